Source: an optimization exercise on an open RTL-to-GDS flow (aim: small area, a short achievable clock period and few clock cycles per item). Production flows keep margins and buffers that such runs may drop. Only simulation tests tie the RTL to the original design; equivalence was not proved. Order is by start time. A run may have started before the one above it ended, and the first run may already hold edits. The series may have gaps, and a smaller design here may also do less where the tests do not look.

==> flow/design.v <==
module mx_dot_acc (
    input  wire         clk,
    input  wire         rst,         
    input  wire         in_valid,
    output wire         in_ready,
    input  wire         in_first,    
    input  wire         in_last,     
    input  wire [31:0]  acc_init,    
    input  wire [127:0] w_data,      
    input  wire [7:0]   w_scale,     
    input  wire [255:0] a_data,      
    input  wire [7:0]   a_scale,     
    input  wire [7:0]   skip_t,      
    output reg          out_valid,
    output reg  [31:0]  out_acc
);
    localparam [31:0] QNAN = 32'h7FC0_0000;
    assign in_ready = 1'b1;
    wire accept = in_valid & in_ready;
    function [3:0] e2m1_mag;
        input [2:0] c;
        begin
            if (c[2:1] == 2'b00)
                e2m1_mag = {3'b000, c[0]};
            else
                e2m1_mag = {2'b01, c[0]} << (c[2:1] - 2'd1);
        end
    endfunction
    function [17:0] e4m3_mag;
        input [6:0] c;
        begin
            if (c[6:3] == 4'd0)
                e4m3_mag = {15'd0, c[2:0]};
            else
                e4m3_mag = {14'd0, 1'b1, c[2:0]} << (c[6:3] - 4'd1);
        end
    endfunction
    reg signed [27:0] blk_sum;
    reg               blk_nan;
    integer           i;
    reg  [3:0]        wm;
    reg  [17:0]       am;
    reg  [21:0]       prod;
    always @* begin
        blk_sum = 28'sd0;
        blk_nan = (w_scale == 8'hFF) || (a_scale == 8'hFF);
        for (i = 0; i < 32; i = i + 1) begin
            wm   = e2m1_mag(w_data[4*i +: 3]);
            am   = e4m3_mag(a_data[8*i +: 7]);
            prod = wm * am;
            if (a_data[8*i +: 7] == 7'h7F)
                blk_nan = 1'b1;
            if (w_data[4*i+3] ^ a_data[8*i+7])
                blk_sum = blk_sum - $signed({6'd0, prod});
            else
                blk_sum = blk_sum + $signed({6'd0, prod});
        end
    end
    wire blk_skip = (w_scale != 8'hFF) && (a_scale != 8'hFF) &&
                    ((w_scale < skip_t) || (a_scale < skip_t));
    reg               s1_valid, s1_first, s1_last, s1_skip, s1_nan;
    reg        [31:0] s1_init;
    reg signed [27:0] s1_sum;
    reg        [8:0]  s1_sexp;
    always @(posedge clk) begin
        if (rst) begin
            s1_valid <= 1'b0;
        end else begin
            s1_valid <= accept;
        end
        if (accept) begin
            s1_first <= in_first;
            s1_last  <= in_last;
            s1_init  <= acc_init;
            s1_skip  <= blk_skip;
            s1_nan   <= blk_nan;
            s1_sum   <= blk_sum;
            s1_sexp  <= {1'b0, w_scale} + {1'b0, a_scale};
        end
    end
    reg        [31:0] cv_val;
    reg               cv_neg;
    reg        [26:0] cv_mag;
    reg        [4:0]  cv_p;
    reg        [26:0] cv_norm;
    reg        [24:0] cv_mant;
    reg               cv_inc;
    reg signed [11:0] cv_exp;
    integer           j;
    always @* begin
        cv_neg  = s1_sum[27];
        cv_mag  = cv_neg ? -s1_sum[26:0] : s1_sum[26:0];
        cv_p    = 5'd0;
        for (j = 0; j < 27; j = j + 1)
            if (cv_mag[j])
                cv_p = j[4:0];
        cv_norm = cv_mag << (5'd26 - cv_p);
        cv_inc  = cv_norm[2] & (cv_norm[3] | cv_norm[1] | cv_norm[0]);
        cv_mant = {1'b0, cv_norm[26:3]} + {24'd0, cv_inc};
        cv_exp  = $signed({7'd0, cv_p}) + $signed({3'd0, s1_sexp}) - 12'sd137
                  + $signed({11'd0, cv_mant[24]});
        if (s1_nan)
            cv_val = QNAN;
        else if (cv_mag == 27'd0)
            cv_val = 32'h0000_0000;
        else if (cv_exp >= 12'sd255)
            cv_val = {cv_neg, 8'hFF, 23'd0};
        else if (cv_exp <= 12'sd0)
            cv_val = {cv_neg, 31'd0};
        else if (cv_mant[24])
            cv_val = {cv_neg, cv_exp[7:0], 23'd0};
        else
            cv_val = {cv_neg, cv_exp[7:0], cv_mant[22:0]};
    end
    reg        s2_valid, s2_first, s2_last, s2_skip;
    reg [31:0] s2_init, s2_val;
    always @(posedge clk) begin
        if (rst) begin
            s2_valid <= 1'b0;
        end else begin
            s2_valid <= s1_valid;
        end
        if (s1_valid) begin
            s2_first <= s1_first;
            s2_last  <= s1_last;
            s2_skip  <= s1_skip;
            s2_init  <= s1_init;
            s2_val   <= cv_val;
        end
    end
    reg [31:0] acc;
    wire [31:0] init_c = (s2_init[30:23] == 8'h00) ? {s2_init[31], 31'd0} :
                         (s2_init[30:23] == 8'hFF && s2_init[22:0] != 23'd0) ? QNAN :
                         s2_init;
    wire [31:0] base = s2_first ? init_c : acc;
    reg [31:0] ad_res;
    reg [31:0] ad_x, ad_y;           
    reg        ad_sub;
    reg [7:0]  ad_d;
    reg [27:0] ad_mx, ad_my, ad_sum;
    reg [26:0] ad_shout;
    reg [4:0]  ad_lz;
    reg [26:0] ad_norm;
    reg [24:0] ad_mant;
    reg        ad_inc;
    reg signed [10:0] ad_exp;
    integer    k;
    always @* begin
        ad_x = base;
        ad_y = s2_val;
        ad_sub = 1'b0; ad_d = 8'd0; ad_mx = 28'd0; ad_my = 28'd0; ad_sum = 28'd0;
        ad_shout = 27'd0; ad_lz = 5'd0; ad_norm = 27'd0; ad_mant = 25'd0;
        ad_inc = 1'b0; ad_exp = 11'sd0;
        if ((base[30:23] == 8'hFF && base[22:0] != 23'd0) ||
            (s2_val[30:23] == 8'hFF && s2_val[22:0] != 23'd0)) begin
            ad_res = QNAN;
        end else if (base[30:23] == 8'hFF && s2_val[30:23] == 8'hFF) begin
            ad_res = (base[31] == s2_val[31]) ? base : QNAN;
        end else if (base[30:23] == 8'hFF) begin
            ad_res = base;
        end else if (s2_val[30:23] == 8'hFF) begin
            ad_res = s2_val;
        end else if (base[30:0] == 31'd0 && s2_val[30:0] == 31'd0) begin
            ad_res = {base[31] & s2_val[31], 31'd0};
        end else if (base[30:0] == 31'd0) begin
            ad_res = s2_val;
        end else if (s2_val[30:0] == 31'd0) begin
            ad_res = base;
        end else begin
            if (s2_val[30:0] > base[30:0]) begin
                ad_x = s2_val;
                ad_y = base;
            end
            ad_sub = ad_x[31] ^ ad_y[31];
            ad_d   = ad_x[30:23] - ad_y[30:23];
            ad_mx  = {1'b0, 1'b1, ad_x[22:0], 3'b000};
            if (ad_d >= 8'd27) begin
                ad_my = 28'd1;   
            end else begin
                {ad_my, ad_shout} = {1'b0, 1'b1, ad_y[22:0], 3'b000, 27'd0} >> ad_d;
                ad_my[0] = ad_my[0] | (|ad_shout);
            end
            ad_sum = ad_sub ? ad_mx - ad_my : ad_mx + ad_my;
            if (ad_sum == 28'd0) begin
                ad_res = 32'h0000_0000;
            end else begin
                ad_exp = $signed({3'd0, ad_x[30:23]});
                if (ad_sum[27]) begin
                    ad_norm = ad_sum[27:1] | {26'd0, ad_sum[0]};
                    ad_exp  = ad_exp + 11'sd1;
                end else begin
                    ad_lz = 5'd0;
                    for (k = 0; k < 27; k = k + 1)
                        if (ad_sum[k])
                            ad_lz = 5'd26 - k[4:0];
                    ad_norm = ad_sum[26:0] << ad_lz;
                    ad_exp  = ad_exp - $signed({6'd0, ad_lz});
                end
                ad_inc  = ad_norm[2] & (ad_norm[3] | ad_norm[1] | ad_norm[0]);
                ad_mant = {1'b0, ad_norm[26:3]} + {24'd0, ad_inc};
                ad_exp  = ad_exp + $signed({10'd0, ad_mant[24]});
                if (ad_exp >= 11'sd255)
                    ad_res = {ad_x[31], 8'hFF, 23'd0};
                else if (ad_exp <= 11'sd0)
                    ad_res = {ad_x[31], 31'd0};
                else if (ad_mant[24])
                    ad_res = {ad_x[31], ad_exp[7:0], 23'd0};
                else
                    ad_res = {ad_x[31], ad_exp[7:0], ad_mant[22:0]};
            end
        end
    end
    wire [31:0] acc_next = s2_skip ? base : ad_res;
    always @(posedge clk) begin
        if (rst) begin
            out_valid <= 1'b0;
        end else begin
            out_valid <= s2_valid & s2_last;
        end
        if (s2_valid) begin
            acc     <= acc_next;
            out_acc <= acc_next;
        end
    end
endmodule
==> flow/run.sh <==
#!/bin/bash
# synth_recipe.tcl (not shown) runs the flow's synth.tcl, then flattens the netlist and writes it again
# the make line also repeats each setting of config.mk as NAME=value (left out here)
make -C /OpenROAD-flow-scripts/flow DESIGN_CONFIG=/design/flow/config.mk WORK_HOME=/design/flow/orfs CLKGATE_MAP_FILE= SYNTH_SCRIPT=/design/flow/synth_recipe.tcl finish
==> flow/config.mk <==
export PLATFORM = sky130hd
export DESIGN_NAME = mx_dot_acc
export DESIGN_NICKNAME = mx_dot_acc
export VERILOG_FILES = /design/flow/design.v
export SDC_FILE = /design/flow/constraint.sdc
export NUM_CORES = 4
export LEC_CHECK = 0
export CAP_MARGIN = 20
export CORE_MARGIN = 2
export CORE_UTILIZATION = 40
export SLEW_MARGIN = 20
==> flow/constraint.sdc <==
create_clock -name core_clock -period 40.0 [get_ports {clk}]
set_input_delay 8.0000 -clock core_clock [delete_from_list [all_inputs] [get_ports {clk}]]
set_output_delay 8.0000 -clock core_clock [all_outputs]
set_load 0.01 [all_outputs]
==> results of run 1 <==
## flip-flops by register name, indices dropped and copies added (netlist names)
| name | count |
|---|---|
| out_acc | 32 |
| out_valid | 1 |
| s1_first | 1 |
| s1_init | 32 |
| s1_last | 1 |
| s1_nan | 1 |
| s1_sexp | 9 |
| s1_skip | 1 |
| s1_sum | 28 |
| s1_valid | 1 |
| s2_first | 1 |
| s2_init | 32 |
| s2_last | 1 |
| s2_skip | 1 |
| s2_val | 32 |
| s2_valid | 1 |
## cell families after synthesis
kind of cell | count (synthesis)
other | 1
DFF | 175
and+or+nand+nor | 8097
xor gates and xnor gates | 1826
adders and majority gates | 3042
muxes | 285
buffers and inverters | 3129
AOI/OAI and AO/OA | 4399
## path summary, 6_finish.rpt
check,end,slack [ps],cells past startpoint
hold reg to reg,s2_init[2],400,0
hold / removal,s2_init[2],400,0
setup / recovery,s1_sum[27],2220,135
setup reg to reg,out_acc[17],19510,65
## worst max-delay path, delay by kind of cell
kind / cells / cell delay, ps
adder cells (fa/ha/maj): 36 / 12200
buffers and inverters: 5 / 830
XOR/XNOR: 24 / 4920
AND/OR/NAND/NOR: 35 / 5680
AO/OA/AOI/OAI: 35 / 6340
## repair_timing
item | CTS | global route
resized for setup | 0 | 140
setup endpoints to repair | 0 | 8
setup buffers | 0 | 1
## area by class of cell
type                            count  area share, %
Multi-Input combinational cell  17650          82.48
Inverter                         2587          6.127
Tap cell                         4816          3.802
Timing Repair Buffer              633          3.765
Sequential cell                   175          3.297
Clock buffer                       17         0.2684
Clock inverter                     15         0.1374
Antenna cell                       79         0.1247
## metal layers
| metal | vias up | routed length (um) | track usage (%) |
|---|---|---|---|
| met3 | 517 | 21190 | 1.648 |
| met2 | 3282 | 203500 | 38.54 |
| met4 | 26 | 16060 | 8.026 |
| met5 | - | 165 | 0 |
| li1 | 70860 | - | - |
| met1 | 66250 | 211600 | 32.79 |
## synth_stat cells (all sizes together), types with 192 or more instances
cell / count
nor2b: 333
o31ai: 192
a21o: 225
a21oi: 1080
nand2: 3086
nand3: 330
clkbuf: 425
a21boi: 485
or3: 300
o21ai: 1338
o21bai: 201
ha: 1958
and2: 428
fa: 1059
xnor2: 1065
nor2: 2144
inv: 2585
xor2: 755
nand2b: 201
nor3: 552
## metrics by stage
stage	instances	utilization, %
5_1_grt	25960	43.32
2_1_floorplan	20950	-
3_5_place_dp	25860	43.02
6_report	25970	43.33
4_1_cts	25890	43.19
3_3_place_gp	25860	43.00
==> impl_metrics.ini, run 1 <==
[clock_network]
clkLatencyLatePin_ps = 490
cts_root_buf = clkbuf_16
cts.clk_slew.worst_paths_ps = 100
cts_inserted_buffers = 17
ctsHoldBuffers = 0
cts_num_sinks = 175
cts_tree = built
htreeDepth = 4
cts_max_path_buffers = 2

[placement]
io_buffers = 477
gp_congestion = 0.9675
place_ws_ps = 695.5
place_area_um2 = 157400
dp.final_hpwl_mm = 390.6

[cells_and_area]
final_nets = 24530
drive_above_1_share_pct = 2.942
regArea_um2 = 5226
design_area_um2 = 158500
fillers = 37890
multi_input_area_um2 = 130700
syn_to_final_growth_pct = 7.722
final_cell_mix = nand2_1 (3083), inv_1 (2581), nor2_1 (2134)
layout_commonest_cell = nand2_1

[synth]
synth_xor_area_share_pct = 10.93
yosys-top-cells-area = ha_1 (17%), fa_1 (14%), nand2_1 (7.9%)
syn_area_per_cell_um2 = 7.022
synth_comb_area_leader = adder cells
yosys_warnings = 1
synth.top_cell.area_share_pct = 16.65
syn_nets = 24420
synth_top_area_cell = ha_1
async_reset_ff_share_pct = 0
synth-seq-cells = 175
syn-cell-area_um2 = 147100
ys_types = 129
synthFlopType = edfxtp_1
synth_edf_count = 172
ys_seq_area_share_pct = 3.551
synthAdderAreaFrac_pct = 31.23
synthMuxAreaShare_pct = 2.260
yosys.area_share.simple_pct = 25.23
synth_compound_area_share_pct = 18.72
syn_inst = 20950

[run]
drv_cap = 0

[route]
avgRoutedWirePerCell_um = 17.42
wl_mm = 452.5
drc = 0
final_antenna_net_count = 0
drt_iter0_drc = 10200
vias_per_cell = 5.427
drt_pass1_iterations = 8
num_vias = 140900

[worst_setup_path]
critPathArrivalTime_ps = 38000
slowest_stage = or4_1
crit_required_ps = 40230
startpoint_type = primary input
crit_path_max_incr_delay_ps = 530
cp-end-kind = flip-flop
cp_max_fo = 8
reg2reg_from = s2_init[3]
crit_type = in2reg
cp_common_cell = ha_1
critPathLaunch = a_data[12]

[global_routing]
grt_max_degree = 82
antenna_found_initial = 74
grtUsageTotal_pct = 23.60
grt_pass1_wl_mm = 720.0
grt_overflow_total = 0
grt_pass1_vias = 132700

[floorplanning]
die_w_um = 610.5
initial_core_util_pct = 40.22
coreArea_um2 = 365800
num_rows = 222
dieArea_um2 = 372700
die_h_um = 610.5
num_io_pins = 479

[outcome]
status = timing/DRC/antenna clean

[timing]
fin_crit_sh_pct = 94.44
hold_slack_ps = 405.0
drv_slew = 0
hold_viol_final = 0
tns_ps = 0
tightestPinTransition_ps = 1163
min_period_ps = 37780
clock.fmax_mhz = 26.47
fin_skew_ps = 34.17
relSlewSlack_pct = 20.49
layout_setup_ws_ps = 2223
rsz0062_at_grt = no
setup_viol = 0

[worst_hold_path]
min-delay-path-class = reg2reg
worstHoldStart = s1_init[2]
Testbench counts, summed over its fixed seeds: cycles 27,192, blocks 27,168.
Power of run 1 is left out: the tool's default activity adds up to more than one toggle a clock period on the data nets, which glitch-free logic cannot reach.
## Run 2: large edit since run 1, in outline
flow/design.v: 225 -> 1607 lines; modules unchanged: 0
  mx_dot_acc: edited, 225 -> 1607 lines, shown in part
==> module mx_dot_acc, changes in run 2, first 56 of 1564 lines <==
@@ -13,50 +13,1454 @@
     input  wire [7:0]   skip_t,      
     output reg          out_valid,
-    output reg  [31:0]  out_acc
+    output reg  [31:0]  out_acc      
 );
     localparam [31:0] QNAN = 32'h7FC0_0000;
     assign in_ready = 1'b1;
-    wire accept = in_valid & in_ready;
-    function [3:0] e2m1_mag;
-        input [2:0] c;
-        begin
-            if (c[2:1] == 2'b00)
-                e2m1_mag = {3'b000, c[0]};
-            else
-                e2m1_mag = {2'b01, c[0]} << (c[2:1] - 2'd1);
-        end
-    endfunction
-    function [17:0] e4m3_mag;
-        input [6:0] c;
+    reg         r_valid, r_first, r_last;
+    reg [31:0]  r_init;
+    reg [127:0] r_w;
+    reg [255:0] r_a;
+    reg [7:0]   r_ws, r_as, r_t;
+    always @(posedge clk) begin
+        r_valid <= in_valid & ~rst;
+        r_first <= in_first;
+        r_last  <= in_last;
+        r_init  <= acc_init;
+        r_w     <= w_data;
+        r_a     <= a_data;
+        r_ws    <= w_scale;
+        r_as    <= a_scale;
+        r_t     <= skip_t;
+    end
+    function [11:0] elem;
+        input [3:0] w;
+        input [7:0] a;
+        reg [1:0] wsig, wsh;
+        reg [3:0] asig, ash;
+        reg [5:0] p;
         begin
-            if (c[6:3] == 4'd0)
-                e4m3_mag = {15'd0, c[2:0]};
-            else
-                e4m3_mag = {14'd0, 1'b1, c[2:0]} << (c[6:3] - 4'd1);
+            wsig = {w[2] | w[1], w[0]};
+            wsh  = (w[2:1] == 2'd0) ? 2'd0 : w[2:1] - 2'd1;
+            asig = {|a[6:3], a[2:0]};
+            ash  = (a[6:3] == 4'd0) ? 4'd0 : a[6:3] - 4'd1;
+            p    = wsig * asig;
+            elem[11:7] = {3'd0, wsh} + {1'b0, ash};
+            elem[6:0]  = (w[3] ^ a[7]) ? -{1'b0, p} : {1'b0, p};
         end
     endfunction
--- a/flow/config.mk
+++ b/flow/config.mk
@@ -6,4 +6,5 @@
 export NUM_CORES = 4
 export LEC_CHECK = 0
+export ABC_AREA = 1
 export CAP_MARGIN = 20
 export CORE_MARGIN = 2
==> run 2 against run 1 <==
Against the previous run:
- still clean on timing, DRC and antenna
- clock skew down 15 ps
- register-to-register slack improved by 5100 ps
- worst hold slack got worse by 83 ps
- routed wire length is 36% lower
- critical endpoint is now out_acc[15]
==> impl_metrics.ini, run 2 <==
[clock_network]
cts_tree = built
post_cts_resized = 0
cts_max_path_buffers = 3
clkLatencyLatePin_ps = 710
htreeDepth = 3
ctsHoldBuffers = 0
cts.clk_slew.worst_paths_ps = 70
cts_inserted_buffers = 71
cts_num_sinks = 618
cts_setup_buffers = 0
cts_root_buf = clkbuf_16

[worst_setup_path]
worst-r2r-cell-count = 80
reg2reg_slack_ps = 24580
startpoint_type = flip-flop
crit_path_max_incr_delay_ps = 660
cp_max_fo = 82
cp-end-kind = flip-flop
timing.rr.end = out_acc[15]
crit_type = reg2reg
crit_required_ps = 40540
reg2reg_from = s2_first
cp_common_cell = nand2_1
critPathArrivalTime_ps = 15960
slowest_stage = nand2_4

[timing]
setup_viol = 0
clock.fmax_mhz = 64.87
drv_slew = 0
hold_viol_final = 0
tns_ps = 0
min_period_ps = 15420
relSlewSlack_pct = 20.95
fin_skew_ps = 19.62
rsz0062_at_grt = no
tightestPinTransition_ps = 1175
fin_crit_sh_pct = 38.54
hold_slack_ps = 322.2

[route]
avgRoutedWirePerCell_um = 19.99
final_antenna_net_count = 0
num_vias = 74900
drt_pass1_iterations = 8
vias_per_cell = 5.138
drt_iter0_drc = 6053
drc = 0
wl_mm = 291.3

[cells_and_area]
design_area_um2 = 87090
final_cell_mix = nand2_1 (2682), inv_1 (2247), nor2_1 (1317)
syn_to_final_growth_pct = 12.54
layout_commonest_cell = nand2_1
largest_register_ffs = 256
drive_above_1_share_pct = 3.453
largest_register = r_a
top_regs = r_a: 256 flops, r_w: 128 flops
final_nets = 13620

[floorplanning]
num_io_pins = 479
num_rows = 161
initial_core_util_pct = 40.23
dieArea_um2 = 197000
die_h_um = 443.9
coreArea_um2 = 192400
die_w_um = 443.9

[global_routing]
grt_max_degree = 83
met2_usage_pct = 48.80
use_met1_pct = 36.35
use_met3_pct = 5.026
grt_busiest_layer = met2
grtUsageTotal_pct = 29.01
grt_pass1_vias = 72590
antenna_found_initial = 7
grt_overflow_total = 0
grt_pass1_wl_mm = 434.7

[synth]
synth_most_common_cell = nand2_1
synth-seq-cells = 618
syn_inst = 11630
synth.top_cell.area_share_pct = 19.43
ys_seq_area_share_pct = 16.40
yosys_warnings = 2
async_reset_ff_share_pct = 0
synth_top_area_cell = fa_1
syn_nets = 13250
yosys-top-cells-count = nand2_1 (2682), inv_1 (2247), nor2_1 (1319), o21ai_0 (1022), fa_1 (751)
syn_area_per_cell_um2 = 6.656
ys_types = 79
synthFlopType = dfxtp_1
syn-cell-area_um2 = 77390
yosys-top-cells-area = fa_1 (19%), dfxtp_1 (15%), nand2_1 (13%)
synth_edf_count = 32

[placement]
place_area_um2 = 84690
gp_congestion = 1.072
io_buffers = 477
dp.final_hpwl_mm = 254.1

[worst_hold_path]
hold_end = s1_last
worstHoldStart = r_last
min-delay-path-class = reg2reg
hold_depth = 0

[run]
drv_cap = 0

[outcome]
status = timing/DRC/antenna clean
## run 2: changes by cell type after synthesis, moves of 401 or more
cell | before | now
ha_1 | 1958 | 424
xnor2_1 | 1065 | 53
nor2_1 | 2142 | 1319
dfxtp_1 | 3 | 586
a21oi_1 | 1079 | 503
a21boi_0 | 482 | 7
nor3_1 | 551 | 83
xor2_1 | 755 | 294
and2_1 | 428 | 3
nand2_1 | 3083 | 2682
## run 2: critical path, delay by kind of cell (launching register included)
kind | cells | cell delay (ps)
AND/OR/NAND/NOR | 42 | 7310
AO/OA/AOI/OAI | 19 | 3230
buffers and inverters | 12 | 2590
adder cells (fa/ha/maj) | 5 | 1280
flip-flops | 1 | 310
XOR/XNOR | 2 | 430
## run 2: layer usage
layer | vias up | part of all wire [%] | wire length, um
met5 | - | 0.035 | 102
met4 | 8 | 5.1 | 14980
met3 | 434 | 6.2 | 18090
met2 | 2352 | 46 | 135400
met1 | 35090 | 42 | 122800
li1 | 37010 | - | -
## run 2: cells by family (layout without fill, tap and decap cells)
group | count (synthesis) | after routing | synth area share (%)
compound gates | 1981 | 1981 | 13.99
xor+xnor | 351 | 351 | 4.011
fa+ha+maj | 1175 | 1175 | 26.28
buf+inv | 2539 | 2961 | 12.55
flops | 618 | 618 | 16.40
mux | 46 | 46 | 0.5949
other cells | 1 | 3 | 0.004845
simple gates | 4916 | 4916 | 26.17
## run 2: how the worst max path moves through the flow
| stage | start | to | slack, ps | cells after the start |
|---|---|---|---|---|
| 2_1_floorplan | s2_first | out_acc[10] | 28450 | 84 |
| 3_3_place_gp | s2_first | out_acc[4] | 25080 | 79 |
| 3_5_place_dp | s2_first | out_acc[4] | 24840 | 80 |
| 4_1_cts | s2_first | out_acc[4] | 24790 | 80 |
| 5_1_grt | s2_first | out_acc[5] | 23070 | 81 |
| 6_report | s2_first | out_acc[15] | 24580 | 80 |
## run 2: layout make-up
class | count | area (um^2)
antenna | 2 | 5.005
clock buffer | 87 | 1937
clock inverter | 38 | 452.9
fill | 19730 | 105300
inverter | 2310 | 8681
multi-input combinational | 8470 | 55020
sequential | 618 | 12690
tap | 2526 | 3161
timing repair buffer | 526 | 5142
## run 2: per-stage QoR
step                worst slack [ps]  utilization, %  std cells
floorplan                      28450               -      11630
global placement               25080           44.02      14450
detailed placement             24840           44.02      14450
CTS                            24790           45.27      14580
global route                   23070           45.27      14580
finish                         24580           45.27      14580
Testbench counts for the RTL of run 2, summed over its fixed seeds: cycles 27,200, blocks 27,168.
Power of run 2 is left out for the same reason.
==> run 3, diff against run 2 <==
--- a/flow/design.v
+++ b/flow/design.v
@@ -19,7 +19,9 @@
     reg         r_valid, r_first, r_last;
     reg [31:0]  r_init;
-    reg [127:0] r_w;
-    reg [255:0] r_a;
+    reg [95:0]  r_w;     
+    reg [223:0] r_a;     
+    reg [31:0]  r_sg;    
     reg [7:0]   r_ws, r_as, r_t;
+    integer     ii;
     always @(posedge clk) begin
         r_valid <= in_valid & ~rst;
@@ -27,6 +29,9 @@
         r_last  <= in_last;
         r_init  <= acc_init;
-        r_w     <= w_data;
-        r_a     <= a_data;
+        for (ii = 0; ii < 32; ii = ii + 1) begin
+            r_w[3*ii +: 3] <= w_data[4*ii +: 3];
+            r_a[7*ii +: 7] <= a_data[8*ii +: 7];
+            r_sg[ii]       <= w_data[4*ii+3] ^ a_data[8*ii+7];
+        end
         r_ws    <= w_scale;
         r_as    <= a_scale;
@@ -34,6 +39,7 @@
     end
     function [11:0] elem;
-        input [3:0] w;
-        input [7:0] a;
+        input [2:0] w;
+        input [6:0] a;
+        input       sg;
         reg [1:0] wsig, wsh;
         reg [3:0] asig, ash;
@@ -46,5 +52,5 @@
             p    = wsig * asig;
             elem[11:7] = {3'd0, wsh} + {1'b0, ash};
-            elem[6:0]  = (w[3] ^ a[7]) ? -{1'b0, p} : {1'b0, p};
+            elem[6:0]  = sg ? -{1'b0, p} : {1'b0, p};
         end
     endfunction
@@ -54,5 +60,5 @@
     always @* begin
         for (i = 0; i < 32; i = i + 1) begin
-            el = elem(r_w[4*i +: 4], r_a[8*i +: 8]);
+            el = elem(r_w[3*i +: 3], r_a[7*i +: 7], r_sg[i]);
             row[i] = {{16{el[6]}}, el[6:0]} << el[11:7];
             row[i][22] = ~row[i][22];
@@ -1448,6 +1454,4 @@
     assign csa_a = {1'b0, tc1334, ts1385, ts1383, ts1381, ts1379, ts1377, ts1375, ts1373, ts1371, ts1369, ts1367, ts1365, ts1363, ts1361, ts1359, ts1357, ts1355, ts1353, ts1351, ts1349, ts1347, ts1345, ts1343, ts1341, ts1339, ts1337, ts1283};
     assign csa_b = {1'b0, tc1386, tc1384, tc1382, tc1380, tc1378, tc1376, tc1374, tc1372, tc1370, tc1368, tc1366, tc1364, tc1362, tc1360, tc1358, tc1356, tc1354, tc1352, tc1350, tc1348, tc1346, tc1344, tc1342, tc1340, tc1338, tc1336, ts1335};
-    wire [27:0] csa_sum = csa_a + csa_b;
-    wire [27:0] blk_sum = {~csa_sum[27], csa_sum[26:0]};
     reg blk_nan;
     integer n;
@@ -1455,5 +1459,5 @@
         blk_nan = (r_ws == 8'hFF) || (r_as == 8'hFF);
         for (n = 0; n < 32; n = n + 1)
-            if (r_a[8*n +: 7] == 7'h7F)
+            if (r_a[7*n +: 7] == 7'h7F)
                 blk_nan = 1'b1;
     end
@@ -1463,8 +1467,8 @@
                          (r_init[30:23] == 8'hFF && r_init[22:0] != 23'd0) ? QNAN :
                          r_init;
-    reg               s1_valid, s1_first, s1_last, s1_skip, s1_nan;
-    reg        [31:0] s1_init;
-    reg signed [27:0] s1_sum;
-    reg        [8:0]  s1_sexp;
+    reg        s1_valid, s1_first, s1_last, s1_skip, s1_nan;
+    reg [31:0] s1_init;
+    reg [27:0] s1_ca, s1_cb;
+    reg [8:0]  s1_sexp;
     always @(posedge clk) begin
         s1_valid <= r_valid & ~rst;
@@ -1474,133 +1478,168 @@
         s1_skip  <= blk_skip;
         s1_nan   <= blk_nan;
-        s1_sum   <= blk_sum;
+        s1_ca    <= csa_a;
+        s1_cb    <= csa_b;
         s1_sexp  <= {1'b0, r_ws} + {1'b0, r_as};
     end
-    reg        [31:0] cv_val;
-    reg               cv_neg;
-    reg        [26:0] cv_mag;
-    reg        [4:0]  cv_p;
-    reg        [26:0] cv_norm;
-    reg        [24:0] cv_mant;
-    reg               cv_inc;
-    reg signed [11:0] cv_exp;
-    integer           j;
+    wire [27:0] csa_sum = s1_ca + s1_cb;
+    wire [27:0] blk_sum = {~csa_sum[27], csa_sum[26:0]};
+    wire        cv_neg  = blk_sum[27];
+    wire [26:0] cv_mag  = cv_neg ? -blk_sum[26:0] : blk_sum[26:0];
+    reg  [4:0]  cv_lz;
+    integer     j;
     always @* begin
-        cv_neg  = s1_sum[27];
-        cv_mag  = cv_neg ? -s1_sum[26:0] : s1_sum[26:0];
-        cv_p    = 5'd0;
+        cv_lz = 5'd0;
         for (j = 0; j < 27; j = j + 1)
             if (cv_mag[j])
-                cv_p = j[4:0];
-        cv_norm = cv_mag << (5'd26 - cv_p);
-        cv_inc  = cv_norm[2] & (cv_norm[3] | cv_norm[1] | cv_norm[0]);
-        cv_mant = {1'b0, cv_norm[26:3]} + {24'd0, cv_inc};
-        cv_exp  = $signed({7'd0, cv_p}) + $signed({3'd0, s1_sexp}) - 12'sd137
-                  + $signed({11'd0, cv_mant[24]});
-        if (s1_nan)
+                cv_lz = 5'd26 - j[4:0];
+    end
+    wire [26:0] cv_norm = cv_mag << cv_lz;
+    reg        s2_valid, s2_first, s2_last, s2_skip, s2_nan, s2_neg;
+    reg [31:0] s2_init;
+    reg [26:0] s2_norm;
+    reg [4:0]  s2_lz;
+    reg [8:0]  s2_sexp;
+    always @(posedge clk) begin
+        s2_valid <= s1_valid & ~rst;
+        s2_first <= s1_first;
+        s2_last  <= s1_last;
+        s2_skip  <= s1_skip;
+        s2_nan   <= s1_nan;
+        s2_init  <= s1_init;
+        s2_neg   <= cv_neg;
+        s2_norm  <= cv_norm;
+        s2_lz    <= cv_lz;
+        s2_sexp  <= s1_sexp;
+    end
+    wire               cv_zero = ~s2_norm[26];
+    wire               cv_inc  = s2_norm[2] & (s2_norm[3] | s2_norm[1] | s2_norm[0]);
+    wire        [24:0] cv_mant = {1'b0, s2_norm[26:3]} + {24'd0, cv_inc};
+    wire signed [11:0] cv_exp  = $signed({3'd0, s2_sexp}) - $signed({7'd0, s2_lz}) - 12'sd111
+                                 + $signed({11'd0, cv_mant[24]});
+    reg  [31:0] cv_val;
+    always @* begin
+        if (s2_nan)
             cv_val = QNAN;
-        else if (cv_mag == 27'd0)
+        else if (cv_zero)
             cv_val = 32'h0000_0000;
         else if (cv_exp >= 12'sd255)
-            cv_val = {cv_neg, 8'hFF, 23'd0};
+            cv_val = {s2_neg, 8'hFF, 23'd0};
         else if (cv_exp <= 12'sd0)
-            cv_val = {cv_neg, 31'd0};
+            cv_val = {s2_neg, 31'd0};
         else if (cv_mant[24])
-            cv_val = {cv_neg, cv_exp[7:0], 23'd0};
+            cv_val = {s2_neg, cv_exp[7:0], 23'd0};
         else
-            cv_val = {cv_neg, cv_exp[7:0], cv_mant[22:0]};
+            cv_val = {s2_neg, cv_exp[7:0], cv_mant[22:0]};
     end
-    reg        s2_valid, s2_first, s2_last, s2_skip;
-    reg [31:0] s2_init, s2_val;
+    reg        s3_valid, s3_first, s3_last, s3_skip;
+    reg [31:0] s3_init, s3_val;
     always @(posedge clk) begin
-        s2_valid <= s1_valid & ~rst;
-        s2_first <= s1_first;
-        s2_last  <= s1_last;
-        s2_skip  <= s1_skip;
-        s2_init  <= s1_init;
-        s2_val   <= cv_val;
+        s3_valid <= s2_valid & ~rst;
+        s3_first <= s2_first;
+        s3_last  <= s2_last;
+        s3_skip  <= s2_skip;
+        s3_init  <= s2_init;
+        s3_val   <= cv_val;
     end
-    wire [31:0] base = s2_first ? s2_init : out_acc;
+    wire [31:0] base = s3_first ? s3_init : out_acc;
+    wire        bs = base[31];
+    wire [7:0]  be = base[30:23];
+    wire [22:0] bf = base[22:0];
+    wire        vs = s3_val[31];
+    wire [7:0]  ve = s3_val[30:23];
+    wire [22:0] vf = s3_val[22:0];
+    wire        b_zero = (be == 8'd0);
+    wire        v_zero = (ve == 8'd0);
+    wire        b_max  = (be == 8'hFF);
+    wire        v_max  = (ve == 8'hFF);
+    wire        b_nan  = b_max & bf[22];
+    wire        v_nan  = v_max & vf[22];
+    wire [8:0]  dbv  = {1'b0, be} - {1'b0, ve};
+    wire [8:0]  dvb  = {1'b0, ve} - {1'b0, be};
+    wire        b_ge = ~dbv[8];
+    wire [7:0]  d    = b_ge ? dbv[7:0] : dvb[7:0];
+    wire [23:0] mb   = {1'b1, bf};
+    wire [23:0] mv   = {1'b1, vf};
+    wire [23:0] mbig = b_ge ? mb : mv;
+    wire [23:0] msml = b_ge ? mv : mb;
+    wire [7:0]  ebig = b_ge ? be : ve;
+    wire        sbig = b_ge ? bs : vs;
+    wire        esub = bs ^ vs;
+    wire [4:0]  dsh  = (d > 8'd31) ? 5'd31 : d[4:0];
+    wire [53:0] shw  = {msml, 3'b000, 27'd0} >> dsh;
+    wire [26:0] al   = {shw[53:28], shw[27] | (|shw[26:0])};
+    wire [27:0] fsum = esub ? {1'b0, mbig, 3'b000} - {1'b0, al}
+                            : {1'b0, mbig, 3'b000} + {1'b0, al};
+    reg  [26:0] fn;
+    reg  signed [10:0] fe;
+    always @* begin
+        if (fsum[27]) begin
+            fn = {fsum[27:2], fsum[1] | fsum[0]};
+            fe = $signed({3'd0, ebig}) + 11'sd1;
+        end else if (fsum[26]) begin
+            fn = fsum[26:0];
+            fe = $signed({3'd0, ebig});
+        end else begin
+            fn = {fsum[25:0], 1'b0};
+            fe = $signed({3'd0, ebig}) - 11'sd1;
+        end
+    end
+    wire        f_inc  = fn[2] & (fn[3] | fn[1] | fn[0]);
+    wire [24:0] f_mant = {1'b0, fn[26:3]} + {24'd0, f_inc};
+    wire signed [10:0] f_exp = fe + $signed({10'd0, f_mant[24]});
+    wire [31:0] f_res = (f_exp >= 11'sd255) ? {sbig, 8'hFF, 23'd0} :
+                        (f_exp <= 11'sd0)   ? {sbig, 31'd0} :
+                        f_mant[24]          ? {sbig, f_exp[7:0], 23'd0} :
+                                              {sbig, f_exp[7:0], f_mant[22:0]};
+    wire        d0   = (dbv == 9'd0);
+    wire [24:0] na   = {mbig, 1'b0};
+    wire [24:0] nb   = d0 ? {msml, 1'b0} : {1'b0, msml};
+    wire [24:0] xab  = na - nb;
+    wire [24:0] xba  = nb - na;
+    wire        xneg = d0 & xab[24];     
+    wire [24:0] nx   = xneg ? xba : xab;
+    wire        nsgn = xneg ? ~sbig : sbig;
+    reg  [4:0]  nlz;
+    integer     m;
+    always @* begin
+        nlz = 5'd0;
+        for (m = 0; m < 25; m = m + 1)
+            if (nx[m])
+                nlz = 5'd24 - m[4:0];
+    end
+    wire [24:0] nsh    = nx << nlz;
+    wire        n_inc  = nx[24] & nx[0] & nx[1];
+    wire [24:0] n_mant = nx[24] ? ({1'b0, nx[24:1]} + {24'd0, n_inc}) : {1'b0, nsh[24:1]};
+    wire signed [10:0] n_exp = $signed({3'd0, ebig}) - $signed({6'd0, nlz})
+                               + $signed({10'd0, n_mant[24]});
+    wire [31:0] n_res = (nx == 25'd0)       ? 32'h0000_0000 :
+                        (n_exp >= 11'sd255) ? {nsgn, 8'hFF, 23'd0} :
+                        (n_exp <= 11'sd0)   ? {nsgn, 31'd0} :
+                        n_mant[24]          ? {nsgn, n_exp[7:0], 23'd0} :
+                                              {nsgn, n_exp[7:0], n_mant[22:0]};
+    wire near = esub & (d0 | (dbv == 9'd1) | (dvb == 9'd1));
     reg [31:0] ad_res;
-    reg [31:0] ad_x, ad_y;           
-    reg        ad_sub;
-    reg [7:0]  ad_d;
-    reg [27:0] ad_mx, ad_my, ad_sum;
-    reg [26:0] ad_shout;
-    reg [4:0]  ad_lz;
-    reg [26:0] ad_norm;
-    reg [24:0] ad_mant;
-    reg        ad_inc;
-    reg signed [10:0] ad_exp;
-    integer    k;
     always @* begin
-        ad_x = base;
-        ad_y = s2_val;
-        ad_sub = 1'b0; ad_d = 8'd0; ad_mx = 28'd0; ad_my = 28'd0; ad_sum = 28'd0;
-        ad_shout = 27'd0; ad_lz = 5'd0; ad_norm = 27'd0; ad_mant = 25'd0;
-        ad_inc = 1'b0; ad_exp = 11'sd0;
-        if ((base[30:23] == 8'hFF && base[22:0] != 23'd0) ||
-            (s2_val[30:23] == 8'hFF && s2_val[22:0] != 23'd0)) begin
+        if (b_nan || v_nan)
             ad_res = QNAN;
-        end else if (base[30:23] == 8'hFF && s2_val[30:23] == 8'hFF) begin
-            ad_res = (base[31] == s2_val[31]) ? base : QNAN;
-        end else if (base[30:23] == 8'hFF) begin
+        else if (b_max && v_max)
+            ad_res = (bs == vs) ? base : QNAN;
+        else if (b_max)
             ad_res = base;
-        end else if (s2_val[30:23] == 8'hFF) begin
-            ad_res = s2_val;
-        end else if (base[30:0] == 31'd0 && s2_val[30:0] == 31'd0) begin
-            ad_res = {base[31] & s2_val[31], 31'd0};
-        end else if (base[30:0] == 31'd0) begin
-            ad_res = s2_val;
-        end else if (s2_val[30:0] == 31'd0) begin
+        else if (v_max)
+            ad_res = s3_val;
+        else if (b_zero && v_zero)
+            ad_res = {bs & vs, 31'd0};
+        else if (b_zero)
+            ad_res = s3_val;
+        else if (v_zero)
             ad_res = base;
-        end else begin
-            if (s2_val[30:0] > base[30:0]) begin
-                ad_x = s2_val;
-                ad_y = base;
-            end
-            ad_sub = ad_x[31] ^ ad_y[31];
-            ad_d   = ad_x[30:23] - ad_y[30:23];
-            ad_mx  = {1'b0, 1'b1, ad_x[22:0], 3'b000};
-            if (ad_d >= 8'd27) begin
-                ad_my = 28'd1;   
-            end else begin
-                {ad_my, ad_shout} = {1'b0, 1'b1, ad_y[22:0], 3'b000, 27'd0} >> ad_d;
-                ad_my[0] = ad_my[0] | (|ad_shout);
-            end
-            ad_sum = ad_sub ? ad_mx - ad_my : ad_mx + ad_my;
-            if (ad_sum == 28'd0) begin
-                ad_res = 32'h0000_0000;
-            end else begin
-                ad_exp = $signed({3'd0, ad_x[30:23]});
-                if (ad_sum[27]) begin
-                    ad_norm = ad_sum[27:1] | {26'd0, ad_sum[0]};
-                    ad_exp  = ad_exp + 11'sd1;
-                end else begin
-                    ad_lz = 5'd0;
-                    for (k = 0; k < 27; k = k + 1)
-                        if (ad_sum[k])
-                            ad_lz = 5'd26 - k[4:0];
-                    ad_norm = ad_sum[26:0] << ad_lz;
-                    ad_exp  = ad_exp - $signed({6'd0, ad_lz});
-                end
-                ad_inc  = ad_norm[2] & (ad_norm[3] | ad_norm[1] | ad_norm[0]);
-                ad_mant = {1'b0, ad_norm[26:3]} + {24'd0, ad_inc};
-                ad_exp  = ad_exp + $signed({10'd0, ad_mant[24]});
-                if (ad_exp >= 11'sd255)
-                    ad_res = {ad_x[31], 8'hFF, 23'd0};
-                else if (ad_exp <= 11'sd0)
-                    ad_res = {ad_x[31], 31'd0};
-                else if (ad_mant[24])
-                    ad_res = {ad_x[31], ad_exp[7:0], 23'd0};
-                else
-                    ad_res = {ad_x[31], ad_exp[7:0], ad_mant[22:0]};
-            end
-        end
+        else
+            ad_res = near ? n_res : f_res;
     end
-    wire [31:0] acc_next = s2_skip ? base : ad_res;
+    wire [31:0] acc_next = s3_skip ? base : ad_res;
     always @(posedge clk) begin
-        out_valid <= s2_valid & s2_last & ~rst;
-        if (s2_valid)
+        out_valid <= s3_valid & s3_last & ~rst;
+        if (s3_valid)
             out_acc <= acc_next;
     end
==> flow/flow/run.sh (new file) <==
#!/bin/bash
# The standard layout (standard.sh, its synthesis unchanged), with:
#  - the combinational logic of the synthesized netlist re-mapped by a
#    stronger ABC area script (flow/reabc.sh); registers are kept by name;
#  - ORFS's timing repair asked to leave a setup margin, so that
#    repair_timing works on paths well inside the clock period;
#  - the smallest buffer on each port.
# The SDC and the clock period are unchanged.
set -euo pipefail
cd "$(dirname "$0")/.."
KNOBS=(SETUP_SLACK_MARGIN=31 "BUFFER_PORTS_ARGS=-buffer_cell sky130_fd_sc_hd__buf_1")
R=orfs/results/sky130hd/mx_dot_acc/base
bash standard.sh "${KNOBS[@]}" synth > flow_synth.log 2>&1
cp $R/1_2_yosys.v orfs/1_2_yosys_standard.v
bash flow/reabc.sh orfs/1_2_yosys_standard.v orfs/1_2_yosys_reabc.v \
    "$FLOW_HOME/platforms/sky130hd/lib/sky130_fd_sc_hd__tt_025C_1v80.lib" orfs/reabc > flow_reabc.log 2>&1 \
  && [[ -s orfs/1_2_yosys_reabc.v ]] \
  && cp orfs/1_2_yosys_reabc.v $R/1_2_yosys.v && touch $R/1_2_yosys.v \
  || echo "re-mapping failed: the standard netlist is laid out" >> flow_reabc.log
bash standard.sh "${KNOBS[@]}" finish > flow_layout.log 2>&1
==> flow/flow/reabc.sh (new file) <==
#!/bin/bash
# Re-maps the combinational logic of a synthesized netlist with a stronger
# ABC area script; registers (and tie cells) are kept as they are, by name.
# usage: reabc.sh NETLIST_IN NETLIST_OUT LIBERTY WORKDIR
set -euo pipefail
IN=$1; OUT=$2; LIB=$3; W=$4
mkdir -p "$W"
DU=$(grep -o 'cell *( *"\?sky130_fd_sc_hd__[A-Za-z0-9_]*' "$LIB" | sed 's/.*\(sky130_fd_sc_hd__[A-Za-z0-9_]*\)/\1/' | grep -E 'lpflow|probe' | sort -u | sed 's/^/-dont_use /' | tr '\n' ' ')
cat > "$W/area.abc" <<'EOS'
&get -n
&st
&dch -f
&nf -a
&mfs
&put
topo
buffer -c
upsize -c
dnsize -c
EOS
printf 'set_driving_cell sky130_fd_sc_hd__buf_1\nset_load 5\n' > "$W/abc.constr"
cat > "$W/reabc.ys" <<EOS
read_liberty -ignore_miss_func $LIB
read_verilog $IN
hierarchy -top mx_dot_acc
setattr -mod -set keep_hierarchy 1 sky130_fd_sc_hd__*df* sky130_fd_sc_hd__conb_1
flatten
opt_clean
abc -liberty $LIB -script $W/area.abc -constr $W/abc.constr -D 40000 $DU
opt_clean -purge
stat -liberty $LIB
select mx_dot_acc
write_verilog -noattr -nohex -nodec -selected $OUT
EOS
Y=yosys
[[ -n "${FLOW_HOME:-}" && -x "$FLOW_HOME/../tools/install/yosys/bin/yosys" ]] && Y="$FLOW_HOME/../tools/install/yosys/bin/yosys"
"$Y" -l "$W/reabc.log" -q "$W/reabc.ys"
==> flow/standard.sh (new file) <==
#!/bin/bash
# synth_recipe.tcl (not shown) runs the flow's synth.tcl, then flattens the netlist and writes it again
# the make line also repeats each setting of config.mk as NAME=value (left out here)
make -C /OpenROAD-flow-scripts/flow DESIGN_CONFIG=/design/flow/config.mk WORK_HOME=/design/flow/orfs CLKGATE_MAP_FILE= SYNTH_SCRIPT=/design/flow/synth_recipe.tcl "${@:-finish}"
--- a/flow/config.mk
+++ b/flow/config.mk
@@ -8,5 +8,5 @@
 export ABC_AREA = 1
 export CAP_MARGIN = 20
-export CORE_MARGIN = 2
-export CORE_UTILIZATION = 40
+export CORE_MARGIN = 4
+export CORE_UTILIZATION = 45
 export SLEW_MARGIN = 20
removed: flow/run.sh
==> run 3 against run 2 <==
Against the previous run:
- sequential cell count up 73
- first-iteration DRC count up 22%
- area after synthesis down 1.2%
- cell count down 1.2%
- setup slack better by 5700 ps
- synthesized cell count down 1.2%
- count of clock-buffer cells in the layout up 17
- sequential share of layout area up 1.3 points
- critical path depth down 36
- clock skew up 40 ps
==> impl_metrics.ini, run 3 <==
[route]
drc = 0
vias_per_cell = 5.848
drt_pass1_iterations = 10
avgRoutedWirePerCell_um = 22.38
num_vias = 84230
final_antenna_net_count = 0
drt_iter0_drc = 7414
wl_mm = 322.4

[timing]
drv_slew = 0
rsz0062_at_grt = yes
min_period_ps = 9723
fin_crit_sh_pct = 24.31
tightestPinTransition_ps = 1352
relSlewSlack_pct = 9.244
fin_skew_ps = 59.60
tns_ps = 0
hold_viol_final = 0
setup_viol = 0
clock.fmax_mhz = 102.8

[worst_setup_path]
cp-end-kind = flip-flop
cpLargestDelayFamily = compound AO/OA/AOI/OAI gates
startpoint_type = flip-flop
crit_type = reg2reg
slowest_stage = or4_4
cp_common_cell = buf_6
cp_max_fo = 5
cp_num_buf_inv = 10
critPathArrivalTime_ps = 10150
crit_required_ps = 40430
crit_path_max_incr_delay_ps = 570

[floorplanning]
dieArea_um2 = 176600
die_h_um = 420.2
num_io_pins = 479
initial_core_util_pct = 45.23
coreArea_um2 = 169100
num_rows = 151
die_w_um = 420.2

[clock_network]
cts_num_sinks = 691
cts_tree = built
clkLatencyLatePin_ps = 750
cts_root_buf = clkbuf_16
cts.clk_slew.worst_paths_ps = 70
htreeDepth = 3
cts_max_path_buffers = 3
cts_inserted_buffers = 74

[cells_and_area]
multi_input_area_um2 = 63210
regArea_um2 = 14160
final_cell_mix = nand2_1 (1834), nor2_1 (1681), o21ai_0 (1046)
largest_register_ffs = 224
fillers = 16930
layout_commonest_cell = nand2_1
drive_above_1_share_pct = 10.13
final_nets = 12560
top_regs = r_a: 224 flops, r_w: 96 flops
largest_register = r_a
syn_to_final_growth_pct = 16.53

[outcome]
status = timing/DRC/antenna clean

[placement]
dp.final_hpwl_mm = 266.4
gp_congestion = 1.048
io_buffers = 477

[synth]
syn_inst = 11490
syn_area_per_cell_um2 = 6.656
syn_nets = 11930
syn-cell-area_um2 = 76480
yosys_warnings = 2

[global_routing]
grt_pass1_vias = 76160
grtUsageTotal_pct = 34.61
grt_max_degree = 67
grt_overflow_total = 0
grt_pass1_wl_mm = 466.0
antenna_found_initial = 8

[worst_hold_path]
min-delay-path-class = reg2reg

[run]
drv_cap = 0
## run 3: area by class of cell
cell class              count  area share [%]
clock inverters            31          0.5125
clock buffers             104           2.437
repair buffers            855           6.126
diodes                      7         0.01966
multi-input cells       10270           70.93
flip-flops and latches    691           15.89
inverters                 230          0.9730
well taps                2218           3.114
## run 3: worst paths after layout
| kind | startpoint | slack, ps | end | cells past startpoint |
|---|---|---|---|---|
| min | s2_init[20] | 320 | s3_init[20] | 0 |
| min reg2reg | s2_init[20] | 320 | s3_init[20] | 0 |
| max | s3_first | 30280 | out_acc[24] | 44 |
| max reg2reg | s3_first | 30280 | out_acc[24] | 44 |
## run 3: layer usage
layer	track usage, %	vias up	share of wire (%)
met2	55.81	3249	44
met5	0	-	0.0081
met3	5.703	761	7.3
met1	43.22	38950	41
li1	-	41270	-
met4	21.08	4	7.2
## run 3: per-stage QoR
stage / util (%) / hold WS (ps) / cell area, um^2 / std cells / worst slack [ps]
after floorplan: - / 309.6 / 76490 / 11490 / 31000
after global placement: 47.53 / 309.9 / 80380 / 13950 / 26530
after detailed placement: 47.54 / 312.1 / 80390 / 13950 / 26980
after CTS: 52.23 / 310.8 / 88310 / 14360 / 30550
after global routing: 52.69 / 322.0 / 89100 / 14400 / 29990
final: 52.70 / 315.4 / 89120 / 14400 / 30280
## run 3: repair_timing
action | 4_1_cts | 5_1_grt
gates resized for setup | 498 | 117
endpoints found under the setup margin | 65 | 78
gates cloned | 28 | 1
hold buffers | 0 | 0
pin swaps | 170 | 63
setup buffers | 249 | 36
Testbench counts for the RTL of run 3, summed over its fixed seeds: cycles 27,208, blocks 27,168.
Power of run 3 is left out for the same reason.
==> run 4, diff against run 3 <==
==> flow/flow/run.sh (replaced) <==
#!/bin/bash
# The standard layout (standard.sh, its synthesis unchanged), with:
#  - ORFS's timing repair asked to leave a setup margin, so that
#    repair_timing works on paths well inside the clock period;
#  - the smallest buffer on each port.
# The SDC and the clock period are unchanged.
set -euo pipefail
cd "$(dirname "$0")/.."
KNOBS=(SETUP_SLACK_MARGIN=31 "BUFFER_PORTS_ARGS=-buffer_cell sky130_fd_sc_hd__buf_1")
bash standard.sh "${KNOBS[@]}" finish > flow_layout.log 2>&1
removed: flow/flow/reabc.sh
==> run 4 against run 3 <==
Against the previous run:
- still clean on timing, DRC and antenna
- register-to-register slack about the same
- setup slack worse by 3.4 ps
- sequential share of layout area decreased by 1.1 points
- global-route usage is 1.8 points higher
- synthesized cell count grew 9.3%
- area after synthesis rose by 8.2%
- first-iteration DRC count grew 7.9%
==> impl_metrics.ini, run 4 <==
[synth]
synthAdderAreaFrac_pct = 25.11
yosys-top-cells-area = fa_1 (18%), dfxtp_1 (16%), nand2_1 (13%)
syn_nets = 14210
synth_top_area_cell = fa_1
synth_most_common_cell = nand2_1
ys_types = 75
yosys_warnings = 2
yosys-top-cells-count = nand2_1 (2961), inv_1 (2351), nor2_1 (1380), o21ai_0 (1010), fa_1 (755)
synth_compound_area_share_pct = 14.15
yosys.area_share.simple_pct = 27.22
synth_xor_area_share_pct = 3.651
syn-cell-area_um2 = 82720
synthMuxAreaShare_pct = 0.3645
synth_comb_area_leader = simple AND/OR/NAND/NOR gates
ys_seq_area_share_pct = 17.11
syn_inst = 12560
synth-seq-cells = 691
synth_edf_count = 32
syn_area_per_cell_um2 = 6.588
synth.top_cell.area_share_pct = 18.27
async_reset_ff_share_pct = 0
synthFlopType = dfxtp_1

[placement]
io_buffers = 477
dp.final_hpwl_mm = 298.3
dp_cells = 15280
gp_congestion = 1.106

[timing]
fin_crit_sh_pct = 24.32
drv_slew = 0
clock.fmax_mhz = 102.8
relSlewSlack_pct = 14.73
fin_skew_ps = 80.64
min_period_ps = 9727
tns_ps = 0
tightestPinTransition_ps = 1271
hold_slack_ps = 298.8
rsz0062_at_grt = yes
setup_viol = 0
hold_viol_final = 0

[clock_network]
ctsHoldBuffers = 0
cts_num_sinks = 691
cts_root_buf = clkbuf_16
cts.clk_slew.worst_paths_ps = 60
cts_tree = built
cts_inserted_buffers = 78
clkLatencyLatePin_ps = 770
cts_max_path_buffers = 3
htreeDepth = 3

[global_routing]
grt_pass1_vias = 82500
grt_max_degree = 37
antenna_found_initial = 15
grt_overflow_total = 0
grtUsageTotal_pct = 36.36
grt_pass1_wl_mm = 519.5

[worst_setup_path]
crit_type = reg2reg
cp_common_cell = nand2_1
slowest_stage = nor4_4
reg2reg_from = s3_first
critPathArrivalTime_ps = 10220
cpLargestDelayFamily = simple AND/OR/NAND/NOR gates
crit_required_ps = 40490
cp_num_buf_inv = 13
cp-end-kind = flip-flop
critPathLaunch = s3_first
startpoint_type = flip-flop
crit_path_max_incr_delay_ps = 410
cp_max_fo = 20

[cells_and_area]
final_cells = 15780
syn_to_final_growth_pct = 15.71
final_nets = 14890
top_regs = r_a: 224 flops, r_w: 96 flops
drive_above_1_share_pct = 8.582
largest_register_ffs = 224
largest_register = r_a
layout_commonest_cell = nand2_1
final_cell_mix = nand2_1 (2860), inv_1 (2314), nor2_1 (1339)

[worst_hold_path]
min-delay-path-class = reg2reg
worstHoldStart = s2_init[15]

[floorplanning]
die_w_um = 436.8
coreArea_um2 = 182900
initial_core_util_pct = 45.23
num_rows = 157
die_h_um = 436.8
dieArea_um2 = 190800
num_io_pins = 479

[route]
vias_per_cell = 5.455
drt_iter0_drc = 8002
drc = 0
avgRoutedWirePerCell_um = 22.65
drt_pass1_iterations = 8
final_antenna_net_count = 0
num_vias = 86050
wl_mm = 357.2

[run]
drv_cap = 0

[outcome]
status = timing/DRC/antenna clean
run 4: final timing paths:
check	cells after the start	slack (ps)	endpoint
max	72	30270	out_acc[12]
min	0	300	s3_init[15]
max reg2reg	72	30270	out_acc[12]
min reg2reg	0	300	s3_init[15]
run 4: kinds of logic (layout without fill, tap and decap cells):
family	Yosys count	count (layout)
other	1	5
multiplexers	30	30
flip-flops	691	691
XOR/XNOR	344	344
adder cells (fa/ha/maj)	1207	1207
AND/OR/NAND/NOR	5462	5474
AO/OA/AOI/OAI	2144	2144
buffers and inverters	2678	3416
run 4: through the flow:
stage	utilization (%)	area, um^2	worst slack (ps)
after floorplan	-	82890	31000
after CTS	51.65	94460	30570
after global placement	47.52	86910	26540
final	52.34	95720	30270
after detailed placement	47.52	86910	26380
after global routing	52.34	95710	29870
run 4: cell type report:
type                            count  area, um^2
Sequential cell                   691       14160
Tap cell                         2464        3083
Fill cell                       18230       87160
Antenna cell                        4       10.01
Timing Repair Buffer              850        5274
Inverter                         2407        9151
Clock inverter                     40       563.0
Clock buffer                      105        2185
Timing Repair inverter             14       125.1
Multi-Input combinational cell   9200       61170
run 4: timing repair:
action | 4_1_cts | 5_1_grt
gates resized for setup | 607 | 188
pin swaps | 186 | 134
gates cloned | 33 | 3
setup buffers | 255 | 55
hold endpoints to repair | 0 | 0
endpoints found under the setup margin | 65 | 64
run 4: metal layers:
metal  wire [um]  vias up  global-route usage [%]
li1            -    40900                       -
met1      135500    40450                   43.44
met2      160100     3771                   58.95
met3       28370      933                   6.448
met4       33290        4                   26.43
met5          25        -                       0
Power of run 4 is left out for the same reason.
==> run 5, diff against run 4 <==
==> flow/flow/run.sh (replaced) <==
#!/bin/bash
# The standard layout (standard.sh, its synthesis unchanged), with:
#  - the combinational logic of the synthesized netlist re-mapped by a
#    stronger ABC area script (flow/reabc.sh); registers are kept by name;
#  - ORFS's timing repair asked to leave a setup margin, so that
#    repair_timing works on paths well inside the clock period;
#  - the smallest buffer on each port.
# The SDC and the clock period are unchanged.
set -euo pipefail
cd "$(dirname "$0")/.."
KNOBS=(SETUP_SLACK_MARGIN=32 "BUFFER_PORTS_ARGS=-buffer_cell sky130_fd_sc_hd__buf_1")
R=orfs/results/sky130hd/mx_dot_acc/base
bash standard.sh "${KNOBS[@]}" synth > flow_synth.log 2>&1
cp $R/1_2_yosys.v orfs/1_2_yosys_standard.v
bash flow/reabc.sh orfs/1_2_yosys_standard.v orfs/1_2_yosys_reabc.v \
    "$FLOW_HOME/platforms/sky130hd/lib/sky130_fd_sc_hd__tt_025C_1v80.lib" orfs/reabc > flow_reabc.log 2>&1 \
  && [[ -s orfs/1_2_yosys_reabc.v ]] \
  && cp orfs/1_2_yosys_reabc.v $R/1_2_yosys.v && touch $R/1_2_yosys.v \
  || echo "re-mapping failed: the standard netlist is laid out" >> flow_reabc.log
bash standard.sh "${KNOBS[@]}" finish > flow_layout.log 2>&1
==> flow/flow/reabc.sh (new file) <==
#!/bin/bash
# Re-maps the combinational logic of a synthesized netlist with a stronger
# ABC area script; registers (and tie cells) are kept as they are, by name.
# usage: reabc.sh NETLIST_IN NETLIST_OUT LIBERTY WORKDIR
set -euo pipefail
IN=$1; OUT=$2; LIB=$3; W=$4
mkdir -p "$W"
DU=$(grep -o 'cell *( *"\?sky130_fd_sc_hd__[A-Za-z0-9_]*' "$LIB" | sed 's/.*\(sky130_fd_sc_hd__[A-Za-z0-9_]*\)/\1/' | grep -E 'lpflow|probe' | sort -u | sed 's/^/-dont_use /' | tr '\n' ' ')
cat > "$W/area.abc" <<'EOS'
&get -n
&st
&dch -f
&nf -a -C 32 -F 8 -A 4 -p
&mfs
&put
topo
buffer -c
upsize -c
dnsize -c
EOS
printf 'set_driving_cell sky130_fd_sc_hd__buf_1\nset_load 5\n' > "$W/abc.constr"
cat > "$W/reabc.ys" <<EOS
read_liberty -ignore_miss_func $LIB
read_verilog $IN
hierarchy -top mx_dot_acc
setattr -mod -set keep_hierarchy 1 sky130_fd_sc_hd__*df* sky130_fd_sc_hd__conb_1
flatten
opt_clean
abc -liberty $LIB -script $W/area.abc -constr $W/abc.constr -D 40000 $DU
opt_clean -purge
stat -liberty $LIB
select mx_dot_acc
write_verilog -noattr -nohex -nodec -selected $OUT
EOS
Y=yosys
[[ -n "${FLOW_HOME:-}" && -x "$FLOW_HOME/../tools/install/yosys/bin/yosys" ]] && Y="$FLOW_HOME/../tools/install/yosys/bin/yosys"
"$Y" -l "$W/reabc.log" -q "$W/reabc.ys"
==> run 5 against run 4 <==
Against the previous run:
- clock skew shrank 17 ps
- synthesized cell count shrank 13%
- cell count shrank 13%
- sequential share of layout area grew 1.6 points
==> impl_metrics.ini, run 5 <==
[placement]
io_buffers = 477
place_ws_ps = 26580
gp_congestion = 1.045
dp_cells = 13360
dp.final_hpwl_mm = 273.3

[cells_and_area]
final_nets = 11850
syn_to_final_growth_pct = 13.69
fillers = 16770
final_cell_mix = nand2_1 (1484), nor2_1 (1384), o21ai_0 (946)
largest_register = r_a
top_regs = r_a: 224 flops, r_w: 96 flops
drive_above_1_share_pct = 8.399
regArea_um2 = 14160
largest_register_ffs = 224
finish.utilization_pct = 51.55
multi_input_area_um2 = 61450
final_cells = 13690
layout_commonest_cell = nand2_1

[timing]
hold_viol_final = 0
fin_skew_ps = 63.78
layout_setup_ws_ps = 29530
rsz0062_at_grt = yes
tightestPinTransition_ps = 1214
min_period_ps = 10470
clock.fmax_mhz = 95.53
setup_viol = 0
tns_ps = 0
drv_slew = 0
fin_crit_sh_pct = 26.17
relSlewSlack_pct = 18.37

[route]
wl_mm = 330.3
drt_pass1_iterations = 7
vias_per_cell = 5.908
avgRoutedWirePerCell_um = 24.14
drt_iter0_drc = 7120
drc = 0
final_antenna_net_count = 0
num_vias = 80850

[global_routing]
grt_pass1_vias = 73460
grt_busiest_layer = met2
grt_pass1_wl_mm = 471.1
grt_max_degree = 54
antenna_found_initial = 13
use_met1_pct = 41.50
use_met3_pct = 7.344
met2_usage_pct = 58.90
grtUsageTotal_pct = 35.80
grt_overflow_total = 0

[clock_network]
cts_root_buf = clkbuf_16
cts_tree = built
htreeDepth = 3
cts_max_path_buffers = 3
cts_num_sinks = 691
cts.clk_slew.worst_paths_ps = 60
cts_inserted_buffers = 76
clkLatencyLatePin_ps = 770
ctsHoldBuffers = 0

[outcome]
status = timing/DRC/antenna clean

[worst_setup_path]
crit_type = reg2reg
startpoint_type = flip-flop
cp-end-kind = flip-flop
crit_path_max_incr_delay_ps = 570
critPathArrivalTime_ps = 10950
cp_common_cell = buf_4
cp_max_fo = 15
crit_required_ps = 40480
slowest_stage = or4_4

[floorplanning]
dieArea_um2 = 175500
num_rows = 150
num_io_pins = 479
initial_core_util_pct = 45.35
die_w_um = 419.0
coreArea_um2 = 167600
die_h_um = 419.0

[synth]
syn-cell-area_um2 = 76000
yosys_warnings = 2
syn_nets = 11400
syn_area_per_cell_um2 = 6.936
syn_inst = 10960

[run]
drv_cap = 0

[worst_hold_path]
min-delay-path-class = reg2reg
run 5: repair_timing:
action,CTS,global route
setup buffers,105,43
gates resized for setup,245,194
pin swaps,75,106
gates cloned,18,0
setup endpoints to repair,102,131
endpoints found under the hold margin,0,0
run 5: per-stage QoR:
| step | instance area, um^2 | hold slack (ps) |
|---|---|---|
| after floorplan | 76070 | 309.5 |
| after global placement | 79780 | 310.0 |
| after detailed placement | 79780 | 312.1 |
| after CTS | 84950 | 319.2 |
| after global routing | 86390 | 319.5 |
| final | 86400 | 322.5 |
run 5: final timing paths:
kind / from / to / slack [ps] / cells past startpoint
max: s3_first / out_acc[5] / 29530 / 44
min: s1_init[11] / s2_init[11] / 320 / 0
max reg2reg: s3_first / out_acc[5] / 29530 / 44
min reg2reg: s1_init[11] / s2_init[11] / 320 / 0
run 5: cell type report:
class | instances | share of cell area, %
multi-input cells | 9633 | 71.12
flip-flops and latches | 691 | 16.39
repair buffers | 697 | 4.827
well taps | 2204 | 3.192
clock buffers | 95 | 2.424
inverters | 304 | 1.325
clock inverters | 45 | 0.6777
diodes | 17 | 0.04924
run 5: layer usage:
layer	vias to the layer above	part of all wire [%]	wire, um
li1	39380	-	-
met1	37680	39	129200
met4	6	8.5	27970
met5	-	0.011	37
met3	765	7.3	24050
met2	3017	45	149000
run 5: critical path, delay by kind of cell (launching register included):
family / cells / cell delay [ps]
and+or+nand+nor: 13 / 3660
DFF: 1 / 370
muxes: 1 / 310
buffers and inverters: 10 / 1730
xor gates and xnor gates: 3 / 370
AOI/OAI and AO/OA: 17 / 3710
Power of run 5 is left out for the same reason.
==> run 6, diff against run 5 <==
--- a/flow/flow/reabc.sh
+++ b/flow/flow/reabc.sh
@@ -11,5 +11,5 @@
 &st
 &dch -f
-&nf -a -C 32 -F 8 -A 4 -p
+&nf -a -R 20 -C 32 -F 8 -A 4 -p
 &mfs
 &put
==> run 6 against run 5 <==
Against the previous run:
- synthesized cell count up 0.19%
- global-route usage rose by 0.065 points
- area after synthesis fell by 1.2%
- clock skew shrank 15 ps
- routed wire length fell by 0.49%
- first-iteration DRC count grew 2.9%
- utilization about the same
- maximum frequency decreased by 6.1%
- non-clock buffer count rose by 84
- cell count grew 0.45%
- count of clock-buffer cells in the layout is 2 higher
- critical endpoint is now out_acc[19]
- highest routed layer unchanged
==> impl_metrics.ini, run 6 <==
[timing]
tightestPinTransition_ps = 1223
drv_slew = 0
min_period_ps = 11150
fin_crit_sh_pct = 27.86
setup_viol = 0
clock.fmax_mhz = 89.72
rsz0062_at_grt = yes
fin_skew_ps = 48.45
layout_setup_ws_ps = 28850
relSlewSlack_pct = 17.87
tns_ps = 0
hold_viol_final = 0

[clock_network]
clkLatencyLatePin_ps = 760
ctsHoldBuffers = 0
cts_root_buf = clkbuf_16
cts_max_path_buffers = 3
cts.clk_slew.worst_paths_ps = 60
cts_tree = built
cts_inserted_buffers = 75
cts_num_sinks = 691
htreeDepth = 3

[floorplanning]
num_rows = 149
dieArea_um2 = 173500
die_h_um = 416.5
num_io_pins = 479
initial_core_util_pct = 45.41
die_w_um = 416.5
coreArea_um2 = 165400

[synth]
syn-cell-area_um2 = 75090
syn_inst = 10980
syn_nets = 11420
yosys_warnings = 2
syn_area_per_cell_um2 = 6.840

[route]
drt_iter0_drc = 7328
drc = 0
wl_mm = 328.7
avgRoutedWirePerCell_um = 23.91
vias_per_cell = 5.909
final_antenna_net_count = 0
drt_pass1_iterations = 9
num_vias = 81240

[placement]
gp_congestion = 1.109
io_buffers = 477
place_ws_ps = 25850
dp.final_hpwl_mm = 274.1
dp_cells = 13370

[worst_setup_path]
slowest_stage = mux4_2
worst-r2r-cell-count = 52
startpoint_type = flip-flop
cp_num_buf_inv = 15
crit_type = reg2reg
reg2reg_from = s3_first
timing.rr.end = out_acc[19]
critPathArrivalTime_ps = 11720
cp-end-kind = flip-flop
reg2reg_slack_ps = 28850
cpLargestDelayFamily = compound AO/OA/AOI/OAI gates
crit_required_ps = 40570
cp_max_fo = 12
crit_path_max_incr_delay_ps = 540
cp_common_cell = buf_4

[global_routing]
grt_overflow_total = 0
grtUsageTotal_pct = 35.86
grt_max_degree = 57
grt_pass1_wl_mm = 470.5
grt_pass1_vias = 73520
antenna_found_initial = 8

[cells_and_area]
largest_register = r_a
fillers = 16670
syn_to_final_growth_pct = 13.56
largest_register_ffs = 224
final_nets = 11930
drive_above_1_share_pct = 8.115
top_regs = r_a: 224 flops, r_w: 96 flops
final_cell_mix = nand2_1 (1544), nor2_1 (1449), o21ai_0 (1043)
final_cells = 13750
layout_commonest_cell = nand2_1

[run]
drv_cap = 0

[worst_hold_path]
worstHoldStart = s2_init[17]
hold_depth = 0
min-delay-path-class = reg2reg
hold_end = s3_init[17]

[outcome]
status = timing/DRC/antenna clean
## run 6: worst reg2reg max path, delay by kind of cell (launching register included)
| kind | cells | cell delay [ps] |
|---|---|---|
| AO/OA/AOI/OAI | 16 | 3650 |
| XOR/XNOR | 3 | 520 |
| buffers and inverters | 15 | 2090 |
| flip-flops | 1 | 390 |
| multiplexers | 2 | 840 |
| AND/OR/NAND/NOR | 16 | 3470 |
## run 6: stage by stage
step	cell area (um^2)	hold slack, ps	util [%]
after floorplan	75130	309.6	-
after global placement	78880	309.9	47.70
after detailed placement	78880	312.1	47.70
after CTS	84000	318.0	50.79
after global routing	85260	329.2	51.56
final	85270	316.0	51.56
## run 6: layout make-up
type / instances / area, um^2 / area share [%]
Multi-Input combinational cell: 9686 / 60150 / 70.54
Antenna cell: 13 / 32.53 / 0.03815
Clock inverter: 37 / 494.2 / 0.5796
Inverter: 254 / 962.2 / 1.128
Sequential cell: 691 / 14160 / 16.60
Tap cell: 2189 / 2739 / 3.212
Timing Repair Buffer: 781 / 4676 / 5.484
Clock buffer: 97 / 2061 / 2.417
## run 6: worst max-delay path by stage
stage | from | to | slack (ps) | cells past startpoint
final | s3_first | out_acc[19] | 28850 | 52
after global routing | s3_first | out_acc[19] | 28500 | 55
after CTS | s3_first | out_acc[13] | 29210 | 47
after detailed placement | s3_first | out_acc[29] | 25850 | 38
after global placement | s3_first | out_acc[29] | 26060 | 38
after floorplan | s3_first | out_acc[29] | 29860 | 44
## run 6: per-layer routing
layer	track usage [%]	wire, um	part of all wire [%]
met3	6.922	23810	7.2
met2	58.77	147500	45
met5	0	54	0.016
met1	41.87	128500	39
met4	25.99	28870	8.8
## run 6: timing repair
action | 4_1_cts | 5_1_grt
setup endpoints to repair | 108 | 131
pin swaps | 73 | 83
cloned | 18 | 3
resized for setup | 185 | 145
setup buffers | 152 | 57
Power of run 6 is left out for the same reason.
==> run 7, diff against run 6 <==
--- a/flow/flow/run.sh
+++ b/flow/flow/run.sh
@@ -9,5 +9,5 @@
 set -euo pipefail
 cd "$(dirname "$0")/.."
-KNOBS=(SETUP_SLACK_MARGIN=32 "BUFFER_PORTS_ARGS=-buffer_cell sky130_fd_sc_hd__buf_1")
+KNOBS=(SETUP_SLACK_MARGIN=31 "BUFFER_PORTS_ARGS=-buffer_cell sky130_fd_sc_hd__buf_1")
 R=orfs/results/sky130hd/mx_dot_acc/base
 bash standard.sh "${KNOBS[@]}" synth > flow_synth.log 2>&1
--- a/flow/flow/reabc.sh
+++ b/flow/flow/reabc.sh
@@ -11,5 +11,5 @@
 &st
 &dch -f
-&nf -a -R 20 -C 32 -F 8 -A 4 -p
+&nf -a
 &mfs
 &put
--- a/flow/config.mk
+++ b/flow/config.mk
@@ -9,4 +9,4 @@
 export CAP_MARGIN = 20
 export CORE_MARGIN = 4
-export CORE_UTILIZATION = 45
+export CORE_UTILIZATION = 50
 export SLEW_MARGIN = 20
==> run 7 against run 6 <==
Against the previous run:
- clock skew down 20 ps
- via count rose by 5.1%
- first-iteration DRC count increased by 20%
- setup slack improved by 1300 ps
- cell area grew 3.6%
- largest cell class unchanged
==> impl_metrics.ini, run 7 <==
[timing]
hold_viol_final = 0
clock.fmax_mhz = 101.7
setup_viol = 0
tns_ps = 0
rsz0062_at_grt = yes
hold_slack_ps = 325.1
tightestPinTransition_ps = 1261
fin_skew_ps = 28.73
drv_slew = 0
relSlewSlack_pct = 15.06
fin_crit_sh_pct = 24.57
min_period_ps = 9829

[route]
num_vias = 85380
avgRoutedWirePerCell_um = 22.38
drc = 0
drt_pass1_iterations = 9
wl_mm = 317.2
drt_iter0_drc = 8759
final_antenna_net_count = 0
vias_per_cell = 6.024

[cells_and_area]
top_regs = r_a: 224 flops, r_w: 96 flops
final_nets = 12530
design_area_um2 = 88370
largest_register_ffs = 224
final_cells = 14170
drive_above_1_share_pct = 9.745
syn_to_final_growth_pct = 15.56
fillers = 14530
largest_register = r_a
layout_commonest_cell = nand2_1
final_cell_mix = nand2_1 (1835), nor2_1 (1692), o21ai_0 (1049)

[clock_network]
cts_max_path_buffers = 3
htreeDepth = 3
clkLatencyLatePin_ps = 720
cts.clk_slew.worst_paths_ps = 70
cts_tree = built
ctsHoldBuffers = 0
cts_num_sinks = 691
cts_inserted_buffers = 73
cts_root_buf = clkbuf_16

[synth]
syn_inst = 11490
syn-cell-area_um2 = 76480
yosys_warnings = 2
syn_area_per_cell_um2 = 6.656
syn_nets = 11930

[worst_setup_path]
critPathArrivalTime_ps = 10360
startpoint_type = flip-flop
reg2reg_slack_ps = 30170
crit_type = reg2reg
crit_path_max_incr_delay_ps = 540
slowest_stage = or4_4
cp_max_fo = 8
cp_common_cell = buf_6
cp-end-kind = flip-flop
crit_required_ps = 40530

[floorplanning]
num_io_pins = 479
die_w_um = 399.1
coreArea_um2 = 151900
die_h_um = 399.1
num_rows = 143
dieArea_um2 = 159300
initial_core_util_pct = 50.34

[outcome]
status = timing/DRC/antenna clean

[global_routing]
grt_pass1_wl_mm = 458.4
use_met3_pct = 7.261
grt_overflow_total = 0
met2_usage_pct = 59.27
grtUsageTotal_pct = 37.44
grt_busiest_layer = met2
grt_max_degree = 119
use_met1_pct = 46.67
grt_pass1_vias = 76140
antenna_found_initial = 8

[worst_hold_path]
min-delay-path-class = reg2reg

[placement]
io_buffers = 477
place_area_um2 = 80130
gp_congestion = 1.072
dp_cells = 13760
dp.final_hpwl_mm = 258.9

[run]
drv_cap = 0
## run 7: path summary, 6_finish.rpt
kind         depth (start not counted)         end       start
max reg2reg                         44  out_acc[5]    s3_first
min                                  0  s2_sexp[6]  s1_sexp[6]
max                                 44  out_acc[5]    s3_first
min reg2reg                          0  s2_sexp[6]  s1_sexp[6]
## run 7: worst max-delay path: cells and delay by family, from the launching register on
| kind | cells | cell delay [ps] |
|---|---|---|
| compound gates | 23 | 4770 |
| mux | 1 | 420 |
| xor+xnor | 2 | 400 |
| flops | 1 | 370 |
| simple gates | 10 | 2500 |
| buf+inv | 8 | 1180 |
## run 7: metrics by stage
step	utilization, %	setup WS (ps)
CTS	57.50	30530
finish	58.18	30170
detailed placement	52.75	27460
global placement	52.75	27750
floorplan	-	31000
global route	58.17	29870
## run 7: timing repair
action	in CTS	in global routing
pin swaps	177	81
gates resized for setup	444	122
setup buffers	206	48
setup endpoints to repair	65	89
cloned	25	4
## run 7: area by class of cell
class / instances / area, um^2 / share of cell area (%)
Clock inverter: 36 / 559.3 / 0.6329
Multi-Input combinational cell: 10270 / 63000 / 71.29
Tap cell: 2030 / 2540 / 2.874
Timing Repair Buffer: 819 / 5179 / 5.860
Antenna cell: 5 / 12.51 / 0.01416
Inverter: 230 / 867.1 / 0.9811
Sequential cell: 691 / 14160 / 16.02
Clock buffer: 94 / 2058 / 2.329
## run 7: metal layers
metal	vias to the layer above	routed length, um
met2	3848	137600
met3	861	28320
li1	41220	-
met1	39440	126800
met4	8	24470
met5	-	47
Power of run 7 is left out for the same reason.

## separate check: timing with driven ports
How much do the figures lean on ideal ports? The routed layouts below were timed once more, with nothing changed but the port constraints.
Step 1, drivers: a clkbuf_16 drives clk and a buf_2 each remaining input, both assumed.
Step 2 times the ports against the registers' clock, not the clock port: input delays grow and output delays shrink by t, the midpoint of the rising clock arrivals with the driver on.
Three values: no drivers, after step 1, after step 2; two values: the first two.
run	t (ns)	slack for setup (ns)	worst setup path at the end	clock arrival spread, ns	pins driven straight from the clock port
run 1	0.521	2.223 / 2.248 / 1.727	input to register	0.034 / 0.034	1
run 2	0.803	24.584 / 24.584 / 24.584	register to register	0.025 / 0.026	1
run 3	0.813	30.277 / 30.277 / 30.277	register to register	0.062 / 0.062	1
run 4	0.816	30.273 / 30.273 / 30.273	register to register	0.080 / 0.081	1
run 5	0.822	29.532 / 29.532 / 29.532	register to register	0.064 / 0.063	1
run 6	0.831	28.854 / 28.854 / 28.854	register to register	0.049 / 0.049	1
run 7	0.781	30.171 / 30.171 / 30.171	register to register	0.039 / 0.040	1
After both steps every run listed still meets setup and hold. For run 1, which loses most, drivers alone change the setup slack by +0.025 ns; drivers and shift together by -0.496 ns.
